This is an optimization exercise on Yosys and OpenROAD, whose aim is small area, a short achievable clock period and few clock cycles, not a production implementation.
The RTL was checked by simulation tests, not by an equivalence proof against the original design.
Order is by start time. A run may have started before the one above it ended, and the first run may already hold edits.
The series may have gaps, and a smaller design here may also do less where the tests do not look.
Power is estimated from default activity; no workload was simulated.

==> design/flow/design.v <==
module bk_route #(
    parameter LOGN   = 5,
    parameter N      = 1 << LOGN,
    parameter STAGES = 2 * LOGN - 1,
    parameter CPS    = N / 2,
    parameter CELLS  = STAGES * CPS
) (
    input  wire                 clk,
    input  wire                 rst,
    input  wire                 start,
    input  wire [N-1:0]         conn_valid,
    input  wire [N*LOGN-1:0]    conn_out,
    output wire                 busy,
    output reg                  done,
    output reg  [2*CELLS-1:0]   cells
);
    localparam NLEV = LOGN - 1;           
    localparam [2:0] S_IDLE   = 3'd0,
                     S_LOAD   = 3'd1,
                     S_PAD    = 3'd2,
                     S_LOOP   = 3'd3,
                     S_UPDATE = 3'd4,
                     S_MIDDLE = 3'd5;
    reg [2:0] state;
    reg [N*LOGN-1:0] dst;        
    reg [N*LOGN-1:0] inv;        
    reg [N-1:0]      real_in;    
    reg [N-1:0]      real_out;   
    reg [N-1:0]      col_in;     
    reg [N-1:0]      col_out;    
    reg [N-1:0]      coloured;   
    reg [LOGN:0]     pi;         
    reg [LOGN:0]     po;         
    reg [LOGN-1:0]   cur;        
    reg [LOGN-1:0]   lstart;     
    reg              in_loop;
    reg [LOGN-1:0]   level;
    assign busy = (state != S_IDLE);
    reg [LOGN-1:0] lmask;        
    reg [LOGN-1:0] base;         
    reg [LOGN-1:0] o_cur;        
    reg [LOGN-1:0] o_par;        
    reg [LOGN-1:0] p_line;       
    reg [LOGN-1:0] nxt;          
    always @* begin
        lmask  = {LOGN{1'b1}} >> level;
        base   = cur & ~lmask;
        o_cur  = dst[cur*LOGN +: LOGN];
        o_par  = o_cur ^ 1'b1;
        p_line = base | inv[(base | o_par)*LOGN +: LOGN];
        nxt    = p_line ^ 1'b1;
    end
    reg [N*LOGN-1:0]  dst_n, inv_n;
    reg [N-1:0]       rin_n, rout_n;
    reg [2*CELLS-1:0] cells_lv;
    integer l, b, k, M, up, lo;
    always @* begin
        dst_n    = dst;
        inv_n    = inv;
        rin_n    = real_in;
        rout_n   = real_out;
        cells_lv = cells;
        for (l = 0; l < NLEV; l = l + 1) begin
            if (level == l) begin
                M = N >> l;
                for (b = 0; b < N; b = b + (N >> l)) begin
                    for (k = 0; k < (N >> l)/2; k = k + 1) begin
                        up = b + 2*k + col_in[b + 2*k];
                        lo = b + 2*k + !col_in[b + 2*k];
                        dst_n[(b + k)*LOGN +: LOGN]       = dst[up*LOGN +: LOGN] >> 1;
                        dst_n[(b + M/2 + k)*LOGN +: LOGN] = dst[lo*LOGN +: LOGN] >> 1;
                        rin_n[b + k]       = real_in[up];
                        rin_n[b + M/2 + k] = real_in[lo];
                        if (real_in[b + 2*k] || real_in[b + 2*k + 1])
                            cells_lv[2*(l*CPS + b/2 + k) +: 2] = {1'b0, col_in[b + 2*k]};
                        else
                            cells_lv[2*(l*CPS + b/2 + k) +: 2] = 2'b10;
                        up = b + 2*k + col_out[b + 2*k];
                        lo = b + 2*k + !col_out[b + 2*k];
                        inv_n[(b + k)*LOGN +: LOGN]       = inv[up*LOGN +: LOGN] >> 1;
                        inv_n[(b + M/2 + k)*LOGN +: LOGN] = inv[lo*LOGN +: LOGN] >> 1;
                        rout_n[b + k]       = real_out[up];
                        rout_n[b + M/2 + k] = real_out[lo];
                        if (real_out[b + 2*k] || real_out[b + 2*k + 1])
                            cells_lv[2*((STAGES-1-l)*CPS + b/2 + k) +: 2] = {1'b0, col_out[b + 2*k]};
                        else
                            cells_lv[2*((STAGES-1-l)*CPS + b/2 + k) +: 2] = 2'b10;
                    end
                end
            end
        end
    end
    reg [2*CELLS-1:0] cells_mid;
    always @* begin
        cells_mid = cells;
        for (k = 0; k < CPS; k = k + 1) begin
            if (real_in[2*k] || real_in[2*k + 1])
                cells_mid[2*(NLEV*CPS + k) +: 2] = {1'b0, dst[(2*k)*LOGN]};
            else
                cells_mid[2*(NLEV*CPS + k) +: 2] = 2'b10;
        end
    end
    wire pi_free = !pi[LOGN] && !real_in[pi[LOGN-1:0]];
    wire po_free = !po[LOGN] && !real_out[po[LOGN-1:0]];
    always @(posedge clk) begin
        if (rst) begin
            state <= S_IDLE;
            done  <= 1'b0;
        end else begin
            done <= 1'b0;
            case (state)
                S_IDLE: begin
                    if (start) begin
                        dst      <= conn_out;
                        real_in  <= conn_valid;
                        real_out <= {N{1'b0}};
                        pi       <= 0;
                        state    <= S_LOAD;
                    end
                end
                S_LOAD: begin
                    if (real_in[pi[LOGN-1:0]]) begin
                        inv[dst[pi[LOGN-1:0]*LOGN +: LOGN]*LOGN +: LOGN] <= pi[LOGN-1:0];
                        real_out[dst[pi[LOGN-1:0]*LOGN +: LOGN]]         <= 1'b1;
                    end
                    if (pi == N - 1) begin
                        pi    <= 0;
                        po    <= 0;
                        state <= S_PAD;
                    end else begin
                        pi <= pi + 1'b1;
                    end
                end
                S_PAD: begin
                    if (pi[LOGN] && po[LOGN]) begin
                        level    <= 0;
                        pi       <= 0;
                        in_loop  <= 1'b0;
                        coloured <= {N{1'b0}};
                        state    <= S_LOOP;
                    end else if (pi_free && po_free) begin
                        dst[pi[LOGN-1:0]*LOGN +: LOGN] <= po[LOGN-1:0];
                        inv[po[LOGN-1:0]*LOGN +: LOGN] <= pi[LOGN-1:0];
                        pi <= pi + 1'b1;
                        po <= po + 1'b1;
                    end else begin
                        if (!pi_free && !pi[LOGN]) pi <= pi + 1'b1;
                        if (!po_free && !po[LOGN]) po <= po + 1'b1;
                    end
                end
                S_LOOP: begin
                    if (!in_loop) begin
                        if (pi[LOGN]) begin
                            state <= S_UPDATE;
                        end else if (coloured[pi[LOGN-1:0]]) begin
                            pi <= pi + 1'b1;
                        end else begin
                            cur     <= pi[LOGN-1:0];
                            lstart  <= pi[LOGN-1:0];
                            in_loop <= 1'b1;
                        end
                    end else begin
                        coloured[cur]          <= 1'b1;
                        col_in[cur]            <= 1'b0;
                        col_out[base | o_cur]  <= 1'b0;
                        coloured[p_line]       <= 1'b1;
                        col_in[p_line]         <= 1'b1;
                        col_out[base | o_par]  <= 1'b1;
                        if (nxt == lstart) begin
                            in_loop <= 1'b0;
                            pi      <= pi + 1'b1;
                        end else begin
                            cur <= nxt;
                        end
                    end
                end
                S_UPDATE: begin
                    dst      <= dst_n;
                    inv      <= inv_n;
                    real_in  <= rin_n;
                    real_out <= rout_n;
                    cells    <= cells_lv;
                    if (level == NLEV - 1) begin
                        state <= S_MIDDLE;
                    end else begin
                        level    <= level + 1'b1;
                        pi       <= 0;
                        coloured <= {N{1'b0}};
                        state    <= S_LOOP;
                    end
                end
                S_MIDDLE: begin
                    cells <= cells_mid;
                    done  <= 1'b1;
                    state <= S_IDLE;
                end
                default: state <= S_IDLE;
            endcase
        end
    end
endmodule
==> design/flow/run.sh <==
#!/bin/bash
# synth_recipe.tcl (not shown) runs the flow's synth.tcl, then flattens the netlist and writes it again
# the make line also repeats each setting of config.mk as NAME=value (left out here)
make -C /OpenROAD-flow-scripts/flow DESIGN_CONFIG=/design/flow/config.mk WORK_HOME=/design/flow/orfs CLKGATE_MAP_FILE= SYNTH_SCRIPT=/design/flow/synth_recipe.tcl finish
==> design/flow/config.mk <==
export PLATFORM = sky130hd
export DESIGN_NAME = bk_route
export DESIGN_NICKNAME = bk_route
export VERILOG_FILES = /design/flow/design.v
export SDC_FILE = /design/flow/constraint.sdc
export NUM_CORES = 4
export LEC_CHECK = 0
export CAP_MARGIN = 20
export CORE_MARGIN = 2
export CORE_UTILIZATION = 40
export PLACE_DENSITY = 0.6
export SLEW_MARGIN = 20
==> design/flow/constraint.sdc <==
create_clock -name core_clock -period 8.0 [get_ports {clk}]
set_input_delay 1.6000 -clock core_clock [delete_from_list [all_inputs] [get_ports {clk}]]
set_output_delay 1.6000 -clock core_clock [all_outputs]
set_load 0.01 [all_outputs]
==> results_dict.tcl, run 1 <==
set metrics [dict create \
    status "complete, no violations" \
    port_buffers 484 \
    drv_slew 0 \
    fin_util 0.484 \
    synthCells 5025 \
    synth_warnings 1 \
    seqPwrFrac 0.329 \
    rows 130 \
    power_mw 20.0 \
    fin_tns_setup_ns 0 \
    p_leak_nw 21.2 \
    syn_nets 5244 \
    avgSynthCellArea_um2 10.1 \
    max-cap-violations 0 \
    power.switching_fraction 0.456 \
    pwr-share-clk 0.232 \
    avgRoutedWirePerCell_um 38.2 \
    ant_nets 0 \
    worst-r2r-cell-count 20 \
    tightest_slew_ns 1.27 \
    fin_crit_sh 0.901 \
    io_pins 485 \
    worstReg2RegStart "cur[0]$_DFFE_PP_" \
    post_cts_buffers 0 \
    cp_slowest_cell "edfxtp_1" \
    h-tree-depth 3 \
    final_area_um2 60900 \
    grt_pass1_vias 46600 \
    rsz0062_at_grt "false" \
    die_width_um 361 \
    seq_area_frac_synth 0.452 \
    drive_gt1_frac 0.118 \
    overflow 0 \
    grt.total_usage 0.397 \
    hold_path.class "reg -> reg" \
    clock_skew_ns 0.0562 \
    die_h_um 361 \
    hold-worst-slack_ns 0.588 \
    relSlewSlack 0.149 \
    finalSetupViolations 0 \
    power_frac_comb 0.438 \
    cpMostUsedCell "inv_1" \
    area_growth_syn_to_layout_pct 19.6 \
    dp_hpwl_um 192000 \
    synth_cell_type_count 101 \
    cp_slowest_stage_delay_ns 0.87 \
    ctsResizeCount 0 \
    startpoint "cur[0]$_DFFE_PP_" \
    drtPass1Iterations 11 \
    p_switching_mw 9.10 \
    root_buffer "clkbuf_16" \
    cts_hold_repair.buffers 0 \
    hp-start "col_in[22]$_DFFE_PP_" \
    vdd_ir_drop_max_uv 323 \
    cp.arrival_ns 7.82 \
    drtIter0Drc 9651 \
    hold_violations 0 \
    mostFrequentLayoutCells "edfxtp_1 (764), nand2_1 (515), clkdlybuf4s50_1 (484)" \
    power_density_nw_per_um2 328 \
    gp_congestion 1.06 \
    p_int_mw 10.9 \
    placed_cell_area_um2 57500 \
    fmax_mhz 139 \
    yosys_register_bits 768 \
    synth_area_um2 50900 \
    cts_made_buffers 91 \
    cp_cell_sequence "mux4_2 > a22oi_1 > o211a_1 > nor2_4 > buf_4 > clkinv_1 > a21oi_1 > a221oi_2 > a2111oi_4 > o31ai_2 > and2_1 > inv_1 > ha_1 > inv_1 > a311oi_1 > a211oi_1 > o21ai_0 > mux2i_1 > nor3b_1 > o31a_1" \
    path_max_fanout 25 \
    vias_per_cell 7.23 \
    period_minus_slack_ns 7.21 \
    cp_data_required_time_ns 8.61 \
    cts_tree "built" \
    num_vias 50800 \
    start_util 0.404 \
    cp-end-kind "flip-flop" \
    drt-total-wl_um 269000 \
    nets 5504 \
    cp-start-kind "flip-flop" \
    synth_edf_count 764 \
    antenna_found_initial 15 \
    clkSinkCount 768 \
    insertion_delay_ns 0.74 \
    final_common_cell "edfxtp_1" \
    grt_pass1_wl_um 370000 \
    synthFlopType "edfxtp_1" \
    path_clk_slew_ns 0.06 \
    drc 0 \
    holdPathStages 2 \
    async_reset_ff_frac 0 \
    cts_buffer_depth 3 \
    core_area_um2 126000 \
    grt_max_degree 165 \
    path_class "reg -> reg" \
    dieArea_um2 130000 \
]
==> flip-flops by register name, indices dropped and copies added (netlist names) <==
signal	flops
cells	288
col_in	16
col_out	16
coloured	32
cur	5
done	1
dst	160
in_loop	1
inv	160
level	5
lstart	5
pi	6
po	6
real_in	32
real_out	32
state	3
==> power groups by stage <==
stage / logic (mW) / clock network, mW / registers (mW)
2_1_floorplan: 5.06 / 0 / 5.95
3_3_place_gp: 8.12 / 0 / 6.53
3_5_place_dp: 8.23 / 0 / 6.53
4_1_cts: 8.26 / 4.66 / 6.45
5_1_grt: 8.94 / 4.82 / 6.54
6_report: 8.75 / 4.64 / 6.58
==> metal layers <==
metal / GRT usage / part of all wire
met1: 0.533 / 0.38
met2: 0.547 / 0.40
met3: 0.142 / 0.15
met4: 0.233 / 0.069
met5: 0 / 0.00017
==> cell usage after synthesis, types with 40 or more instances <==
library cell	n	share of area
and2_1	40	0.0049
o21ai_0	427	0.042
mux2_2	121	0.027
mux4_2	102	0.045
o22ai_1	93	0.011
nor2_1	454	0.033
a211oi_1	96	0.014
clkbuf_1	367	0.027
o211ai_1	91	0.013
edfxtp_1	764	0.45
a32oi_1	76	0.013
nor3_1	128	0.013
nand3_1	71	0.0070
a22oi_1	186	0.027
o221ai_1	155	0.027
nand2_1	524	0.039
a221oi_1	50	0.0086
buf_1	67	0.0049
a21oi_1	256	0.025
mux2i_1	396	0.078
==> path summary, 6_finish.rpt <==
| check | endpoint | slack, ns |
|---|---|---|
| max | coloured[10]$_SDFFCE_PN0P_ | 0.79 |
| min | col_in[22]$_DFFE_PP_ | 0.59 |
| min reg2reg | col_in[22]$_DFFE_PP_ | 0.59 |
| max reg2reg | coloured[10]$_SDFFCE_PN0P_ | 0.79 |
==> logic make-up after synthesis <==
family,after synthesis,share of synthesized area
mux,621,0.150
simple gates,1347,0.114
fa+ha+maj,24,0.00590
compound gates,1702,0.230
buf+inv,523,0.0415
xor+xnor,40,0.00688
flops,768,0.452
==> worst max-delay path, delay by kind of cell, from the launching register on <==
kind | cells | cell delay, ns
AO/OA/AOI/OAI | 10 | 3.04
buffers and inverters | 4 | 1.00
multiplexers | 2 | 0.98
flip-flops | 1 | 0.87
AND/OR/NAND/NOR | 3 | 0.86
adder cells (fa/ha/maj) | 1 | 0.28
==> per-stage QoR <==
step,cells,setup WS [ns]
after floorplan,5025,-0.0785
after global placement,6837,1.19
after detailed placement,6839,1.00
after CTS,7007,0.962
after global routing,7018,0.465
final,7025,0.795
==> layout make-up <==
class	instances	area, um^2
fill	11800	65000
multi-input combinational	3734	26100
sequential	768	23000
timing repair buffer	648	6220
clock buffer	104	2330
tap	1650	2060
clock inverter	64	953
inverter	42	158
antenna	15	37.5
Testbench counts, summed over its fixed seeds: cycles 103,575.
==> run 2: changes to the inputs <==
==> design/flow/design.v (replaced) <==
module bk_route #(
    parameter LOGN   = 5,
    parameter N      = 1 << LOGN,
    parameter STAGES = 2 * LOGN - 1,
    parameter CPS    = N / 2,
    parameter CELLS  = STAGES * CPS
) (
    input  wire                 clk,
    input  wire                 rst,
    input  wire                 start,
    input  wire [N-1:0]         conn_valid,
    input  wire [N*LOGN-1:0]    conn_out,
    output wire                 busy,
    output reg                  done,
    output wire [2*CELLS-1:0]   cells
);
    localparam [1:0] S_IDLE = 2'd0,
                     S_PAD  = 2'd1,
                     S_RUN  = 2'd2,
                     S_FIN  = 2'd3;
    reg [1:0]         state;
    reg [N*LOGN-1:0]  dst;         
    reg [N-1:0]       rl;          
    reg [N-1:0]       pth0, pth1, pth2;    
    reg [N-1:0]       colr;        
    reg [1:0]         level;
    reg [3:0]         cnt;
    reg [LOGN-1:0]    qlo;         
    reg [2*CELLS-1:0] cr;          
    assign busy = (state != S_IDLE);
    reg  pad, run;               
    reg  [3:0] lvoh;             
    wire lv0 = lvoh[0];
    wire lv1 = lvoh[1];
    wire lv2 = lvoh[2];
    wire lv3 = lvoh[3];
    wire lastc = lv0 ? (cnt == 4'd15) : (cnt[2:0] == 3'd7);
    integer m, j;
    function [N-1:0] lowest;      
        input [N-1:0] v;
        reg   [N-1:0] pre;
        integer i;
        begin
            pre = v;
            for (i = 1; i < N; i = i * 2) pre = pre | (pre << i);
            lowest = v & ~(pre << 1);
        end
    endfunction
    function [N-1:0] highest;     
        input [N-1:0] v;
        reg   [N-1:0] pre;
        integer i;
        begin
            pre = v;
            for (i = 1; i < N; i = i * 2) pre = pre | (pre >> i);
            highest = v & ~(pre >> 1);
        end
    endfunction
    function [LOGN-1:0] rd5;      
        input [N-1:0]      sel;
        input [N*LOGN-1:0] d;
        integer i;
        begin
            rd5 = 0;
            for (i = 0; i < N; i = i + 1)
                rd5 = rd5 | (d[i*LOGN +: LOGN] & {LOGN{sel[i]}});
        end
    endfunction
    function [LOGN-1:0] enc;      
        input [N-1:0] sel;
        integer i;
        begin
            enc = 0;
            for (i = 0; i < N; i = i + 1)
                if (sel[i]) enc = enc | i[LOGN-1:0];
        end
    endfunction
    function [N-1:0] inp;
        input [N-1:0] v;
        input [N-1:0] same;
        input [3:0]   lvl;
        reg   [N/2-1:0] b1;
        reg   [N/4-1:0] b2;
        reg   [N/8-1:0] b3;
        integer i;
        begin
            for (i = 0; i < N/2; i = i + 1) b1[i] = v[2*i] | v[2*i+1];
            for (i = 0; i < N/4; i = i + 1) b2[i] = b1[2*i] | b1[2*i+1];
            for (i = 0; i < N/8; i = i + 1) b3[i] = b2[2*i] | b2[2*i+1];
            for (i = 0; i < N; i = i + 1)
                inp[i] = same[i] & ((lvl[0] & v[i ^ 1]) | (lvl[1] & b1[(i >> 1) ^ 1]) |
                                    (lvl[2] & b2[(i >> 2) ^ 1]) | (lvl[3] & b3[(i >> 3) ^ 1]));
        end
    endfunction
    function [3:0] cidx;
        input       p0;
        input [1:0] p12;
        input [4:0] v;
        input [1:0] lvl;
        begin
            case (lvl)
                2'd0: cidx = v[4:1];
                2'd1: cidx = {p0, v[4:2]};
                2'd2: cidx = {p0, p12[0], v[4:3]};
                default: cidx = {p0, p12[0], p12[1], v[4]};
            endcase
        end
    endfunction
    wire [LOGN-1:0] lbit  = {1'b0, lvoh};
    wire [LOGN-1:0] cmask = pad ? {LOGN{1'b1}} : {2'b11, lvoh[0] | lvoh[1] | lvoh[2], lvoh[0] | lvoh[1], lvoh[0]};
    wire [N-1:0]    dst4;
    genvar g;
    generate
        for (g = 0; g < N; g = g + 1) begin : d4
            assign dst4[g] = dst[g*LOGN + 4];
        end
    endgenerate
    reg [N-1:0]    uf  [0:1];     
    reg [N-1:0]    ug  [0:1];     
    reg [LOGN-1:0] udf [0:1];     
    reg            ust [0:1];     
    reg            uph [0:1];     
    reg [1:0]      up  [0:1];     
    reg            wv  [0:1];
    reg [3:0]      wlv [0:1];     
    reg [1:0]      wp  [0:1];
    reg            wph [0:1];
    reg [LOGN-1:0] wdf [0:1];     
    reg            wrf [0:1];
    reg [LOGN-1:0] weg [0:1];     
    reg            wrg [0:1];
    reg            wst [0:1];     
    reg            wf4 [0:1];     
    reg            wmt [0:1];     
    reg            wri [0:1];     
    reg            wi4 [0:1];
    reg            wd4 [0:1];
    wire [N-1:0]    rc   [0:1];   
    wire [N-1:0]    ri   [0:1];   
    wire [LOGN-1:0] dri  [0:1];
    wire            meet [0:1];
    wire [N-1:0]    nst  [0:1];
    wire [1:0]      npth [0:1];
    wire [LOGN-1:0] ndst [0:1];
    wire            phe  [0:1];
    wire            act  [0:1];
    wire            used [0:1];   
    generate
        for (g = 0; g < 2; g = g + 1) begin : un
            reg [N-1:0] same;
            always @* begin
                for (m = 0; m < N; m = m + 1)
                    same[m] = lv0 | ((pth0[m] == g) && (lv1 || (pth1[m] == up[g][0] &&
                                                              (lv2 || pth2[m] == up[g][1]))));
            end
            assign act[g] = run && (g == 0 || !lv0);
            assign phe[g] = ust[g] ? 1'b1 : uph[g];
            wire [LOGN-1:0] t = pad ? (g ? ~qlo : qlo) : (udf[g] ^ lbit);
            reg  [N-1:0] hit;
            always @* begin
                for (m = 0; m < N; m = m + 1)
                    hit[m] = (pad ? rl[m] : same[m]) &&
                             (((dst[m*LOGN +: LOGN] ^ t) & cmask) == 0);
            end
            assign rc[g]   = hit;
            assign used[g] = |hit;
            assign ri[g]   = inp(ug[g], same, lvoh);
            assign dri[g]  = rd5(ri[g], dst);
            assign meet[g] = (((dri[g] ^ t) & cmask) == 0);
            wire [N-1:0] dom  = lv0 ? {N{1'b1}} : (g ? pth0 : ~pth0);
            wire [N-1:0] free = ~(colr | ug[g]) & dom;
            wire [N-1:0] f1   = lowest(free);
            wire [N-1:0] f2   = lowest(free & ~f1);
            wire         sel2 = |(f1 & ri[g]);
            assign nst[g]  = sel2 ? f2 : f1;
            assign npth[g] = sel2 ? {|(f2 & pth2), |(f2 & pth1)} : {|(f1 & pth2), |(f1 & pth1)};
            assign ndst[g] = sel2 ? rd5(f2, dst) : rd5(f1, dst);
        end
    endgenerate
    reg  [1:0]  sl [0:1];
    reg  [1:0]  sf [0:1];
    reg  [15:0] ilo [0:1];
    reg  [15:0] ixo [0:1];
    reg  [1:0]  mv0 [0:1];       
    reg  [1:0]  mvc [0:1];       
    integer u;
    reg [3:0] il, ifs;
    reg       rG, rC, el, ef, vl, vf;
    always @* begin
        for (u = 0; u < 2; u = u + 1) begin
            rG  = |(ug[u] & rl);
            rC  = wmt[u] ? wri[u] : rG;
            el  = wrf[u] | rC;
            ef  = wrg[u] | wri[u];
            vl  = |(wdf[u][3:0] & wlv[u]) ~^ wph[u];
            vf  = |(weg[u][3:0] & wlv[u]) ~^ wph[u];
            sl[u] = {~el, el & vl};
            sf[u] = {~ef, ef & vf};
            il  = wlv[u][0] ? wdf[u][4:1] : wlv[u][1] ? {u[0], wdf[u][4:2]} :
                  wlv[u][2] ? {u[0], wp[u][0], wdf[u][4:3]} : {u[0], wp[u][0], wp[u][1], wdf[u][4]};
            ifs = wlv[u][1] ? {u[0], weg[u][4:2]} :
                  wlv[u][2] ? {u[0], wp[u][0], weg[u][4:3]} : {u[0], wp[u][0], wp[u][1], weg[u][4]};
            ilo[u] = wv[u] ? (16'd1 << il)  : 16'd0;
            ixo[u] = wv[u] ? (16'd1 << ifs) : 16'd0;
            mv0[u] = {wv[u] & wlv[u][3] & wst[u] & wrf[u], wf4[u] ^ wdf[u][4]};
            if (wri[u])
                mvc[u] = {wv[u] & wlv[u][3], wi4[u] ^ wd4[u]};
            else
                mvc[u] = {wv[u] & wlv[u][3] & !wmt[u] & rG, (|ug[u][N-1:N/2]) ^ wdf[u][4]};
        end
    end
    reg [2*CELLS-1:0] cr_n;
    integer s, h;
    always @* begin
        cr_n = cr;
        for (j = 0; j < CPS; j = j + 1)
            if (wlv[0][0] && ilo[0][j]) cr_n[2*(8*CPS + j) +: 2] = sl[0];
        for (s = 1; s < 4; s = s + 1)
            for (j = 0; j < CPS; j = j + 1) begin
                h = j / 8;
                if (wlv[h][s] && ixo[h][j]) cr_n[2*(s*CPS + j) +: 2]     = sf[h];
                if (wlv[h][s] && ilo[h][j]) cr_n[2*((8-s)*CPS + j) +: 2] = sl[h];
            end
        for (j = 0; j < CPS; j = j + 1) begin
            if (run && lv0) cr_n[2*(4*CPS + j) +: 2] = 2'b10;
            h = j / 8;
            if ({wp[h][0], wp[h][1]} == ((j / 2) % 4)) begin
                if ((j % 2) == 0 && mv0[h][1])       cr_n[2*(4*CPS + j) +: 2] = {1'b0, mv0[h][0]};
                if ((j % 2) == wph[h] && mvc[h][1])  cr_n[2*(4*CPS + j) +: 2] = {1'b0, mvc[h][0]};
            end
        end
    end
    generate
        for (g = 0; g < CPS; g = g + 1) begin : st0c
            wire r = rl[2*g] | rl[2*g+1];
            assign cells[2*g +: 2] = {~r, pth0[2*g] & r};
        end
    endgenerate
    assign cells[2*CELLS-1:2*CPS] = cr[2*CELLS-1:2*CPS];
    reg             pv, pul, puh;
    reg [LOGN-1:0]  pq;
    wire [N-1:0] wlo   = (pv && !pul) ? lowest(~colr)  : {N{1'b0}};
    wire [N-1:0] whi   = (pv && !puh) ? highest(~colr) : {N{1'b0}};
    wire [LOGN-1:0] d0p = wlo[0] ? pq : whi[0] ? ~pq : dst[LOGN-1:0];
    reg [N-1:0] newc;
    always @* begin
        newc = 0;
        for (u = 0; u < 2; u = u + 1)
            if (act[u])
                newc = newc | ri[u] | ug[u];
    end
    always @(posedge clk) begin
        cr <= cr_n;
        for (u = 0; u < 2; u = u + 1) begin
            wv[u]   <= act[u];
            wlv[u]  <= lvoh;
            wp[u]   <= up[u];
            wph[u]  <= phe[u];
            wdf[u]  <= udf[u];
            wrf[u]  <= |(uf[u] & rl);
            weg[u]  <= enc(ug[u]);
            wrg[u]  <= |(ug[u] & rl);
            wst[u]  <= ust[u];
            wf4[u]  <= |uf[u][N-1:N/2];
            wmt[u]  <= meet[u];
            wri[u]  <= |(ri[u] & rl);
            wi4[u]  <= |ri[u][N-1:N/2];
            wd4[u]  <= dri[u][4];
            if (act[u]) begin
                uph[u] <= ~phe[u];
                for (m = 0; m < N; m = m + 1) begin
                    if (ri[u][m] | ug[u][m]) begin
                        case (level)
                            2'd0: pth0[m] <= ri[u][m] ? phe[u] : ~phe[u];
                            2'd1: pth1[m] <= ri[u][m] ? phe[u] : ~phe[u];
                            2'd2: pth2[m] <= ri[u][m] ? phe[u] : ~phe[u];
                            default: ;
                        endcase
                    end
                end
                ust[u] <= meet[u];
                if (meet[u]) begin
                    uf[u]  <= nst[u];
                    ug[u]  <= nst[u];
                    udf[u] <= ndst[u];
                    up[u]  <= npth[u];
                end else begin
                    uf[u]  <= ri[u];
                    ug[u]  <= rc[u];
                    udf[u] <= dri[u];
                end
            end
            if (run && lastc) begin
                uf[u]  <= (u == 0) ? 32'h1 : 32'h2;
                ug[u]  <= (u == 0) ? 32'h1 : 32'h2;
                udf[u] <= (u == 0) ? dst[LOGN-1:0] : dst[2*LOGN-1:LOGN];
                ust[u] <= 1'b1;
                up[u]  <= 2'b00;
            end
        end
        if (rst) begin
            pad   <= 1'b0;
            run   <= 1'b0;
            state <= S_IDLE;
            done  <= 1'b0;
            wv[0] <= 1'b0;
            wv[1] <= 1'b0;
        end else begin
            done <= 1'b0;
            case (state)
                S_IDLE: begin
                    dst    <= conn_out;
                    colr   <= (&conn_valid) ? {N{1'b0}} : conn_valid;
                    qlo    <= 0;
                    pv     <= 1'b0;
                    level  <= 2'd0;
                    lvoh   <= 4'b0001;
                    cnt    <= 4'd0;
                    uf[0]  <= 32'h1;
                    ug[0]  <= 32'h1;
                    udf[0] <= conn_out[LOGN-1:0];
                    ust[0] <= 1'b1;
                    up[0]  <= 2'b00;
                    if (start) begin
                        rl <= conn_valid;
                        if (&conn_valid) begin
                            state <= S_RUN;
                            run   <= 1'b1;
                        end else begin
                            state <= S_PAD;
                            pad   <= 1'b1;
                        end
                    end
                end
                S_PAD: begin
                    for (m = 0; m < N; m = m + 1) begin
                        if (wlo[m]) dst[m*LOGN +: LOGN] <= pq;
                        if (whi[m]) dst[m*LOGN +: LOGN] <= ~pq;
                    end
                    udf[0] <= d0p;
                    qlo <= qlo + 1'b1;
                    pq  <= qlo;
                    pv  <= 1'b1;
                    pul <= used[0];
                    puh <= used[1];
                    if (&colr || qlo[4]) begin
                        colr  <= 0;
                        state <= S_RUN;
                        pad   <= 1'b0;
                        run   <= 1'b1;
                    end else begin
                        colr  <= colr | wlo | whi;
                    end
                end
                S_RUN: begin
                    cnt <= cnt + 1'b1;
                    if (lastc) begin
                        colr  <= 0;
                        cnt   <= 4'd0;
                        level <= level + 1'b1;
                        lvoh  <= {lvoh[2:0], lvoh[3]};
                        if (lv3) begin
                            state <= S_FIN;
                            run   <= 1'b0;
                        end
                    end else begin
                        colr  <= colr | newc;
                    end
                end
                S_FIN: begin
                    done  <= 1'b1;
                    state <= S_IDLE;
                end
                default: state <= S_IDLE;
            endcase
        end
    end
endmodule
==> run 2 against run 1 <==
The run now fails in global routing (5_1_grt). Area after synthesis grew 19%. Synthesized cell count rose by 49%.
==> results_dict.tcl, run 2 <==
set metrics [dict create \
    status "stopped before the end" \
    haltStage "global routing (5_1_grt)" \
    first-error "[ERROR GRT-0116] Global routing finished with congestion. Check the congestion regions in the DRC Viewer." \
    grt_max_degree 254 \
    synth_top_area_cell "edfxtp_1" \
    cts_hold_repair.buffers 0 \
    start_util 0.404 \
    synth.top_cells.by_count "nor2_1 (734), nand2_1 (626), clkbuf_1 (587)" \
    synth_edf_count 478 \
    seq_area_frac_synth 0.342 \
    h-tree-depth 3 \
    synthCells 7502 \
    yosys_register_bits 798 \
    ctsResizeCount 0 \
    place_inst 9709 \
    synth_area_leaders "edfxtp_1 (24%), dfxtp_1 (11%), xnor2_1 (7.3%)" \
    post_cts_buffers 0 \
    grt_pass1_wl_um 724000 \
    gp_congestion 1.39 \
    async_reset_ff_frac 0 \
    grt.total_usage 0.686 \
    io_pins 485 \
    pre_cts_ws_ns 1.41 \
    port_buffers 484 \
    root_buffer "clkbuf_16" \
    die_h_um 394 \
    cts_buffer_depth 3 \
    synthFlopType "edfxtp_1" \
    synth_most_common_cell "nor2_1" \
    clkSinkCount 798 \
    avgSynthCellArea_um2 8.09 \
    netlist.area_leader.share 0.236 \
    synth_cell_type_count 103 \
    die_width_um 394 \
    syn_nets 7708 \
    overflow 2 \
    synth_warnings 27 \
    grt_pass1_vias 74800 \
    rows 142 \
    cts_made_buffers 91 \
    dp_hpwl_um 396000 \
    synth_area_um2 60700 \
]
## run 2: cell count changes after synthesis, sizes merged, moves of 128 or more
cell / before / now
and2: 44 / 225
edfxtp: 764 / 478
dfxtp: 4 / 320
nand3: 71 / 394
xor2: 14 / 144
nor2: 457 / 735
o21ai: 434 / 306
nand4: 17 / 219
mux2i: 396 / 101
clkbuf: 369 / 590
xnor2: 26 / 505
a21oi: 260 / 576
## run 2: metrics by stage
stage               utilization  area, um^2
CTS                       0.481       72300
detailed placement        0.460       69100
global placement          0.460       69100
floorplan                     -       60700
## run 2: per-layer routing
metal | GRT usage | GRT overflow
met5 | 0.286 | 0
met4 | 0.625 | 1
met3 | 0.558 | 0
met2 | 0.825 | 1
met1 | 0.708 | 0
## run 2: how the worst min path moves through the flow
stage / depth (start not counted) / to / from
3_3_place_gp: 0 / wst[0]$_DFF_P_ / ust[0]$_DFF_P_
2_1_floorplan: 0 / wp[0][0]$_DFF_P_ / up[0][0]$_DFF_P_
3_5_place_dp: 0 / wst[0]$_DFF_P_ / ust[0]$_DFF_P_
4_1_cts: 0 / wst[0]$_DFF_P_ / ust[0]$_DFF_P_
## run 2: cell families after synthesis
kind of cell / share of synthesized area
fa+ha+maj: 0.00309
compound gates: 0.245
simple gates: 0.231
mux: 0.0267
buf+inv: 0.0585
flops: 0.342
xor+xnor: 0.0936
Testbench counts for the RTL of run 2, summed over its fixed seeds: cycles 18,459.
==> run 3: changes to the inputs <==
--- a/design/flow/config.mk
+++ b/design/flow/config.mk
@@ -7,6 +7,7 @@
 export LEC_CHECK = 0
 export CAP_MARGIN = 20
 export CORE_MARGIN = 2
-export CORE_UTILIZATION = 40
-export PLACE_DENSITY = 0.6
+export CORE_UTILIZATION = 35
+export PLACE_DENSITY = 0.55
+export SETUP_SLACK_MARGIN = 3.5
 export SLEW_MARGIN = 20
==> run 3 against run 2 <==
The flow again stops in global routing (5_1_grt). Synthesized cell count stayed put. Area after synthesis stayed put.
==> results_dict.tcl, run 3 <==
set metrics [dict create \
    status "stopped before the end" \
    haltStage "global routing (5_1_grt)" \
    first-error "[ERROR GRT-0232] Routing congestion too high. Check the congestion heatmap in the GUI." \
    synth.top_cells.by_count "nor2_1 (734), nand2_1 (626), clkbuf_1 (587)" \
    seq_area_frac_synth 0.342 \
    dp_hpwl_um 469000 \
    start_util 0.353 \
    die_width_um 420 \
    grt.total_usage 0.732 \
    yosys_register_bits 798 \
    h-tree-depth 3 \
    root_buffer "clkbuf_16" \
    synth_top_area_cell "edfxtp_1" \
    synth_edf_count 478 \
    synthFlopType "edfxtp_1" \
    synth_cell_type_count 103 \
    die_h_um 420 \
    synth_warnings 27 \
    placed_cell_area_um2 70500 \
    clkSinkCount 798 \
    cts_made_buffers 94 \
    netlist.area_leader.share 0.236 \
    avgSynthCellArea_um2 8.09 \
    synth_area_um2 60700 \
    overflow 7 \
    synth_most_common_cell "nor2_1" \
    io_pins 485 \
    synth_area_leaders "edfxtp_1 (24%), dfxtp_1 (11%), xnor2_1 (7.3%)" \
    syn_nets 7708 \
    cts_hold_repair.buffers 0 \
    gp_congestion 1.31 \
    rows 152 \
    cts_buffer_depth 3 \
    port_buffers 484 \
    grt_max_degree 287 \
    synthCells 7502 \
    async_reset_ff_frac 0 \
]
==> run 3: per-stage QoR <==
stage                     setup slack, ns  setup TNS (ns)  std cells  hold slack, ns
after detailed placement            0.143               0      10100           0.408
after floorplan                      3.95               0       7502           0.326
after global placement             -0.257          -0.639      10100           0.412
after CTS                            3.35               0      10500           0.419
==> run 3: cells by family after synthesis <==
kind of cell               count (synthesis)  share of synthesized area
buffers and inverters                    903                     0.0585
AOI/OAI and AO/OA                       2135                      0.245
and+or+nand+nor                         2846                      0.231
muxes                                    155                     0.0267
DFF                                      798                      0.342
adders and majority gates                 16                    0.00309
xor gates and xnor gates                 649                     0.0936
==> run 3: worst max path at each step <==
stage / startpoint / endpoint / cells past startpoint
global placement: lvoh[0]$_SDFFCE_PN1P_ / uf[1][13]$_SDFFE_PP0P_ / 14
detailed placement: lvoh[0]$_SDFFCE_PN1P_ / uf[1][13]$_SDFFE_PP0P_ / 14
floorplan: lvoh[0]$_SDFFCE_PN1P_ / udf[1][0]$_DFFE_PP_ / 14
CTS: lvoh[0]$_SDFFCE_PN1P_ / udf[1][0]$_DFFE_PP_ / 15
==> run 3: timing repair <==
action	CTS
pin swaps	128
setup buffers	243
gates cloned	13
setup endpoints to repair	158
resized for setup	509
==> run 3: per-layer routing <==
metal	overflow	track usage
met1	0	0.750
met2	6	0.861
met3	0	0.605
met4	1	0.690
met5	0	0.396
==> run 4: changes to the inputs <==
--- a/design/flow/design.v
+++ b/design/flow/design.v
@@ -121,20 +121,6 @@
     reg            ust [0:1];     
     reg            uph [0:1];     
     reg [1:0]      up  [0:1];     
-    reg            wv  [0:1];
-    reg [3:0]      wlv [0:1];     
-    reg [1:0]      wp  [0:1];
-    reg            wph [0:1];
-    reg [LOGN-1:0] wdf [0:1];     
-    reg            wrf [0:1];
-    reg [LOGN-1:0] weg [0:1];     
-    reg            wrg [0:1];
-    reg            wst [0:1];     
-    reg            wf4 [0:1];     
-    reg            wmt [0:1];     
-    reg            wri [0:1];     
-    reg            wi4 [0:1];
-    reg            wd4 [0:1];
     wire [N-1:0]    rc   [0:1];   
     wire [N-1:0]    ri   [0:1];   
     wire [LOGN-1:0] dri  [0:1];
@@ -185,28 +171,29 @@
     reg  [1:0]  mvc [0:1];       
     integer u;
     reg [3:0] il, ifs;
-    reg       rG, rC, el, ef, vl, vf;
+    reg [4:0] eg;
+    reg       rC, rI, rF, rG, el, ef, vl, vf;
     always @* begin
         for (u = 0; u < 2; u = u + 1) begin
+            rC  = |(rc[u] & rl);
+            rI  = |(ri[u] & rl);
+            rF  = |(uf[u] & rl);
             rG  = |(ug[u] & rl);
-            rC  = wmt[u] ? wri[u] : rG;
-            el  = wrf[u] | rC;
-            ef  = wrg[u] | wri[u];
-            vl  = |(wdf[u][3:0] & wlv[u]) ~^ wph[u];
-            vf  = |(weg[u][3:0] & wlv[u]) ~^ wph[u];
+            eg  = enc(ug[u]);
+            el  = rF | rC;
+            ef  = rG | rI;
+            vl  = |(udf[u][3:0] & lvoh) ~^ phe[u];
+            vf  = |(eg[3:0] & lvoh) ~^ phe[u];
             sl[u] = {~el, el & vl};
             sf[u] = {~ef, ef & vf};
-            il  = wlv[u][0] ? wdf[u][4:1] : wlv[u][1] ? {u[0], wdf[u][4:2]} :
-                  wlv[u][2] ? {u[0], wp[u][0], wdf[u][4:3]} : {u[0], wp[u][0], wp[u][1], wdf[u][4]};
-            ifs = wlv[u][1] ? {u[0], weg[u][4:2]} :
-                  wlv[u][2] ? {u[0], wp[u][0], weg[u][4:3]} : {u[0], wp[u][0], wp[u][1], weg[u][4]};
-            ilo[u] = wv[u] ? (16'd1 << il)  : 16'd0;
-            ixo[u] = wv[u] ? (16'd1 << ifs) : 16'd0;
-            mv0[u] = {wv[u] & wlv[u][3] & wst[u] & wrf[u], wf4[u] ^ wdf[u][4]};
-            if (wri[u])
-                mvc[u] = {wv[u] & wlv[u][3], wi4[u] ^ wd4[u]};
-            else
-                mvc[u] = {wv[u] & wlv[u][3] & !wmt[u] & rG, (|ug[u][N-1:N/2]) ^ wdf[u][4]};
+            il  = lv0 ? udf[u][4:1] : lv1 ? {u[0], udf[u][4:2]} :
+                  lv2 ? {u[0], up[u][0], udf[u][4:3]} : {u[0], up[u][0], up[u][1], udf[u][4]};
+            ifs = lv1 ? {u[0], eg[4:2]} :
+                  lv2 ? {u[0], up[u][0], eg[4:3]} : {u[0], up[u][0], up[u][1], eg[4]};
+            ilo[u] = act[u] ? (16'd1 << il)  : 16'd0;
+            ixo[u] = act[u] ? (16'd1 << ifs) : 16'd0;
+            mv0[u] = {act[u] & lv3 & ust[u] & rF, (|uf[u][N-1:N/2]) ^ udf[u][4]};
+            mvc[u] = {act[u] & lv3 & (rC | rI),   (|rc[u][N-1:N/2]) ^ udf[u][4]};
         end
     end
     reg [2*CELLS-1:0] cr_n;
@@ -214,19 +201,19 @@
     always @* begin
         cr_n = cr;
         for (j = 0; j < CPS; j = j + 1)
-            if (wlv[0][0] && ilo[0][j]) cr_n[2*(8*CPS + j) +: 2] = sl[0];
+            if (lv0 && ilo[0][j]) cr_n[2*(8*CPS + j) +: 2] = sl[0];
         for (s = 1; s < 4; s = s + 1)
             for (j = 0; j < CPS; j = j + 1) begin
                 h = j / 8;
-                if (wlv[h][s] && ixo[h][j]) cr_n[2*(s*CPS + j) +: 2]     = sf[h];
-                if (wlv[h][s] && ilo[h][j]) cr_n[2*((8-s)*CPS + j) +: 2] = sl[h];
+                if (lvoh[s] && ixo[h][j]) cr_n[2*(s*CPS + j) +: 2]     = sf[h];
+                if (lvoh[s] && ilo[h][j]) cr_n[2*((8-s)*CPS + j) +: 2] = sl[h];
             end
         for (j = 0; j < CPS; j = j + 1) begin
             if (run && lv0) cr_n[2*(4*CPS + j) +: 2] = 2'b10;
             h = j / 8;
-            if ({wp[h][0], wp[h][1]} == ((j / 2) % 4)) begin
+            if ({up[h][0], up[h][1]} == ((j / 2) % 4)) begin
                 if ((j % 2) == 0 && mv0[h][1])       cr_n[2*(4*CPS + j) +: 2] = {1'b0, mv0[h][0]};
-                if ((j % 2) == wph[h] && mvc[h][1])  cr_n[2*(4*CPS + j) +: 2] = {1'b0, mvc[h][0]};
+                if ((j % 2) == phe[h] && mvc[h][1])  cr_n[2*(4*CPS + j) +: 2] = {1'b0, mvc[h][0]};
             end
         end
     end
@@ -252,20 +239,6 @@
     always @(posedge clk) begin
         cr <= cr_n;
         for (u = 0; u < 2; u = u + 1) begin
-            wv[u]   <= act[u];
-            wlv[u]  <= lvoh;
-            wp[u]   <= up[u];
-            wph[u]  <= phe[u];
-            wdf[u]  <= udf[u];
-            wrf[u]  <= |(uf[u] & rl);
-            weg[u]  <= enc(ug[u]);
-            wrg[u]  <= |(ug[u] & rl);
-            wst[u]  <= ust[u];
-            wf4[u]  <= |uf[u][N-1:N/2];
-            wmt[u]  <= meet[u];
-            wri[u]  <= |(ri[u] & rl);
-            wi4[u]  <= |ri[u][N-1:N/2];
-            wd4[u]  <= dri[u][4];
             if (act[u]) begin
                 uph[u] <= ~phe[u];
                 for (m = 0; m < N; m = m + 1) begin
@@ -303,8 +276,6 @@
             run   <= 1'b0;
             state <= S_IDLE;
             done  <= 1'b0;
-            wv[0] <= 1'b0;
-            wv[1] <= 1'b0;
         end else begin
             done <= 1'b0;
             case (state)
@@ -360,8 +331,9 @@
                         level <= level + 1'b1;
                         lvoh  <= {lvoh[2:0], lvoh[3]};
                         if (lv3) begin
-                            state <= S_FIN;
+                            state <= S_IDLE;
                             run   <= 1'b0;
+                            done  <= 1'b1;
                         end
                     end else begin
                         colr  <= colr | newc;
==> run 4 against run 3 <==
The flow again stops in global routing (5_1_grt). Area after synthesis up 1.3%. Synthesized cell count up 2.4%.
==> results_dict.tcl, run 4 <==
set metrics [dict create \
    status "stopped before the end" \
    haltStage "global routing (5_1_grt)" \
    first-error "[ERROR GRT-0116] Global routing finished with congestion. Check the congestion regions in the DRC Viewer." \
    start_util 0.353 \
    die_h_um 423 \
    die_width_um 423 \
    synth_top_area_cell "edfxtp_1" \
    gp_congestion 1.36 \
    yosys_register_bits 750 \
    synth-compound-area-share 0.269 \
    port_buffers 484 \
    root_buffer "clkbuf_16" \
    grt_pass1_vias 88300 \
    synth_area_leaders "edfxtp_1 (23%), dfxtp_1 (8.9%), xnor2_1 (5.9%)" \
    clkSinkCount 750 \
    grt.total_usage 0.767 \
    avgSynthCellArea_um2 8.01 \
    syn_nets 7893 \
    cts_made_buffers 86 \
    synth_edf_count 478 \
    synth_cell_type_count 109 \
    synthSimpleGateAreaFrac 0.226 \
    synth_xor_area_frac 0.103 \
    async_reset_ff_frac 0 \
    synthCells 7680 \
    pre_cts_ws_ns 1.07 \
    synth_fa_ha_area_frac 0.00447 \
    dp_hpwl_um 481000 \
    synth_most_common_cell "nor2_1" \
    overflow 389 \
    synth_area_um2 61500 \
    synthFlopType "edfxtp_1" \
    synth_warnings 13 \
    synth.top_cells.by_count "nor2_1 (838), nand2_1 (635), a21oi_1 (596)" \
    synthMuxAreaShare 0.0132 \
    h-tree-depth 3 \
    grt_pass1_wl_um 945000 \
    seq_area_frac_synth 0.322 \
    netlist.area_leader.share 0.233 \
    cts_buffer_depth 3 \
    synth_comb_area_leader "compound AO/OA/AOI/OAI gates" \
    rows 153 \
    grt_max_degree 272 \
    io_pins 485 \
]
==> run 4: cell types whose count changed after synthesis, sizes merged, moves of 56 or more <==
cell | before | now
xor2 | 144 | 305
nor3 | 128 | 294
and2 | 225 | 94
a221oi | 88 | 153
buf | 206 | 313
xnor2 | 505 | 416
nor2 | 735 | 839
nand3 | 394 | 325
mux2i | 101 | 45
==> run 4: worst max-delay path by stage <==
stage	start	to	slack (ns)	depth (start not counted)
floorplan	lvoh[2]$_SDFFCE_PN0P_	cr[160]$_DFFE_PP_	3.37	12
global placement	lvoh[0]$_SDFFCE_PN1P_	ug[1][5]$_SDFFE_PP0P_	1.14	13
detailed placement	lvoh[0]$_SDFFCE_PN1P_	ug[1][5]$_SDFFE_PP0P_	1.07	13
CTS	colr[4]$_DFFE_PP_	udf[0][2]$_DFF_P_	3.07	17
==> run 4: stage by stage <==
step	cell area (um^2)	std cells	util	hold WS [ns]
detailed placement	73000	10400	0.419	0.454
CTS	82200	10900	0.472	0.469
floorplan	61600	7680	-	0.424
global placement	72800	10400	0.418	0.450
==> run 4: logic make-up after synthesis <==
group                      Yosys count
buffers and inverters              948
xor gates and xnor gates           721
and+or+nand+nor                   2858
muxes                               77
DFF                                750
adders and majority gates           23
AOI/OAI and AO/OA                 2303
==> run 4: routing by layer <==
| metal | track usage | GRT overflow |
|---|---|---|
| met3 | 0.666 | 1 |
| met4 | 0.685 | 195 |
| met1 | 0.807 | 1 |
| met2 | 0.871 | 192 |
| met5 | 0.365 | 0 |
==> run 4: what timing repair did <==
action / CTS
hold buffers: 0
setup endpoints to repair: 416
gates cloned: 29
gates resized for setup: 748
pin swaps: 181
setup buffers: 281
Testbench counts for the RTL of run 4, summed over its fixed seeds: cycles 18,075.
==> run 5: changes to the inputs <==
--- a/design/flow/design.v
+++ b/design/flow/design.v
@@ -25,7 +25,7 @@
     reg [N-1:0]       colr;        
     reg [1:0]         level;
     reg [3:0]         cnt;
-    reg [LOGN-1:0]    qlo;         
+    reg [3:0]         qk;          
     reg [2*CELLS-1:0] cr;          
     assign busy = (state != S_IDLE);
     reg  pad, run;               
@@ -107,12 +107,14 @@
         end
     endfunction
     wire [LOGN-1:0] lbit  = {1'b0, lvoh};
-    wire [LOGN-1:0] cmask = pad ? {LOGN{1'b1}} : {2'b11, lvoh[0] | lvoh[1] | lvoh[2], lvoh[0] | lvoh[1], lvoh[0]};
+    wire [LOGN-1:0] cmask = pad ? 5'b11110 : {2'b11, lvoh[0] | lvoh[1] | lvoh[2], lvoh[0] | lvoh[1], lvoh[0]};
     wire [N-1:0]    dst4;
+    wire [N-1:0]    d0b;
     genvar g;
     generate
         for (g = 0; g < N; g = g + 1) begin : d4
             assign dst4[g] = dst[g*LOGN + 4];
+            assign d0b[g]  = dst[g*LOGN];
         end
     endgenerate
     reg [N-1:0]    uf  [0:1];     
@@ -130,7 +132,8 @@
     wire [LOGN-1:0] ndst [0:1];
     wire            phe  [0:1];
     wire            act  [0:1];
-    wire            used [0:1];   
+    wire            usde [0:1];   
+    wire            usdo [0:1];
     generate
         for (g = 0; g < 2; g = g + 1) begin : un
             reg [N-1:0] same;
@@ -141,7 +144,7 @@
             end
             assign act[g] = run && (g == 0 || !lv0);
             assign phe[g] = ust[g] ? 1'b1 : uph[g];
-            wire [LOGN-1:0] t = pad ? (g ? ~qlo : qlo) : (udf[g] ^ lbit);
+            wire [LOGN-1:0] t = pad ? (g ? {1'b1, ~qk[2:0], 1'b0} : {1'b0, qk[2:0], 1'b0}) : (udf[g] ^ lbit);
             reg  [N-1:0] hit;
             always @* begin
                 for (m = 0; m < N; m = m + 1)
@@ -149,7 +152,8 @@
                              (((dst[m*LOGN +: LOGN] ^ t) & cmask) == 0);
             end
             assign rc[g]   = hit;
-            assign used[g] = |hit;
+            assign usde[g] = |(hit & ~d0b);
+            assign usdo[g] = |(hit & d0b);
             assign ri[g]   = inp(ug[g], same, lvoh);
             assign dri[g]  = rd5(ri[g], dst);
             assign meet[g] = (((dri[g] ^ t) & cmask) == 0);
@@ -224,11 +228,21 @@
         end
     endgenerate
     assign cells[2*CELLS-1:2*CPS] = cr[2*CELLS-1:2*CPS];
-    reg             pv, pul, puh;
-    reg [LOGN-1:0]  pq;
-    wire [N-1:0] wlo   = (pv && !pul) ? lowest(~colr)  : {N{1'b0}};
-    wire [N-1:0] whi   = (pv && !puh) ? highest(~colr) : {N{1'b0}};
-    wire [LOGN-1:0] d0p = wlo[0] ? pq : whi[0] ? ~pq : dst[LOGN-1:0];
+    reg             pv, pfe, pfo, pfh, pfl;    
+    reg [2:0]       pk;
+    wire [N-1:0] ul1 = lowest(~colr);
+    wire [N-1:0] ul2 = lowest(~colr & ~ul1);
+    wire [N-1:0] uh1 = highest(~colr);
+    wire [N-1:0] uh2 = highest(~colr & ~uh1);
+    wire [N-1:0] wa  = (pv && (pfe || pfo)) ? ul1 : {N{1'b0}};
+    wire [N-1:0] wb  = (pv && pfe && pfo)   ? ul2 : {N{1'b0}};
+    wire [N-1:0] wc  = (pv && (pfh || pfl)) ? uh1 : {N{1'b0}};
+    wire [N-1:0] wd  = (pv && pfh && pfl)   ? uh2 : {N{1'b0}};
+    wire [LOGN-1:0] va = {1'b0, pk, ~pfe};
+    wire [LOGN-1:0] vb = {1'b0, pk, 1'b1};
+    wire [LOGN-1:0] vc = {1'b1, ~pk, pfh};
+    wire [LOGN-1:0] vd = {1'b1, ~pk, 1'b0};
+    wire [LOGN-1:0] d0p = wa[0] ? va : wb[0] ? vb : wc[0] ? vc : wd[0] ? vd : dst[LOGN-1:0];
     reg [N-1:0] newc;
     always @* begin
         newc = 0;
@@ -282,7 +296,7 @@
                 S_IDLE: begin
                     dst    <= conn_out;
                     colr   <= (&conn_valid) ? {N{1'b0}} : conn_valid;
-                    qlo    <= 0;
+                    qk     <= 0;
                     pv     <= 1'b0;
                     level  <= 2'd0;
                     lvoh   <= 4'b0001;
@@ -305,22 +319,26 @@
                 end
                 S_PAD: begin
                     for (m = 0; m < N; m = m + 1) begin
-                        if (wlo[m]) dst[m*LOGN +: LOGN] <= pq;
-                        if (whi[m]) dst[m*LOGN +: LOGN] <= ~pq;
+                        if (wa[m]) dst[m*LOGN +: LOGN] <= va;
+                        if (wb[m]) dst[m*LOGN +: LOGN] <= vb;
+                        if (wc[m]) dst[m*LOGN +: LOGN] <= vc;
+                        if (wd[m]) dst[m*LOGN +: LOGN] <= vd;
                     end
                     udf[0] <= d0p;
-                    qlo <= qlo + 1'b1;
-                    pq  <= qlo;
+                    qk  <= qk + 1'b1;
+                    pk  <= qk[2:0];
                     pv  <= 1'b1;
-                    pul <= used[0];
-                    puh <= used[1];
-                    if (&colr || qlo[4]) begin
+                    pfe <= ~usde[0];
+                    pfo <= ~usdo[0];
+                    pfh <= ~usdo[1];
+                    pfl <= ~usde[1];
+                    if (&colr || qk[3]) begin
                         colr  <= 0;
                         state <= S_RUN;
                         pad   <= 1'b0;
                         run   <= 1'b1;
                     end else begin
-                        colr  <= colr | wlo | whi;
+                        colr  <= colr | wa | wb | wc | wd;
                     end
                 end
                 S_RUN: begin
--- a/design/flow/config.mk
+++ b/design/flow/config.mk
@@ -7,7 +7,7 @@
 export LEC_CHECK = 0
 export CAP_MARGIN = 20
 export CORE_MARGIN = 2
-export CORE_UTILIZATION = 35
-export PLACE_DENSITY = 0.55
+export CORE_UTILIZATION = 25
+export PLACE_DENSITY = 0.45
 export SETUP_SLACK_MARGIN = 3.5
 export SLEW_MARGIN = 20
==> run 5 against run 4 <==
The run now finishes clean. Area after synthesis increased by 2.8%. Synthesized cell count increased by 5.9%.
==> results_dict.tcl, run 5 <==
set metrics [dict create \
    status "complete, no violations" \
    start_util 0.252 \
    cts_made_buffers 96 \
    drt-total-wl_um 725000 \
    overflow 0 \
    vdd_ir_drop_max_uv 287 \
    syn_nets 8349 \
    cp-end-kind "flip-flop" \
    netlist.area_leader.share 0.226 \
    hold_violations 0 \
    relSlewSlack 0.0609 \
    synth_area_um2 63200 \
    fin_util 0.359 \
    core_area_um2 251000 \
    grt_pass1_vias 79600 \
    mostFrequentLayoutCells "buf_4 (1043), nand2_1 (694), nor2_1 (665)" \
    power_density_nw_per_um2 533 \
    cts_tree "built" \
    drc 0 \
    io_pins 485 \
    fin_crit_sh 0.624 \
    rsz0062_at_grt "true" \
    path_max_fanout 8 \
    synth_area_leaders "edfxtp_1 (23%), dfxtp_1 (8.6%), xnor2_1 (5.0%)" \
    hold-worst-slack_ns 0.464 \
    dieArea_um2 257000 \
    finalSetupViolations 0 \
    rrSetupSlack_ns 3.00 \
    root_buffer "clkbuf_16" \
    area_growth_syn_to_layout_pct 42.7 \
    synth_cell_type_count 105 \
    die_h_um 507 \
    cp-start-kind "flip-flop" \
    synth_warnings 13 \
    num_vias 90100 \
    max-cap-violations 0 \
    hold_path.class "reg -> reg" \
    cp_data_required_time_ns 8.58 \
    avgSynthCellArea_um2 7.77 \
    h-tree-depth 3 \
    clock_skew_ns 0.104 \
    drtIter0Drc 15900 \
    rows 184 \
    synth_top_area_cell "edfxtp_1" \
    p_leak_nw 31.7 \
    async_reset_ff_frac 0 \
    regMostFlops "cr" \
    p_switching_mw 29.9 \
    largestRegisters "cr (256), dst (160)" \
    vias_per_cell 7.09 \
    final_common_cell "buf_4" \
    tightest_slew_ns 1.41 \
    drive_gt1_frac 0.261 \
    nets 9375 \
    power_frac_comb 0.745 \
    grt_max_degree 147 \
    clkSinkCount 749 \
    pwr-share-clk 0.096 \
    drv_slew 0 \
    cts_hold_repair.buffers 0 \
    path_clk_slew_ns 0.07 \
    path_class "reg -> reg" \
    drtPass1Iterations 15 \
    period_minus_slack_ns 5.00 \
    fmax_mhz 200 \
    synthFlopType "edfxtp_1" \
    dp_hpwl_um 536000 \
    grt.total_usage 0.532 \
    synthCells 8135 \
    seqPwrFrac 0.158 \
    synth_most_common_cell "nor2_1" \
    synth.top_cells.by_count "nor2_1 (741), nand2_1 (737), clkbuf_1 (692)" \
    largest_reg_flops 256 \
    p_int_mw 18.2 \
    seq_area_frac_synth 0.313 \
    insertion_delay_ns 0.88 \
    yosys_register_bits 749 \
    die_width_um 507 \
    avgRoutedWirePerCell_um 57.1 \
    antenna_found_initial 128 \
    synth_edf_count 477 \
    cp.arrival_ns 5.58 \
    gp_congestion 1.09 \
    ant_nets 0 \
    power.switching_fraction 0.622 \
    cts_buffer_depth 3 \
    grt_pass1_wl_um 888000 \
    port_buffers 484 \
]
==> run 5: routing by layer <==
| metal | part of all wire | vias up | global-route usage |
|---|---|---|---|
| met2 | 0.40 | 9365 | 0.754 |
| li1 | - | 33000 | - |
| met1 | 0.33 | 44300 | 0.553 |
| met3 | 0.13 | 3388 | 0.251 |
| met5 | 0.0011 | - | 0.0156 |
| met4 | 0.14 | 46 | 0.571 |
==> run 5: logic make-up (layout without fill, tap and decap cells) <==
group / count (synthesis) / in the layout / share of synthesized area
AND/OR/NAND/NOR: 2963 / 2970 / 0.229
AO/OA/AOI/OAI: 2648 / 2648 / 0.289
buffers and inverters: 1052 / 2155 / 0.0637
flip-flops: 749 / 749 / 0.313
XOR/XNOR: 552 / 552 / 0.0764
multiplexers: 143 / 143 / 0.0242
adder cells (fa/ha/maj): 28 / 28 / 0.00518
other: 0 / 118 / 0
==> run 5: what timing repair did <==
action | CTS | global route
gates cloned | 28 | 30
pin swaps | 185 | 206
gates resized for setup | 736 | 516
setup endpoints to repair | 734 | 367
setup buffers | 306 | 191
==> run 5: stage by stage <==
step | total power, mW | worst slack (ns) | cells | setup TNS (ns) | cell area (um^2)
after global placement | 35.5 | -0.109 | 11800 | -0.109 | 75300
final | 48.1 | 3.00 | 12700 | 0 | 90200
after detailed placement | 35.5 | 0.511 | 11900 | 0 | 75400
after CTS | 42.8 | 3.24 | 12400 | 0 | 85200
after global routing | 47.1 | 3.10 | 12600 | 0 | 90100
after floorplan | 18.7 | 3.51 | 8135 | 0 | 63300
==> run 5: final timing paths <==
kind | to | start | depth (start not counted)
setup / recovery | udf[1][3]$_DFFE_PP_ | colr[6]$_DFFE_PP_ | 17
hold / removal | cr[151]$_DFF_P_ | cr[151]$_DFF_P_ | 1
setup reg to reg | udf[1][3]$_DFFE_PP_ | colr[6]$_DFFE_PP_ | 17
hold reg to reg | cr[151]$_DFF_P_ | cr[151]$_DFF_P_ | 1
==> run 5: power by group through the flow <==
| stage | Clock [mW] | Combinational [mW] | Sequential, mW |
|---|---|---|---|
| floorplan | 0 | 12.8 | 5.92 |
| global placement | 0 | 28.1 | 7.46 |
| detailed placement | 0 | 28.0 | 7.46 |
| CTS | 4.62 | 30.8 | 7.32 |
| global route | 4.74 | 34.9 | 7.41 |
| finish | 4.63 | 35.9 | 7.62 |
==> run 5: critical path, stage by stage (launching register included) <==
cell and delay, ns:
edfxtp_1 0.52, buf_4 0.24, nor2_4 0.35, o2bb2ai_4 0.19, nor3_4 0.08, buf_12 0.15, clkbuf_4 0.25, buf_4 0.18
a31oi_2 0.20, nor3_2 0.12, and2_1 0.18, o21ai_2 0.14, buf_6 0.18, nand4_1 0.45, nor4_4 0.90, nand2_2 0.20
o41ai_2 0.25, a31oi_1 0.11
==> run 5: area by class of cell <==
type / instances / area (um^2)
clock inverter: 62 / 584
sequential: 749 / 19800
antenna: 118 / 295
tap: 3348 / 4190
inverter: 173 / 713
timing repair buffer: 1798 / 17500
timing repair inverter: 2 / 20.0
multi-input combinational: 6341 / 44500
fill: 26300 / 161000
clock buffer: 120 / 2600
Testbench counts for the RTL of run 5, summed over its fixed seeds: cycles 16,992.
==> run 6: changes to the inputs <==
--- a/design/flow/design.v
+++ b/design/flow/design.v
@@ -119,17 +119,15 @@
     endgenerate
     reg [N-1:0]    uf  [0:1];     
     reg [N-1:0]    ug  [0:1];     
-    reg [LOGN-1:0] udf [0:1];     
     reg            ust [0:1];     
     reg            uph [0:1];     
     reg [1:0]      up  [0:1];     
     wire [N-1:0]    rc   [0:1];   
     wire [N-1:0]    ri   [0:1];   
-    wire [LOGN-1:0] dri  [0:1];
+    wire [LOGN-1:0] udf  [0:1];   
     wire            meet [0:1];
     wire [N-1:0]    nst  [0:1];
     wire [1:0]      npth [0:1];
-    wire [LOGN-1:0] ndst [0:1];
     wire            phe  [0:1];
     wire            act  [0:1];
     wire            usde [0:1];   
@@ -144,6 +142,7 @@
             end
             assign act[g] = run && (g == 0 || !lv0);
             assign phe[g] = ust[g] ? 1'b1 : uph[g];
+            assign udf[g] = rd5(uf[g], dst);
             wire [LOGN-1:0] t = pad ? (g ? {1'b1, ~qk[2:0], 1'b0} : {1'b0, qk[2:0], 1'b0}) : (udf[g] ^ lbit);
             reg  [N-1:0] hit;
             always @* begin
@@ -155,8 +154,7 @@
             assign usde[g] = |(hit & ~d0b);
             assign usdo[g] = |(hit & d0b);
             assign ri[g]   = inp(ug[g], same, lvoh);
-            assign dri[g]  = rd5(ri[g], dst);
-            assign meet[g] = (((dri[g] ^ t) & cmask) == 0);
+            assign meet[g] = |(rc[g] & ri[g]);
             wire [N-1:0] dom  = lv0 ? {N{1'b1}} : (g ? pth0 : ~pth0);
             wire [N-1:0] free = ~(colr | ug[g]) & dom;
             wire [N-1:0] f1   = lowest(free);
@@ -164,40 +162,54 @@
             wire         sel2 = |(f1 & ri[g]);
             assign nst[g]  = sel2 ? f2 : f1;
             assign npth[g] = sel2 ? {|(f2 & pth2), |(f2 & pth1)} : {|(f1 & pth2), |(f1 & pth1)};
-            assign ndst[g] = sel2 ? rd5(f2, dst) : rd5(f1, dst);
         end
     endgenerate
+    reg            wv  [0:1];
+    reg [3:0]      wlv [0:1];
+    reg [3:0]      wil [0:1];
+    reg [1:0]      wp  [0:1];
+    reg            wph [0:1];
+    reg            wvl [0:1];
+    reg            wrf [0:1];
+    reg            wmt [0:1];
+    reg            wri [0:1];
+    reg            wi4 [0:1];
+    reg            wd4 [0:1];
     reg  [1:0]  sl [0:1];
     reg  [1:0]  sf [0:1];
     reg  [15:0] ilo [0:1];
     reg  [15:0] ixo [0:1];
     reg  [1:0]  mv0 [0:1];       
     reg  [1:0]  mvc [0:1];       
+    reg  [3:0]  il  [0:1];
+    reg  [3:0]  ifs;
+    reg  [4:0]  eg;
+    reg         vl  [0:1];
+    reg         rI  [0:1];
     integer u;
-    reg [3:0] il, ifs;
-    reg [4:0] eg;
-    reg       rC, rI, rF, rG, el, ef, vl, vf;
+    reg       rC, rF, rG, el, ef, vf;
     always @* begin
         for (u = 0; u < 2; u = u + 1) begin
-            rC  = |(rc[u] & rl);
-            rI  = |(ri[u] & rl);
+            rI[u] = |(ri[u] & rl);
             rF  = |(uf[u] & rl);
             rG  = |(ug[u] & rl);
             eg  = enc(ug[u]);
-            el  = rF | rC;
-            ef  = rG | rI;
-            vl  = |(udf[u][3:0] & lvoh) ~^ phe[u];
+            ef  = rG | rI[u];
+            vl[u] = |(udf[u][3:0] & lvoh) ~^ phe[u];
             vf  = |(eg[3:0] & lvoh) ~^ phe[u];
-            sl[u] = {~el, el & vl};
             sf[u] = {~ef, ef & vf};
-            il  = lv0 ? udf[u][4:1] : lv1 ? {u[0], udf[u][4:2]} :
-                  lv2 ? {u[0], up[u][0], udf[u][4:3]} : {u[0], up[u][0], up[u][1], udf[u][4]};
+            il[u] = lv0 ? udf[u][4:1] : lv1 ? {u[0], udf[u][4:2]} :
+                    lv2 ? {u[0], up[u][0], udf[u][4:3]} : {u[0], up[u][0], up[u][1], udf[u][4]};
             ifs = lv1 ? {u[0], eg[4:2]} :
                   lv2 ? {u[0], up[u][0], eg[4:3]} : {u[0], up[u][0], up[u][1], eg[4]};
-            ilo[u] = act[u] ? (16'd1 << il)  : 16'd0;
             ixo[u] = act[u] ? (16'd1 << ifs) : 16'd0;
             mv0[u] = {act[u] & lv3 & ust[u] & rF, (|uf[u][N-1:N/2]) ^ udf[u][4]};
-            mvc[u] = {act[u] & lv3 & (rC | rI),   (|rc[u][N-1:N/2]) ^ udf[u][4]};
+            rC  = wmt[u] ? wri[u] : rG;
+            el  = wrf[u] | rC;
+            sl[u]  = {~el, el & wvl[u]};
+            ilo[u] = wv[u] ? (16'd1 << wil[u]) : 16'd0;
+            mvc[u] = {wv[u] & wlv[u][3] & (wri[u] | rC),
+                      (wmt[u] ? wi4[u] : |ug[u][N-1:N/2]) ^ wd4[u]};
         end
     end
     reg [2*CELLS-1:0] cr_n;
@@ -205,20 +217,20 @@
     always @* begin
         cr_n = cr;
         for (j = 0; j < CPS; j = j + 1)
-            if (lv0 && ilo[0][j]) cr_n[2*(8*CPS + j) +: 2] = sl[0];
+            if (wlv[0][0] && ilo[0][j]) cr_n[2*(8*CPS + j) +: 2] = sl[0];
         for (s = 1; s < 4; s = s + 1)
             for (j = 0; j < CPS; j = j + 1) begin
                 h = j / 8;
                 if (lvoh[s] && ixo[h][j]) cr_n[2*(s*CPS + j) +: 2]     = sf[h];
-                if (lvoh[s] && ilo[h][j]) cr_n[2*((8-s)*CPS + j) +: 2] = sl[h];
+                if (wlv[h][s] && ilo[h][j]) cr_n[2*((8-s)*CPS + j) +: 2] = sl[h];
             end
         for (j = 0; j < CPS; j = j + 1) begin
             if (run && lv0) cr_n[2*(4*CPS + j) +: 2] = 2'b10;
             h = j / 8;
-            if ({up[h][0], up[h][1]} == ((j / 2) % 4)) begin
-                if ((j % 2) == 0 && mv0[h][1])       cr_n[2*(4*CPS + j) +: 2] = {1'b0, mv0[h][0]};
-                if ((j % 2) == phe[h] && mvc[h][1])  cr_n[2*(4*CPS + j) +: 2] = {1'b0, mvc[h][0]};
-            end
+            if ({up[h][0], up[h][1]} == ((j / 2) % 4) && (j % 2) == 0 && mv0[h][1])
+                cr_n[2*(4*CPS + j) +: 2] = {1'b0, mv0[h][0]};
+            if ({wp[h][0], wp[h][1]} == ((j / 2) % 4) && (j % 2) == wph[h] && mvc[h][1])
+                cr_n[2*(4*CPS + j) +: 2] = {1'b0, mvc[h][0]};
         end
     end
     generate
@@ -242,7 +254,6 @@
     wire [LOGN-1:0] vb = {1'b0, pk, 1'b1};
     wire [LOGN-1:0] vc = {1'b1, ~pk, pfh};
     wire [LOGN-1:0] vd = {1'b1, ~pk, 1'b0};
-    wire [LOGN-1:0] d0p = wa[0] ? va : wb[0] ? vb : wc[0] ? vc : wd[0] ? vd : dst[LOGN-1:0];
     reg [N-1:0] newc;
     always @* begin
         newc = 0;
@@ -253,6 +264,19 @@
     always @(posedge clk) begin
         cr <= cr_n;
         for (u = 0; u < 2; u = u + 1) begin
+            wv[u]  <= act[u];
+            wlv[u] <= lvoh;
+            wil[u] <= il[u];
+            wp[u]  <= up[u];
+            wph[u] <= phe[u];
+            wvl[u] <= vl[u];
+            wrf[u] <= |(uf[u] & rl);
+            wmt[u] <= meet[u];
+            wri[u] <= rI[u];
+            wi4[u] <= |ri[u][N-1:N/2];
+            wd4[u] <= udf[u][4];
+        end
+        for (u = 0; u < 2; u = u + 1) begin
             if (act[u]) begin
                 uph[u] <= ~phe[u];
                 for (m = 0; m < N; m = m + 1) begin
@@ -269,18 +293,15 @@
                 if (meet[u]) begin
                     uf[u]  <= nst[u];
                     ug[u]  <= nst[u];
-                    udf[u] <= ndst[u];
                     up[u]  <= npth[u];
                 end else begin
                     uf[u]  <= ri[u];
                     ug[u]  <= rc[u];
-                    udf[u] <= dri[u];
                 end
             end
             if (run && lastc) begin
                 uf[u]  <= (u == 0) ? 32'h1 : 32'h2;
                 ug[u]  <= (u == 0) ? 32'h1 : 32'h2;
-                udf[u] <= (u == 0) ? dst[LOGN-1:0] : dst[2*LOGN-1:LOGN];
                 ust[u] <= 1'b1;
                 up[u]  <= 2'b00;
             end
@@ -290,6 +311,8 @@
             run   <= 1'b0;
             state <= S_IDLE;
             done  <= 1'b0;
+            wv[0] <= 1'b0;
+            wv[1] <= 1'b0;
         end else begin
             done <= 1'b0;
             case (state)
@@ -303,7 +326,6 @@
                     cnt    <= 4'd0;
                     uf[0]  <= 32'h1;
                     ug[0]  <= 32'h1;
-                    udf[0] <= conn_out[LOGN-1:0];
                     ust[0] <= 1'b1;
                     up[0]  <= 2'b00;
                     if (start) begin
@@ -324,7 +346,6 @@
                         if (wc[m]) dst[m*LOGN +: LOGN] <= vc;
                         if (wd[m]) dst[m*LOGN +: LOGN] <= vd;
                     end
-                    udf[0] <= d0p;
                     qk  <= qk + 1'b1;
                     pk  <= qk[2:0];
                     pv  <= 1'b1;
@@ -349,9 +370,8 @@
                         level <= level + 1'b1;
                         lvoh  <= {lvoh[2:0], lvoh[3]};
                         if (lv3) begin
-                            state <= S_IDLE;
+                            state <= S_FIN;
                             run   <= 1'b0;
-                            done  <= 1'b1;
                         end
                     end else begin
                         colr  <= colr | newc;
--- a/design/flow/config.mk
+++ b/design/flow/config.mk
@@ -7,7 +7,7 @@
 export LEC_CHECK = 0
 export CAP_MARGIN = 20
 export CORE_MARGIN = 2
-export CORE_UTILIZATION = 25
-export PLACE_DENSITY = 0.45
+export CORE_UTILIZATION = 33
+export PLACE_DENSITY = 0.55
 export SETUP_SLACK_MARGIN = 3.5
 export SLEW_MARGIN = 20
==> run 6 against run 5 <==
Clock-buffer cell count rose by 3. Cell count decreased by 19%. Die area is 31% lower. Flip-flop and latch count is 22 higher. Fmax shrank 12%. Utilization grew 8.7 points. Critical path type unchanged. Largest cell class unchanged.
==> results_dict.tcl, run 6 <==
set metrics [dict create \
    worstReg2RegStart "uf[1][9]$_SDFFE_PP0P_" \
    num_vias 73200 \
    multi_input_area_um2 37300 \
    hold_path.class "reg -> reg" \
    path_clk_slew_ns 0.07 \
    dp_hpwl_um 377000 \
    rsz0062_at_grt "true" \
    drt-total-wl_um 491000 \
    syn_nets 7324 \
    cp-start-kind "flip-flop" \
    relSlewSlack 0.0918 \
    start_util 0.331 \
    final_area_um2 77300 \
    max-cap-violations 0 \
    drv_slew 0 \
    holdPathStages 1 \
    clock_skew_ns 0.0740 \
    synth_area_um2 57400 \
    die_h_um 421 \
    core_area_um2 173000 \
    synth_cell_type_count 107 \
    finalSetupViolations 0 \
    gp_congestion 1.18 \
    grt_pass1_wl_um 632000 \
    area_growth_syn_to_layout_pct 34.6 \
    io_pins 485 \
    synth_warnings 26 \
    synth_most_common_cell "nor2_1" \
    cp.arrival_ns 6.30 \
    async_reset_ff_frac 0 \
    rows 153 \
    finalNonFillerCells 10300 \
    fin_util 0.446 \
    startpoint "uf[1][9]$_SDFFE_PP0P_" \
    drc 0 \
    cts_buffer_depth 3 \
    cts_tree "built" \
    mostFrequentLayoutCells "buf_4 (761), nor2_1 (684), nand2_1 (665)" \
    seq_area_frac_synth 0.354 \
    cp-end-kind "flip-flop" \
    avgRoutedWirePerCell_um 47.5 \
    path_class "reg -> reg" \
    netlist.area_leader.share 0.255 \
    drtIter0Drc 13500 \
    tightest_slew_ns 1.36 \
    synth_area_leaders "edfxtp_1 (26%), dfxtp_1 (9.9%), nor2_1 (4.9%)" \
    path_max_fanout 9 \
    ff_latch_area_um2 20400 \
    synth_top_area_cell "edfxtp_1" \
    dieArea_um2 177000 \
    final_common_cell "buf_4" \
    fin_crit_sh 0.709 \
    drive_gt1_frac 0.222 \
    fin_tns_setup_ns 0 \
    synth_edf_count 488 \
    port_buffers 484 \
    largest_reg_flops 256 \
    root_buffer "clkbuf_16" \
    avgSynthCellArea_um2 8.07 \
    nFillCells 17100 \
    clkSinkCount 771 \
    yosys_register_bits 771 \
    largestRegisters "cr (256), dst (160)" \
    vias_per_cell 7.09 \
    overflow 0 \
    antenna_found_initial 81 \
    grt_max_degree 218 \
    die_width_um 421 \
    period_minus_slack_ns 5.67 \
    drtPass1Iterations 8 \
    placed_cell_area_um2 67000 \
    grt_pass1_vias 65400 \
    ant_nets 0 \
    grt.total_usage 0.528 \
    h-tree-depth 3 \
    cp_data_required_time_ns 8.63 \
    place_inst 9760 \
    synthCells 7110 \
    nets 8097 \
    insertion_delay_ns 0.82 \
    synth.top_cells.by_count "nor2_1 (745), nand2_1 (709), a21oi_1 (537)" \
    status "complete, no violations" \
    hold_violations 0 \
    cts_made_buffers 91 \
    worst-r2r-cell-count 22 \
    synthFlopType "edfxtp_1" \
    hp-start "cr[151]$_SDFFE_PP0P_" \
    fmax_mhz 176 \
    regMostFlops "cr" \
]
run 6: kinds of logic after synthesis:
family,count (synthesis),share of synthesized area
and+or+nand+nor,2616,0.219
AOI/OAI and AO/OA,2195,0.260
buffers and inverters,850,0.0585
DFF,771,0.354
xor gates and xnor gates,546,0.0833
muxes,104,0.0199
adders and majority gates,28,0.00571
run 6: final cells by class:
class                      instances  area share
multi-input combinational       5492       0.482
sequential                       771       0.263
timing repair buffer            1386       0.166
tap                             2325      0.0376
clock buffer                     123      0.0322
clock inverter                    45     0.00934
inverter                         141     0.00748
antenna                           46     0.00149
run 6: final timing paths:
path                                 end  slack (ns)
setup reg to reg  uf[1][23]$_SDFFE_PP0P_        2.33
setup / recovery  uf[1][23]$_SDFFE_PP0P_        2.33
hold reg to reg     cr[151]$_SDFFE_PP0P_        0.46
hold / removal      cr[151]$_SDFFE_PP0P_        0.46
run 6: timing repair:
item | 4_1_cts | 5_1_grt
setup endpoints to repair | 524 | 324
gates cloned | 15 | 4
hold endpoints to repair | 0 | 0
pin swaps | 173 | 112
setup buffers | 249 | 86
hold buffers | 0 | 0
gates resized for setup | 618 | 174
run 6: metrics by stage:
step	hold WS [ns]	worst slack (ns)
after global placement	0.448	0.344
after floorplan	0.326	3.50
after detailed placement	0.455	0.618
final	0.464	2.33
after CTS	0.469	2.72
after global routing	0.479	2.47
run 6: worst max-delay path, stage by stage, from the launching register on:
cell and delay (ns):
dfxtp_1 0.55, a22oi_1 0.36, nand4_1 0.16, or4_4 0.61
ha_4 0.30, nor2b_4 0.18, nor2_4 0.08, buf_4 0.17
buf_6 0.11, xor2_2 0.16, o211ai_1 0.47, buf_4 0.23
o31ai_2 0.09, a211oi_2 0.32, o221ai_2 0.17, a2111oi_4 0.24
nand4_1 0.18, buf_6 0.18, nand2_2 0.10, buf_12 0.21
buf_4 0.14, o21ai_4 0.09, nor3_4 0.39
run 6: per-layer routing:
layer  track usage  share of wire  vias up
li1              -              -    28000
met1         0.612           0.35    35700
met2         0.724           0.39     7237
met3         0.227           0.14     2204
met4         0.491           0.12       42
met5       0.00699         0.0012        -
Testbench counts for the RTL of run 6, summed over its fixed seeds: cycles 17,376.
Power of run 6 is not shown: the default activity estimate is doubtful for this run.
==> run 7: changes to the inputs <==
==> design/flow/config.mk (replaced) <==
export PLATFORM = sky130hd
export DESIGN_NAME = bk_route
export DESIGN_NICKNAME = bk_route
export VERILOG_FILES = /design/flow/design.v
export SDC_FILE = /design/flow/constraint.sdc
export NUM_CORES = 4
export LEC_CHECK = 0
export ABC_AREA = 1
export CAP_MARGIN = 20
export CORE_MARGIN = 2
export CORE_UTILIZATION = 37
export PLACE_DENSITY = 0.6
export SETUP_SLACK_MARGIN = 3.5
export SLEW_MARGIN = 20
==> run 7 against run 6 <==
Now fails the layout checks on max-capacitance violations, max-slew violations. Clock-buffer cell count down 11. Non-clock buffer count down 457. Global-route usage up 1.5 points. Highest routed layer unchanged.
==> results_dict.tcl, run 7 <==
set metrics [dict create \
    regMostFlops "cr" \
    hold_violations 0 \
    drtPass1Iterations 12 \
    failed_checks "max-capacitance violations, max-slew violations" \
    synth_area_leaders "edfxtp_1 (25%), nand2_1 (14%), dfxtp_1 (9.6%)" \
    cp_slowest_cell "a21boi_0" \
    final_common_cell "nand2_1" \
    synthSimpleGateAreaFrac 0.342 \
    path_clk_slew_ns 0.06 \
    drt-total-wl_um 461000 \
    syn_nets 9123 \
    status "failed layout checks" \
    mostFrequentLayoutCells "nand2_1 (2172), nor2_1 (988), inv_1 (972)" \
    finalSetupViolations 0 \
    synthCells 8909 \
    fin_tns_setup_ns 0 \
    vias_per_cell 6.65 \
    io_pins 485 \
    gp_congestion 1.18 \
    synth_warnings 26 \
    cts_buffer_depth 3 \
    grt.total_usage 0.543 \
    seq_area_frac_synth 0.346 \
    drv_slew 3 \
    grt_max_degree 105 \
    hold_path.class "reg -> reg" \
    yosys_register_bits 771 \
    fin_crit_sh 0.764 \
    die_width_um 402 \
    drtIter0Drc 13500 \
    ff_latch_area_um2 20300 \
    cp-start-kind "flip-flop" \
    grt_pass1_vias 70400 \
    clkSinkCount 771 \
    h-tree-depth 3 \
    port_buffers 484 \
    dp_hpwl_um 354000 \
    cts_made_buffers 88 \
    area_growth_syn_to_layout_pct 28.6 \
    die_h_um 402 \
    num_vias 77500 \
    synth_most_common_cell "nand2_1" \
    root_buffer "clkbuf_16" \
    synth_cell_type_count 79 \
    tightest_slew_ns 2.18 \
    max-cap-violations 1 \
    synthMuxAreaShare 0.00767 \
    netlist.area_leader.share 0.249 \
    grt_pass1_wl_um 603000 \
    synth-compound-area-share 0.166 \
    relSlewSlack -0.469 \
    ant_nets 0 \
    rows 146 \
    cp.arrival_ns 6.72 \
    avgRoutedWirePerCell_um 39.6 \
    avgSynthCellArea_um2 6.59 \
    dieArea_um2 162000 \
    fmax_mhz 164 \
    multi_input_area_um2 35700 \
    synth_fa_ha_area_frac 0.00405 \
    synth_area_um2 58700 \
    path_class "reg -> reg" \
    insertion_delay_ns 0.79 \
    nets 9707 \
    synth_top_area_cell "edfxtp_1" \
    synthFlopType "edfxtp_1" \
    cts_tree "built" \
    cp_slowest_stage_delay_ns 1.60 \
    clock_skew_ns 0.0533 \
    overflow 0 \
    period_minus_slack_ns 6.11 \
    antenna_found_initial 43 \
    async_reset_ff_frac 0 \
    synth_comb_area_leader "simple AND/OR/NAND/NOR gates" \
    largest_reg_flops 256 \
    synth_edf_count 488 \
    path_max_fanout 25 \
    largestRegisters "cr (256), dst (160)" \
    synth_xor_area_frac 0.0309 \
    rsz0062_at_grt "true" \
    cp_cell_sequence "buf_12 > buf_4 > buf_4 > a21oi_1 > o21ai_0 > nand2_1 > a21boi_0 > nand2_1 > nor2_1 > nor2_1 > nand2_1 > nor2_1 > nand3_2 > buf_4 > inv_2 > buf_4 > o21ai_4 > nand2_8 > o21ai_4 > a21oi_1" \
    cp-end-kind "flip-flop" \
    core_area_um2 158000 \
    start_util 0.372 \
    drc 0 \
    nFillCells 15900 \
    cpMostUsedCell "buf_4" \
    cts_hold_repair.buffers 0 \
    synth.top_cells.by_count "nand2_1 (2264), nor2_1 (1068), inv_1 (1027)" \
    cp_data_required_time_ns 8.60 \
    drive_gt1_frac 0.143 \
]
[run 7: cell count changes in the layout (fill, tap and decap cells not counted), moves of 123 or more]
cell     previous run  this run
a22oi_1           279        41
inv_1             126       972
nor2_1            684       988
nand3_2            10       140
o21ai_0           308       469
nand3_1           175       608
xnor2_1           294        94
xor2_1            235       112
buf_4             761       334
nand2_1           665      2172
[run 7: worst paths after layout]
kind | start | to | slack [ns] | cells past startpoint
worst max-delay path | lvoh[2]$_SDFFCE_PN0P_ | uf[0][6]$_DFF_P_ | 1.89 | 20
worst min-delay path | cr[135]$_SDFFE_PP0P_ | cr[135]$_SDFFE_PP0P_ | 0.48 | 2
worst max register to register | lvoh[2]$_SDFFCE_PN0P_ | uf[0][6]$_DFF_P_ | 1.89 | 20
worst min register to register | cr[135]$_SDFFE_PP0P_ | cr[135]$_SDFFE_PP0P_ | 0.48 | 2
[run 7: layout make-up]
class / count / share of cell area
clock buffers: 112 / 0.0315
diodes: 21 / 0.000696
inverters: 1072 / 0.0547
repair buffers: 929 / 0.127
well taps: 2072 / 0.0343
repair inverters: 2 / 0.000199
flip-flops and latches: 771 / 0.269
clock inverters: 49 / 0.00949
multi-input cells: 6629 / 0.473
[run 7: layer usage]
metal	GRT usage	wire length [um]	up-vias
met5	0.00922	309	-
met4	0.515	56300	28
met2	0.761	180000	7539
met3	0.254	72600	2490
li1	-	-	31100
met1	0.600	152000	36300
[run 7: per-stage QoR]
step                      worst slack, ns   util  hold WS (ns)  cell area, um^2  instances
after CTS                            2.95  0.465         0.476            73400      11600
after global placement               1.63  0.417         0.465            65900      11200
after global routing                 2.05  0.478         0.490            75500      11600
after detailed placement             1.65  0.418         0.459            66000      11200
final                                1.89  0.478         0.481            75500      11700
after floorplan                      4.27      -         0.326            58700       8909
[run 7: kinds of logic after synthesis]
kind of cell | Yosys count
and+or+nand+nor | 4678
adders and majority gates | 19
AOI/OAI and AO/OA | 1676
xor gates and xnor gates | 207
muxes | 45
buffers and inverters | 1513
DFF | 771
[run 7: worst max-delay path: cells and delay by family (launching register included)]
kind	cells	cell delay (ns)
AOI/OAI and AO/OA	6	2.40
and+or+nand+nor	8	1.38
DFF	1	0.38
buffers and inverters	6	1.73
[run 7: timing repair]
action / in CTS / in global routing
setup buffers: 147 / 55
pin swaps: 105 / 129
setup endpoints to repair: 464 / 399
resized for setup: 577 / 272
cloned: 29 / 15
Power of run 7 is not shown: the default activity estimate is doubtful for this run.
==> run 8: changes to the inputs <==
==> design/flow/design.v: back to that of run 5 <==
--- a/design/flow/config.mk
+++ b/design/flow/config.mk
@@ -8,7 +8,7 @@
 export ABC_AREA = 1
 export CAP_MARGIN = 20
 export CORE_MARGIN = 2
-export CORE_UTILIZATION = 37
-export PLACE_DENSITY = 0.6
+export CORE_UTILIZATION = 30
+export PLACE_DENSITY = 0.5
 export SETUP_SLACK_MARGIN = 3.5
 export SLEW_MARGIN = 20
==> run 8 against run 7 <==
The run now fails in global routing (5_1_grt). Synthesized cell count rose by 11%. Area after synthesis rose by 7.1%.
==> results_dict.tcl, run 8 <==
set metrics [dict create \
    synth_area_um2 62900 \
    synthMuxAreaShare 0.0111 \
    synthFlopType "edfxtp_1" \
    synth.top_cells.by_count "nand2_1 (2521), nor2_1 (1327), inv_1 (977)" \
    seq_area_frac_synth 0.314 \
    root_buffer "clkbuf_16" \
    synthCells 9898 \
    cts_buffer_depth 3 \
    first-error "[ERROR GRT-0116] Global routing finished with congestion. Check the congestion regions in the DRC Viewer." \
    io_pins 485 \
    overflow 25 \
    synth_warnings 13 \
    synth_area_leaders "edfxtp_1 (23%), nand2_1 (15%), dfxtp_1 (8.7%)" \
    synth_fa_ha_area_frac 0.00378 \
    async_reset_ff_frac 0 \
    synthSimpleGateAreaFrac 0.369 \
    synth_comb_area_leader "simple AND/OR/NAND/NOR gates" \
    synth_xor_area_frac 0.0262 \
    grt_max_degree 121 \
    port_buffers 484 \
    rows 168 \
    start_util 0.301 \
    synth_top_area_cell "edfxtp_1" \
    grt_pass1_wl_um 934000 \
    grt_pass1_vias 91000 \
    die_width_um 462 \
    syn_nets 10100 \
    status "stopped before the end" \
    netlist.area_leader.share 0.228 \
    avgSynthCellArea_um2 6.36 \
    synth_most_common_cell "nand2_1" \
    die_h_um 462 \
    yosys_register_bits 749 \
    dp_hpwl_um 524000 \
    haltStage "global routing (5_1_grt)" \
    clkSinkCount 749 \
    grt.total_usage 0.660 \
    h-tree-depth 3 \
    synth-compound-area-share 0.181 \
    gp_congestion 1.37 \
    cts_made_buffers 91 \
    synth_edf_count 477 \
    synth_cell_type_count 72 \
]
==> run 8: cell types whose count changed after synthesis, moves of 29 or more <==
cell,previous run,this run
or2_2,6,55
o31ai_1,20,57
nand4_1,208,179
inv_1,1027,977
xnor2_1,95,66
nor2_1,1068,1327
o22ai_1,154,253
clkbuf_1,265,298
o21ai_0,502,612
nand3_1,771,927
nor4_1,71,104
nor3_1,112,155
nand2_1,2264,2521
==> run 8: cell families after synthesis <==
family	after synthesis
flip-flops	749
AND/OR/NAND/NOR	5420
AO/OA/AOI/OAI	1938
multiplexers	70
buffers and inverters	1514
XOR/XNOR	188
adder cells (fa/ha/maj)	19
==> run 8: how the worst max path moves through the flow <==
stage                                      from                      to  slack (ns)  depth (start not counted)
after CTS                 lvoh[3]$_SDFFCE_PN0P_       cr[192]$_DFFE_PP_        3.41                         19
after detailed placement  lvoh[0]$_SDFFCE_PN1P_       cr[202]$_DFFE_PP_        1.80                         15
after global placement    up[1][0]$_SDFFE_PP0P_  ug[1][19]$_SDFFE_PP0P_        1.58                         18
after floorplan                             rst         rl[0]$_DFFE_PP_        4.25                          3
==> run 8: timing repair <==
action                     4_1_cts
setup buffers                  140
hold buffers                     0
cloned                          17
pin swaps                       47
resized for setup              591
setup endpoints to repair      703
==> run 8: metrics by stage <==
| step | cells | hold WS (ns) | setup WS [ns] | area (um^2) |
|---|---|---|---|---|
| floorplan | 9898 | 0.432 | 4.25 | 62900 |
| global placement | 13100 | 0.468 | 1.58 | 73100 |
| detailed placement | 13100 | 0.474 | 1.80 | 73200 |
| CTS | 13500 | 0.488 | 3.41 | 80300 |
==> run 8: routing by layer <==
layer,GRT overflow,GRT usage
met5,0,0.224
met4,15,0.639
met3,0,0.489
met2,10,0.826
met1,0,0.675
Testbench counts for the RTL of run 8, summed over its fixed seeds: cycles 16,992.

-- re-timing with driven ports --
Ports are ideal in the flow. The routed layouts listed here were re-timed in OpenROAD.
Step 1 sets driving cells, clkbuf_16 on the clock port and buf_2 on the other inputs (assumed; they add their load-dependent delay and slew).
Step 2 adds t to the input delays and takes it off the output delays; t is the mean of the earliest and latest rising clock arrival at the registers after step 1. Input paths then give back, and output paths get back, about the clock's delay inside the block.
Slacks: ideal / step 1 / step 2; pairs: ideal / step 1.
run	t, ns	setup slack, ns	pins driven straight from the clock port
run 1	0.788	0.795 / 0.795 / 0.795	1
run 5	0.905	3.004 / 3.004 / 2.968	1
run 6	0.897	2.330 / 2.330 / 2.330	1
run 7	0.851	1.887 / 1.887 / 1.887	1
The setup slack of run 5, which loses most, moves by 0.000 ns with the drivers and by -0.036 ns with both steps.
